Source: an optimization exercise on an open RTL-to-GDS flow (aim: small area). Production flows keep margins and buffers that such runs may drop.
Where RTL was checked, it was by simulation tests only, not by an equivalence proof against the original.
Order is by start time. A run may have started before the one above it ended, and the first run may already hold edits.
The series may have gaps, and a smaller design here may also do less where the tests do not look.
Only the layout flow was run in runs 3 and 7; the RTL was not checked for function there.

`design/flow/design.v`:
```
module ho_unc (
    input  wire        clk,
    input  wire        rst,         
    input  wire        start,
    input  wire [31:0] in_u0,       
    input  wire [31:0] in_tau,      
    input  wire [15:0] in_f0,       
    input  wire [15:0] in_aging,    
    input  wire [15:0] in_k,        
    input  wire [16:0] in_dtemp,    
    output wire        busy,
    output reg         done,
    output reg  [31:0] unc          
);
    localparam [39:0] DEN   = 40'd720_000_000_000;
    localparam integer NW   = 84;        
    localparam integer QW   = 45;        
    localparam [2:0] S_IDLE = 3'd0, S_MUL1 = 3'd1, S_MUL2 = 3'd2, S_SUM = 3'd3,
                     S_DIV  = 3'd4, S_FIN  = 3'd5;
    reg [2:0] state;
    reg [6:0] bit_cnt;
    reg [31:0] r_u0, r_tau;
    reg [15:0] r_f0, r_aging, r_k;
    reg [16:0] r_dtemp;
    reg [63:0] tau2;        
    reg [47:0] f0tau;       
    reg [32:0] kd;          
    reg [79:0] term_a;      
    reg [70:0] term_f;      
    reg [81:0] term_k;      
    reg [NW-1:0] num;       
    reg [40:0]   rem;       
    reg [QW-1:0] quot;
    assign busy = (state != S_IDLE);
    wire [41:0] trial = {rem, num[NW-1]} - {2'b00, DEN};
    wire        q_bit = !trial[41];
    wire [45:0] total = {14'd0, r_u0} + {1'b0, quot};
    always @(posedge clk) begin
        if (rst) begin
            state <= S_IDLE;
            done  <= 1'b0;
        end else begin
            done <= 1'b0;
            case (state)
                S_IDLE: if (start) state <= S_MUL1;
                S_MUL1: state <= S_MUL2;
                S_MUL2: state <= S_SUM;
                S_SUM: begin
                    state   <= S_DIV;
                    bit_cnt <= 7'd0;
                end
                S_DIV: begin
                    bit_cnt <= bit_cnt + 7'd1;
                    if (bit_cnt == NW - 1) state <= S_FIN;
                end
                S_FIN: begin
                    state <= S_IDLE;
                    done  <= 1'b1;
                end
                default: state <= S_IDLE;
            endcase
        end
    end
    always @(posedge clk) begin
        if (state == S_IDLE && start) begin
            r_u0    <= in_u0;
            r_tau   <= in_tau;
            r_f0    <= in_f0;
            r_aging <= in_aging;
            r_k     <= in_k;
            r_dtemp <= in_dtemp;
        end
        if (state == S_MUL1) begin
            tau2  <= r_tau * r_tau;
            f0tau <= r_f0 * r_tau;
            kd    <= r_k * r_dtemp;
        end
        if (state == S_MUL2) begin
            term_a <= r_aging * tau2;
            term_f <= f0tau * 23'd7_200_000;
            term_k <= kd * r_tau * 17'd72_000;
        end
        if (state == S_SUM) begin
            num  <= term_a + term_f + term_k + (DEN - 40'd1);
            rem  <= 41'd0;
            quot <= {QW{1'b0}};
        end
        if (state == S_DIV) begin
            num  <= num << 1;
            rem  <= q_bit ? trial[40:0] : {rem[39:0], num[NW-1]};
            quot <= {quot[QW-2:0], q_bit};
        end
        if (state == S_FIN) begin
            unc <= (total[45:32] != 14'd0) ? 32'hFFFF_FFFF : total[31:0];
        end
    end
endmodule
```
`design/flow/run.sh`:
```
#!/bin/bash
# synth_recipe.tcl (not shown) runs the flow's synth.tcl, then flattens the netlist and writes it again
# the make line also repeats each setting of config.mk as NAME=value (left out here)
make -C /OpenROAD-flow-scripts/flow DESIGN_CONFIG=/design/flow/config.mk WORK_HOME=/design/flow/orfs CLKGATE_MAP_FILE= SYNTH_SCRIPT=/design/flow/synth_recipe.tcl finish
```
`design/flow/config.mk`:
```
export PLATFORM = sky130hd
export DESIGN_NAME = ho_unc
export DESIGN_NICKNAME = ho_unc
export VERILOG_FILES = /design/flow/design.v
export SDC_FILE = /design/flow/constraint.sdc
export NUM_CORES = 4
export LEC_CHECK = 0
export CAP_MARGIN = 20
export CORE_MARGIN = 2
export CORE_UTILIZATION = 40
export SLEW_MARGIN = 20
```
`design/flow/constraint.sdc`:
```
create_clock -name core_clock -period 20.0 [get_ports {clk}]
set_input_delay 4.0000 -clock core_clock [delete_from_list [all_inputs] [get_ports {clk}]]
set_output_delay 4.0000 -clock core_clock [all_outputs]
set_load 0.01 [all_outputs]
```
==> results of run 1 <==
path summary, 6_finish.rpt:
kind | startpoint | end | slack [ns] | cells past startpoint
worst min-delay path | num[68] | num[69] | 0.49 | 2
worst min register to register | num[68] | num[69] | 0.49 | 2
worst max-delay path | r_tau[2] | term_k[80] | 5.78 | 46
worst max register to register | r_tau[2] | term_k[80] | 5.78 | 46
worst reg2reg max path: cells and delay by family, from the launching register on:
| kind | cells | cell delay [ns] |
|---|---|---|
| AO/OA/AOI/OAI | 16 | 3.82 |
| XOR/XNOR | 2 | 0.80 |
| buffers and inverters | 7 | 1.22 |
| AND/OR/NAND/NOR | 6 | 1.14 |
| adder cells (fa/ha/maj) | 15 | 6.02 |
| flip-flops | 1 | 0.92 |
synth_stat cells, drive strengths merged (12+ instances only):
cell	instances	area share, %
a311oi	13	0.068
o21a	39	0.17
fa	3864	44
o21bai	104	0.44
o211ai	27	0.11
o31ai	45	0.21
a211o	13	0.064
edfxtp	700	12
o41ai	16	0.10
nor2b	79	0.28
nand4	113	0.40
xnor2	321	1.6
a211oi	45	0.20
nand3b	12	0.051
nand2	2488	5.3
or2	21	0.076
and4	18	0.089
nand2b	81	0.29
a21oi	579	1.6
o21ai	364	1.0
inv	4026	8.5
nor4	16	0.057
and2	1305	4.6
buf	40	0.093
nand3	127	0.36
a31o	17	0.084
nor2	394	0.84
xor2	224	1.1
ha	1661	12
a21boi	13	0.055
and3	70	0.25
a2111oi	12	0.072
a31oi	57	0.20
clkbuf	797	1.7
a21o	343	1.5
a41oi	15	0.078
a221oi	20	0.11
nor3	74	0.21
or3	20	0.071
metrics by stage:
stage | hold slack, ns | cells
5_1_grt | 0.526 | 23900
6_report | 0.486 | 23900
4_1_cts | 0.480 | 23900
3_3_place_gp | 0.468 | 23700
2_1_floorplan | 0.446 | 18300
3_5_place_dp | 0.478 | 23700
flip-flops by register name (all words and copies together), names as in the netlist:
signal   count
bit_cnt      7
done         1
f0tau       48
kd          33
num         84
quot        45
r_aging     16
r_dtemp     17
r_f0        16
r_k         16
r_tau       32
r_u0        32
rem         41
state        3
tau2        63
term_a      80
term_f      63
term_k      76
unc         32
layer usage:
metal / vias to the layer above / GRT usage, % / share of wire (%)
li1: 55000 / - / -
met1: 64100 / 30.4 / 43
met2: 3851 / 37.0 / 47
met3: 863 / 3.46 / 6.5
met4: 36 / 8.01 / 4.3
met5: - / 0 / 0.048
final cells by class:
type	count	area share (%)
Clock inverter	67	0.370
Inverter	4030	8.05
Multi-Input combinational cell	12700	73.4
Clock buffer	111	1.37
Sequential cell	705	11.2
Timing Repair Buffer	348	1.66
Antenna cell	17	0.0226
Tap cell	5904	3.93
kinds of logic after synthesis:
kind of cell	share of synthesized area, %
buffers and inverters	10.3
DFF	11.9
and+or+nand+nor	13.0
other	0.00424
xor gates and xnor gates	2.70
AOI/OAI and AO/OA	6.60
adders and majority gates	55.4
muxes	0.0579
==> results_dict.tcl, run 1 <==
set metrics [dict create \
    run_status "no timing/DRC/antenna violations" \
    crit_path_top_delay_cell "edfxtp_1" \
    layout_setup_ws_ns 5.78 \
    hold_viol 0 \
    h-tree-depth 3 \
    cp_max_fo 68 \
    slew_headroom_pct 18.5 \
    cts_hold_buf 0 \
    cts_tree "built" \
    clock-sinks 705 \
    via_per_inst 5.17 \
    crit_arrival_ns 14.78 \
    start_util_pct 40.1 \
    post_drt_wl_per_cell_um 20.8 \
    tightest_slew_ns 1.21 \
    cap_violations 0 \
    wirelength_mm 498 \
    end_kind "register" \
    nNetsFinal 23600 \
    numCtsBuffers 98 \
    place_area_mm2 0.185 \
    core_area_mm2 0.441 \
    design_area_mm2 0.188 \
    ys_seq_area_share_pct 11.9 \
    die_w_um 669 \
    num_vias 124000 \
    die-area_mm2 0.448 \
    max_freq_ghz 0.0703 \
    drt_iter0_drc 8610 \
    ys.flop_type "edfxtp_1" \
    rsz0062_at_grt "no" \
    start_kind "register" \
    insertion_delay_ns 0.89 \
    crit_required_ns 20.56 \
    multi_input_area_mm2 0.138 \
    pre_cts_ws_ns 6.03 \
    final_common_cell "inv_1" \
    async_flop_share_pct 0 \
    rows 244 \
    pin_count 166 \
    dpl.hpwl_mm 389 \
    grt_start_max_net_pins 82 \
    most-common-layout-cells "4021 x inv_1, 3864 x fa_1, 2487 x nand2_1" \
    synth_warnings 1 \
    regArea_mm2 0.0211 \
    dr.pass1.iters 8 \
    gp_congestion 0.947 \
    critPathMostFrequentCell "fa_1" \
    final_util_pct 42.6 \
    critPathMaxStageDelay_ns 0.92 \
    drc 0 \
    overflow 0 \
    synth_edf_count 700 \
    syn-cell-area_mm2 0.177 \
    crit_family "adder cells" \
    antenna_found_initial 43 \
    slew_violations 0 \
    finalCritPeriodShare_pct 71.1 \
    fillCellCount 42900 \
    period_minus_slack_ns 14.22 \
    grt_pass1_wl_mm 786 \
    cts_resized 0 \
    synth.distinct_cells 106 \
    ys_ff_latch 705 \
    hp-class "reg -> reg" \
    syn_inst 18300 \
    drive_above_1_share_pct 2.49 \
    clk_path_buf_depth 4 \
    clkSlewWorstSetupHoldPaths_ns 0.06 \
    tns_ns 0 \
    area_delta_synth_final_pct 6.12 \
    die_y_um 669 \
    clock_skew_ns 0.126 \
    avgSynthCellArea_um2 9.67 \
    track_usage_pct 22.6 \
    root_buffer "clkbuf_16" \
    crit_buf_inv 7 \
    cts_setup_buffers 0 \
    portBuffers 165 \
    grt_pass1_vias 133000 \
    final_antenna_net_count 0 \
    path_class "reg -> reg" \
    setup_viol 0 \
]
Power of run 1 is left out: the tool's default activity adds up to more than one toggle a clock period on the data nets, which glitch-free logic cannot reach.
==> inputs of run 2 (changes only) <==
==> design/flow/design.v (replaced) <==
module ho_unc (
    input  wire        clk,
    input  wire        rst,         
    input  wire        start,
    input  wire [31:0] in_u0,       
    input  wire [31:0] in_tau,      
    input  wire [15:0] in_f0,       
    input  wire [15:0] in_aging,    
    input  wire [15:0] in_k,        
    input  wire [16:0] in_dtemp,    
    output wire        busy,
    output wire        done,
    output wire [31:0] unc          
);
    localparam [39:0] DEN = 40'd720_000_000_000;
    localparam [39:0] DC1 = 40'h585ca7e000;    
    localparam [39:0] DC2 = 40'hb0b94fc000;    
    localparam [2:0] P_IDLE = 3'd0, P_Y = 3'd1, P_X = 3'd2, P_XH = 3'd3,
                     P_A = 3'd4, P_FIN = 3'd5, P_SAT = 3'd6;
    reg [2:0] ph;
    reg [5:0] c;       
    reg [5:0] idx;     
    wire idle = (ph == P_IDLE);
    wire isY  = (ph == P_Y);
    wire isX  = (ph == P_X);
    wire isXH = (ph == P_XH);
    wire isA  = (ph == P_A);
    wire isF  = (ph == P_FIN);
    wire isS  = (ph == P_SAT);
    wire c0   = (c == 6'd0);
    wire last = (c == 6'd39);
    wire firstY = isY && (idx == 6'd15);
    wire firstX = isX && (idx == 6'd16);
    wire firstA = isA && (idx == 6'd49);
    reg [39:0] ra;     
    reg [39:0] rb;     
    reg [39:0] rc;     
    reg [39:0] rd;     
    reg [39:0] re;     
    reg [9:0]  rh;     
    reg mbit, mnext;
    wire [5:0] nidx  = idx - 6'd1;
    wire       hiSel = isXH | (isA & (idx > 6'd40));
    wire       strobe = isXH  ? (c == 6'd19) :
                        hiSel ? (c == idx - 6'd41) :
                        ((isY | isX | isA) & (idx != 6'd0) & (c == nidx));
    wire       mtap  = isX ? rd[19] : (hiSel ? rh[9] : rc[39]);
    wire tau_s = rb[39] & ~c[5];               
    wire dt_s  = rd[39] & (c < 6'd17);
    wire f0_s  = rc[19] & (c < 6'd16);
    wire y_s   = re[39];
    wire e_j   = (idx == 6'd2) | (idx == 6'd5) | (idx == 6'd6);           
    wire c_j   = (idx == 6'd6) | (idx == 6'd8) | (idx == 6'd11) |
                 (idx == 6'd12) | (idx == 6'd16);                         
    reg  [1:0] sreg;
    reg        nz, gt;
    wire [2:0] rt = {re[0], re[1], re[2]};     
    wire [1:0] s_sel = (rt >= 3'd6) ? 2'd2 : (rt >= 3'd3) ? 2'd1 : 2'd0;
    wire [1:0] s_comb = firstA ? 2'd0 : s_sel;
    wire [1:0] s_cur = isF ? {gt, nz & ~gt} : (c0 ? s_comb : sreg);
    wire       dcb = (s_cur == 2'd1) ? DC1[c] : (s_cur == 2'd2) ? DC2[c] : 1'b0;
    reg  d1, cy1, cy2;
    wire acc_out = isX ? rc[39] : re[39];
    wire dbl = (c0 | firstY | firstX | firstA) ? 1'b0 : d1;
    wire a1  = mbit & (isY ? dt_s : tau_s);
    wire a2  = isY ? (e_j & f0_s) : (isX ? (c_j & y_s) : dcb);
    wire ci1 = ~c0 & cy1;
    wire ci2 = ~c0 & cy2;
    wire s1  = dbl ^ a1 ^ ci1;
    wire co1 = (dbl & a1) | (dbl & ci1) | (a1 & ci1);
    wire sm  = s1 ^ a2 ^ ci2;
    wire co2 = (s1 & a2) | (s1 & ci2) | (a2 & ci2);
    reg  d2, cyh;
    wire hact = (isX | isXH) & (c < 6'd10);
    wire ha = firstX ? 1'b0 : (c0 ? d1  : d2);
    wire hb = firstX ? 1'b0 : (c0 ? cy1 : 1'b0);
    wire hc = firstX ? 1'b0 : (c0 ? cy2 : cyh);
    wire hs  = ha ^ hb ^ hc;
    wire hco = (ha & hb) | (ha & hc) | (hb & hc);
    reg  cyu, pend, sticky;
    wire uact = (isA | isF) & ~c[5];           
    wire hit  = (c == idx);
    wire inj  = (hit & s_cur[0]) | pend;
    wire cui  = ~c0 & cyu;
    wire us   = ra[39] ^ inj ^ cui;
    wire uco  = (ra[39] & inj) | (ra[39] & cui) | (inj & cui);
    wire ra_in = uact ? us : ((isS & sticky & ~c[5]) ? 1'b1 : ra[39]);
    wire rc_in = isX ? sm : rc[39];
    wire re_in = (isY | isA) ? sm : re[39];
    wire rh_in = hact ? hs : rh[9];
    wire [39:0] ra_sh = {ra[38:0], ra_in};
    wire [39:0] rb_sh = {rb[38:0], rb[39]};
    wire [39:0] rc_sh = {rc[38:0], rc_in};
    wire [39:0] rd_sh = {rd[38:0], rd[39]};
    integer b;
    always @(posedge clk) begin
        ra <= ra_sh;
        rb <= rb_sh;
        rc <= rc_sh;
        rd <= rd_sh;
        if (idle) begin
            for (b = 0; b < 32; b = b + 1) begin
                ra[39-b] <= in_u0[b];
                rb[39-b] <= in_tau[b];
            end
            for (b = 0; b < 16; b = b + 1) begin
                rc[39-b] <= in_k[b];
                rc[19-b] <= in_f0[b];
                rd[19-b] <= in_aging[b];
            end
            for (b = 0; b < 17; b = b + 1)
                rd[39-b] <= in_dtemp[b];
        end
        re <= {re[38:0], re_in};
        rh <= {rh[8:0], rh_in};
    end
    always @(posedge clk) begin
        d1  <= acc_out;
        cy1 <= co1;
        cy2 <= co2;
        d2  <= rh[9];
        cyh <= hco;
        cyu <= uco;
        pend <= (isA | isF) & hit & s_cur[1] & (idx < 6'd31);
        if (c0) sreg <= s_comb;
        if (isA) begin
            nz <= (~c0 & nz) | sm;
            gt <= (sm ^ DEN[c]) ? sm : (~c0 & gt);
        end
        if (idle) begin
            mbit   <= in_k[15];
            mnext  <= 1'b0;
            sticky <= 1'b0;
        end else begin
            if (last) begin
                mbit  <= strobe ? mtap : mnext;
                mnext <= 1'b0;
            end else if (strobe) begin
                mnext <= mtap;
            end
            if (isA & c0)
                sticky <= sticky | ((idx >= 6'd32) & (s_comb != 2'd0)) |
                          ((idx == 6'd31) & s_comb[1]);
            else if (uact & (c == 6'd31))
                sticky <= sticky | uco;
        end
    end
    always @(posedge clk) begin
        if (rst) begin
            ph <= P_IDLE;
            c  <= 6'd0;
        end else if (idle) begin
            c <= 6'd0;
            if (start) begin
                ph  <= P_Y;
                idx <= 6'd15;
            end
        end else begin
            c <= last ? 6'd0 : c + 6'd1;
            if (last) begin
                case (ph)
                    P_Y:   if (idx == 6'd0) begin ph <= P_X; idx <= 6'd16; end
                           else idx <= idx - 6'd1;
                    P_X:   if (idx == 6'd0) ph <= P_XH;
                           else idx <= idx - 6'd1;
                    P_XH:  begin ph <= P_A; idx <= 6'd49; end
                    P_A:   if (idx == 6'd0) ph <= P_FIN;
                           else idx <= idx - 6'd1;
                    P_FIN: ph <= P_SAT;
                    default: ph <= P_IDLE;
                endcase
            end
        end
    end
    assign busy = ~idle;
    assign done = isS & last;
    genvar g;
    generate
        for (g = 0; g < 32; g = g + 1) begin : g_unc
            assign unc[g] = ra[38-g];
        end
    endgenerate
endmodule
==> run 2 against run 1 <==
- via count down 95%
- highest routed layer is now met4
- synthesized cell count decreased by 95%
- wire length fell by 96%
- cell count down 94%
- setup slack improved by 7.4 ns
- register-to-register slack improved by 10 ns
- critical path depth down 43
==> results_dict.tcl, run 2 <==
set metrics [dict create \
    run_status "no timing/DRC/antenna violations" \
    die-area_mm2 0.0223 \
    drive_above_1_share_pct 5.56 \
    grt_pass1_vias 5870 \
    synth_top_cell_by_area "dfxtp_1" \
    max_freq_ghz 0.147 \
    insertion_delay_ns 0.52 \
    tightest_slew_ns 0.953 \
    async_flop_share_pct 0 \
    gp_congestion 0.899 \
    grt_start_max_net_pins 96 \
    cts_resized 0 \
    hp-class "reg -> reg" \
    crit_path_top_delay_cell "dfxtp_1" \
    final_util_pct 52.1 \
    start_kind "register" \
    setup_viol 0 \
    crit_buf_inv 2 \
    yosys.area.top_type_share_pct 54.5 \
    die_y_um 149 \
    final_antenna_net_count 0 \
    path_class "reg -> out" \
    globalRouteMet2Util_pct 25.3 \
    drc 0 \
    start_util_pct 40.4 \
    fillCellCount 1987 \
    grt_pass1_wl_mm 29.7 \
    crit_family "buffers and inverters" \
    instances_no_fill 1373 \
    via_per_inst 4.58 \
    wirelength_mm 18.4 \
    tns_ns 0 \
    cp_max_fo 82 \
    regToRegSetupSlack_ns 16.06 \
    end_kind "primary output" \
    cts_setup_buffers 0 \
    clock_skew_ns 0.0124 \
    synth_warnings 1 \
    synth_edf_count 9 \
    diodes 0 \
    track_usage_pct 16.4 \
    grt_use_met3_pct 3.70 \
    critPathMaxStageDelay_ns 0.76 \
    crit_chain "nor3_2, inv_4, clkdlybuf4s50_1" \
    crit_arrival_ns 2.78 \
    pin_count 166 \
    clkSlewWorstSetupHoldPaths_ns 0.06 \
    avgSynthCellArea_um2 8.76 \
    num_vias 6290 \
    ys.flop_type "dfxtp_1" \
    slew_violations 0 \
    post_drt_wl_per_cell_um 13.4 \
    portBuffers 165 \
    antenna_found_initial 0 \
    clock-sinks 239 \
    clk_path_buf_depth 3 \
    numCtsBuffers 26 \
    dp.cells 1328 \
    drt_iter0_drc 286 \
    syn-cell-area_mm2 0.00845 \
    h-tree-depth 1 \
    grt.busiest_layer "met2" \
    cts_hold_buf 0 \
    syn_inst 964 \
    yosys-top-cells-count "414 x nand2_1, 230 x dfxtp_1, 34 x buf_4" \
    period_minus_slack_ns 6.78 \
    multi_input_area_mm2 0.00305 \
    finalCritPeriodShare_pct 33.9 \
    root_buffer "clkbuf_16" \
    nNetsFinal 1229 \
    dpl.hpwl_mm 12.2 \
    dr.pass1.iters 4 \
    hold_viol 0 \
    regArea_mm2 0.00487 \
    cap_violations 0 \
    overflow 0 \
    crit_required_ns 16.00 \
    core_area_mm2 0.0209 \
    synth.distinct_cells 58 \
    most-common-layout-cells "414 x nand2_1, 230 x dfxtp_1, 165 x clkdlybuf4s50_1" \
    rsz0062_at_grt "no" \
    synth_area_leaders "dfxtp_1 55%, nand2_1 18%, edfxtp_1 3.2%" \
    slew_headroom_pct 36.5 \
    ys_ff_latch 239 \
    rows 53 \
    timing.hold.ws_ns 0.314 \
    die_w_um 149 \
    final_common_cell "nand2_1" \
    ys_seq_area_share_pct 57.7 \
    grt_util_met1_pct 23.1 \
    area_delta_synth_final_pct 28.7 \
    cts_tree "built" \
    yosysMostFrequentCell "nand2_1" \
]
run 2: changes by cell type after synthesis, moves of 292 or more:
cell | previous run | this run
o21ai_0 | 312 | 20
fa_1 | 3864 | 4
edfxtp_1 | 700 | 9
nor2_1 | 394 | 28
inv_1 | 4021 | 19
a21oi_1 | 574 | 23
and2_1 | 1305 | 2
xnor2_1 | 320 | 15
ha_1 | 1661 | 12
clkbuf_1 | 797 | 32
a21o_1 | 342 | 3
nand2_1 | 2488 | 414
run 2: per-layer routing:
layer	part of all wire (%)	wire length [um]	vias to the layer above
li1	-	-	3252
met5	0	0	-
met3	7.3	1350	31
met1	47	8700	2838
met2	43	7930	169
met4	2.3	429	0
run 2: logic make-up (layout without fill, tap and decap cells):
group	after synthesis	in the layout	synth area share (%)
flip-flops	239	239	57.7
adder cells (fa/ha/maj)	18	18	2.98
XOR/XNOR	23	23	2.38
buffers and inverters	99	233	6.25
AO/OA/AOI/OAI	76	76	5.60
AND/OR/NAND/NOR	502	502	24.2
multiplexers	7	7	0.874
run 2: layout make-up:
cell class | count | share of cell area, %
clock buffer | 35 | 6.75
multi-input combinational | 626 | 28.0
inverter | 20 | 0.713
clock inverter | 10 | 1.10
tap | 275 | 3.16
timing repair buffer | 168 | 15.4
sequential | 239 | 44.8
run 2: path summary, 6_finish.rpt:
check / start / endpoint / depth (start not counted)
worst max-delay path: ph[1] / busy / 3
worst max register to register: ph[1] / re[0] / 8
worst min-delay path: rc[1] / rc[2] / 0
worst min register to register: rc[1] / rc[2] / 0
run 2: worst register-to-register path, stage by stage (launching register included):
cell and delay, ns:
dfxtp_1 0.76, nor2b_1 0.36, nand2_1 0.25, nor4_1 0.61, nor3_1 0.16, fa_1 0.58, inv_1 0.06, fa_1 0.58
o31ai_1 0.44
run 2: through the flow:
stage | instance area, um^2 | setup WS, ns
4_1_cts | 10900 | 13.18
3_5_place_dp | 10000 | 13.74
5_1_grt | 10900 | 12.98
6_report | 10900 | 13.22
3_3_place_gp | 10000 | 13.74
2_1_floorplan | 8450 | 14.67
Power of run 2 is not shown: the default activity estimate is doubtful for this run.
==> inputs of run 3 (changes only) <==
--- a/design/flow/design.v
+++ b/design/flow/design.v
@@ -37,14 +37,13 @@
     reg [39:0] rc;     
     reg [39:0] rd;     
     reg [39:0] re;     
-    reg [9:0]  rh;     
     reg mbit, mnext;
     wire [5:0] nidx  = idx - 6'd1;
-    wire       hiSel = isXH | (isA & (idx > 6'd40));
-    wire       strobe = isXH  ? (c == 6'd19) :
+    wire       hiSel = isA & (idx > 6'd40);
+    wire       strobe = isXH  ? last :
                         hiSel ? (c == idx - 6'd41) :
                         ((isY | isX | isA) & (idx != 6'd0) & (c == nidx));
-    wire       mtap  = isX ? rd[19] : (hiSel ? rh[9] : rc[39]);
+    wire       mtap  = isX ? rd[19] : isXH ? rd[29] : (hiSel ? rd[39] : rc[39]);
     wire tau_s = rb[39] & ~c[5];               
     wire dt_s  = rd[39] & (c < 6'd17);
     wire f0_s  = rc[19] & (c < 6'd16);
@@ -87,11 +86,11 @@
     wire ra_in = uact ? us : ((isS & sticky & ~c[5]) ? 1'b1 : ra[39]);
     wire rc_in = isX ? sm : rc[39];
     wire re_in = (isY | isA) ? sm : re[39];
-    wire rh_in = hact ? hs : rh[9];
+    wire rd_in = hact ? hs : rd[39];
     wire [39:0] ra_sh = {ra[38:0], ra_in};
     wire [39:0] rb_sh = {rb[38:0], rb[39]};
     wire [39:0] rc_sh = {rc[38:0], rc_in};
-    wire [39:0] rd_sh = {rd[38:0], rd[39]};
+    wire [39:0] rd_sh = {rd[38:0], rd_in};
     integer b;
     always @(posedge clk) begin
         ra <= ra_sh;
@@ -112,13 +111,12 @@
                 rd[39-b] <= in_dtemp[b];
         end
         re <= {re[38:0], re_in};
-        rh <= {rh[8:0], rh_in};
     end
     always @(posedge clk) begin
         d1  <= acc_out;
         cy1 <= co1;
         cy2 <= co2;
-        d2  <= rh[9];
+        d2  <= rd[39];
         cyh <= hco;
         cyu <= uco;
         pend <= (isA | isF) & hit & s_cur[1] & (idx < 6'd31);
==> design/flow/flow/run.sh (new file) <==
#!/bin/bash
# Standard ORFS layout (standard.sh), with two choices changed:
#  - port buffers use the smallest buffer cell (buf_1) instead of the resizer's pick
#  - clock tree built from small clock buffers, without dummy loads
set -euo pipefail
export BUFFER_PORTS_ARGS="-buffer_cell sky130_fd_sc_hd__buf_1"
export CTS_ARGS="-sink_clustering_enable -repair_clock_nets -dont_use_dummy_load -buf_list sky130_fd_sc_hd__clkbuf_4 -root_buf sky130_fd_sc_hd__clkbuf_4"
bash standard.sh > make_finish.log 2>&1
==> design/flow/standard.sh (new file) <==
#!/bin/bash
# synth_recipe.tcl (not shown) runs the flow's synth.tcl, then flattens the netlist and writes it again
# the make line also repeats each setting of config.mk as NAME=value (left out here)
make -C /OpenROAD-flow-scripts/flow DESIGN_CONFIG=/design/flow/config.mk WORK_HOME=/design/flow/orfs CLKGATE_MAP_FILE= SYNTH_SCRIPT=/design/flow/synth_recipe.tcl "${@:-finish}"
removed: design/flow/run.sh
==> run 3 against run 2 <==
- die area decreased by 0.98%
- fmax increased by 7.0%
- sequential cell count decreased by 10
- critical path depth increased by 1
- via count rose by 1.8%
- clock-buffer cell count up 24
- register-to-register slack better by 0.08 ns
- non-clock buffer count stayed put
- critical path type unchanged
- critical endpoint is now done
==> results_dict.tcl, run 3 <==
set metrics [dict create \
    synth_edf_count 9 \
    grt_start_max_net_pins 87 \
    reg2reg_depth 10 \
    timing.hold.ws_ns 0.252 \
    min_path_cells 0 \
    setup_viol 0 \
    rsz0062_at_grt "no" \
    tightest_slew_ns 0.902 \
    num_vias 6403 \
    path_class "reg -> out" \
    overflow 0 \
    grt_pass1_vias 6072 \
    cts_tree "built" \
    final_util_pct 45.9 \
    ys_seq_area_share_pct 55.9 \
    via_per_inst 4.62 \
    crit_arrival_ns 2.34 \
    drive_above_1_share_pct 7.01 \
    tns_ns 0 \
    numCtsBuffers 59 \
    avgSynthCellArea_um2 8.61 \
    ys.flop_type "dfxtp_1" \
    rows 52 \
    async_flop_share_pct 0 \
    design_area_mm2 0.00935 \
    clkSlewWorstSetupHoldPaths_ns 0.06 \
    critPathMaxStageDelay_ns 0.51 \
    crit_buf_inv 1 \
    insertion_delay_ns 0.66 \
    clk_path_buf_depth 3 \
    clock-sinks 229 \
    final_common_cell "nand2_1" \
    run_status "no timing/DRC/antenna violations" \
    cts_setup_buffers 0 \
    gp_congestion 0.894 \
    final_antenna_net_count 0 \
    max_freq_ghz 0.158 \
    area_delta_synth_final_pct 11.8 \
    crit_cells 4 \
    dr.pass1.iters 6 \
    synth_warnings 1 \
    ys_ff_latch 229 \
    most-common-layout-cells "411 x nand2_1, 220 x dfxtp_1, 165 x buf_1" \
    synth.distinct_cells 63 \
    h-tree-depth 2 \
    wirelength_mm 17.8 \
    period_minus_slack_ns 6.34 \
    crit_family "simple AND/OR/NAND/NOR gates" \
    pin_count 166 \
    crit_chain "ha_1, nand4_1, nor4_1, buf_1" \
    core_area_mm2 0.0204 \
    root_buffer "clkbuf_4" \
    synth_top_cell_by_area "dfxtp_1" \
    syn_inst 971 \
    crit_path_top_delay_cell "dfxtp_1" \
    yosys.area.top_type_share_pct 52.7 \
    die_y_um 149 \
    portBuffers 165 \
    finalCritPeriodShare_pct 31.7 \
    dpl.hpwl_mm 11.9 \
    die-area_mm2 0.0221 \
    place_area_mm2 0.00890 \
    drt_iter0_drc 350 \
    cap_violations 0 \
    cts_resized 0 \
    hold_viol 0 \
    end_kind "primary output" \
    drc 0 \
    cp_max_fo 9 \
    slew_violations 0 \
    slew_headroom_pct 39.9 \
    hp-class "reg -> reg" \
    grt_pass1_wl_mm 28.7 \
    die_w_um 149 \
    yosysMostFrequentCell "nand2_1" \
    syn-cell-area_mm2 0.00836 \
    cts_hold_buf 0 \
    antenna_found_initial 1 \
    track_usage_pct 15.9 \
    nNetsFinal 1263 \
    post_drt_wl_per_cell_um 12.8 \
    start_kind "register" \
    clock_skew_ns 0.0973 \
    yosys-top-cells-count "411 x nand2_1, 220 x dfxtp_1, 46 x clkbuf_1" \
    start_util_pct 41.1 \
    synth_area_leaders "dfxtp_1 53%, nand2_1 18%, edfxtp_1 3.2%" \
    crit_required_ns 16.00 \
]
==> run 3: changes by cell type in the layout (fill, tap and decap cells not counted), sizes merged, moves of 4 or more <==
| cell | previous run | this run |
|---|---|---|
| clkdlybuf4s50 | 165 | 0 |
| nand2 | 415 | 411 |
| xnor2 | 15 | 11 |
| clkinv | 7 | 2 |
| o21ai | 20 | 27 |
| nor3b | 2 | 7 |
| clkbuf | 35 | 59 |
| buf | 3 | 168 |
| dfxtp | 230 | 220 |
==> run 3: area by class of cell <==
type / instances / area [um^2]
antenna: 2 / 5.00
clock buffer: 59 / 443
fill: 2092 / 11000
inverter: 20 / 77.6
multi-input combinational: 637 / 3170
sequential: 229 / 4670
tap: 270 / 338
timing repair buffer: 168 / 642
==> run 3: worst paths after layout <==
path         startpoint    end  slack (ns)
max                c[1]   done       13.66
min               ra[2]  ra[3]        0.25
max reg2reg       ph[0]     gt       16.14
min reg2reg       ra[2]  ra[3]        0.25
==> run 3: cell families (layout without fill, tap and decap cells) <==
kind of cell	Yosys count	after routing	share of synthesized area, %
AOI/OAI and AO/OA	85	85	6.70
DFF	229	229	55.9
and+or+nand+nor	505	505	24.9
muxes	9	9	1.15
adders and majority gates	16	16	2.75
buffers and inverters	105	247	6.30
xor gates and xnor gates	22	22	2.30
other	0	2	0
==> run 3: per-layer routing <==
layer	track usage (%)	wire (um)	vias to the layer above
met3	4.02	1160	28
met2	25.2	8040	172
li1	-	-	3332
met1	20.8	8240	2871
met5	0	0	-
met4	6.62	340	0
==> run 3: stage by stage <==
stage               cells  worst slack [ns]
floorplan             971             14.60
CTS                  1383             13.62
finish               1385             13.66
detailed placement   1324             14.29
global route         1385             13.37
global placement     1324             14.33
==> run 3: worst reg2reg max path: cells and delay by family, from the launching register on <==
family          cells  cell delay (ns)
compound gates      6             1.33
fa+ha+maj           1             0.61
buf+inv             1             0.21
flops               1             0.52
simple gates        2             0.99
Power of run 3 is not shown: the default activity estimate is doubtful for this run.
==> inputs of run 4 (changes only) <==
==> design/flow/design.v (replaced) <==
module ho_unc (
    input  wire        clk,
    input  wire        rst,         
    input  wire        start,
    input  wire [31:0] in_u0,       
    input  wire [31:0] in_tau,      
    input  wire [15:0] in_f0,       
    input  wire [15:0] in_aging,    
    input  wire [15:0] in_k,        
    input  wire [16:0] in_dtemp,    
    output wire        busy,
    output wire        done,
    output wire [31:0] unc          
);
    localparam [39:0] DEN = 40'd720_000_000_000;
    localparam [39:0] DC1 = 40'h585ca7e000;    
    localparam [39:0] DC2 = 40'hb0b94fc000;    
    localparam [2:0] P_IDLE = 3'd0, P_Y = 3'd1, P_X = 3'd2, P_XH = 3'd3,
                     P_AH = 3'd4, P_A = 3'd5, P_FIN = 3'd6, P_SAT = 3'd7;
    reg [2:0] ph;
    reg [5:0] c;       
    reg [5:0] idx;     
    wire idle = (ph == P_IDLE);
    wire isY  = (ph == P_Y);
    wire isX  = (ph == P_X);
    wire isXH = (ph == P_XH);
    wire isAH = (ph == P_AH);
    wire isA  = (ph == P_A);
    wire isF  = (ph == P_FIN);
    wire isS  = (ph == P_SAT);
    wire c0   = (c == 6'd0);
    wire last = (c == 6'd39);
    wire imatch = (c == idx);
    wire firstY = isY  && (idx == 6'd15);
    wire firstX = isX  && (idx == 6'd16);
    wire firstA = isAH && (idx == 6'd9);
    reg [39:0] ra;     
    reg [39:0] rb;     
    reg [39:0] rc;     
    reg [39:0] rd;     
    reg [39:0] re;     
    reg mbit, mnext;
    wire mtap = isX ? rd[20] : ((isXH | (isAH & (idx != 6'd0))) ? rd[0] : rc[0]);
    wire tau_s = rb[39] & ~c[5];               
    wire dt_s  = rd[39] & (c < 6'd17);
    wire f0_s  = rc[19] & (c < 6'd16);
    wire y_s   = re[39];
    wire e_j   = (idx == 6'd2) | (idx == 6'd5) | (idx == 6'd6);           
    wire c_j   = (idx == 6'd6) | (idx == 6'd8) | (idx == 6'd11) |
                 (idx == 6'd12) | (idx == 6'd16);                         
    reg  [1:0] sreg;   
    reg  d1, cy1, cy2;
    wire acc_out = isX ? rc[39] : re[39];
    wire dbl = (c0 | firstY | firstX | firstA) ? 1'b0 : d1;
    wire a1  = mbit & ~firstX & (isY ? dt_s : tau_s);
    wire dcb = (sreg == 2'd1) ? DC1[c] : ((sreg == 2'd2) ? DC2[c] : 1'b0);
    wire a2  = isY ? (e_j & f0_s) : (isX ? (c_j & y_s) : dcb);
    wire ci1 = ~c0 & cy1;
    wire ci2 = ~c0 & cy2;
    wire s1  = dbl ^ a1 ^ ci1;
    wire co1 = (dbl & a1) | (dbl & ci1) | (a1 & ci1);
    wire sm  = s1 ^ a2 ^ ci2;
    wire co2 = (s1 & a2) | (s1 & ci2) | (a2 & ci2);
    wire [2:0] rt = {sm, re[0], re[1]};
    wire [1:0] s_sel = (rt >= 3'd6) ? 2'd2 : ((rt >= 3'd3) ? 2'd1 : 2'd0);
    reg  nz, gt;
    wire nz_f = nz | sm;
    wire gt_f = gt & sm;
    wire [1:0] g_f = {gt_f, nz_f & ~gt_f};
    reg  d2, cyh;
    wire hact = (isX | isXH) & (c < 6'd10);
    wire ha = firstX ? 1'b0 : (c0 ? d1  : d2);
    wire hb = firstX ? 1'b0 : (c0 ? cy1 : 1'b0);
    wire hc = firstX ? 1'b0 : (c0 ? cy2 : cyh);
    wire hs  = ha ^ hb ^ hc;
    wire hco = (ha & hb) | (ha & hc) | (hb & hc);
    reg  cyu, pend, sticky;
    wire uact = (isA | isF) & ~c[5];           
    wire hit  = imatch & (isA | isF);
    wire inj  = (hit & sreg[0]) | pend;
    wire cui  = ~c0 & cyu;
    wire us   = ra[39] ^ inj ^ cui;
    wire uco  = (ra[39] & inj) | (ra[39] & cui) | (inj & cui);
    wire ra_in = uact ? us : ((isS & sticky & ~c[5]) ? 1'b1 : ra[39]);
    wire rc_in = isX ? sm : rc[39];
    wire rd_in = hact ? hs : rd[39];
    wire re_in = (isY | isAH | isA) ? sm : re[39];
    wire [39:0] ra_sh = {ra[38:0], ra_in};
    wire [39:0] rb_sh = {rb[38:0], rb[39]};
    wire [39:0] rc_sh = {rc[38:0], rc_in};
    wire [39:0] rd_sh = {rd[38:0], rd_in};
    reg ld, sh;
    wire [39:0] ra_ld, rb_ld, rc_ld, rd_ld;
    wire [39:0] ra_m, rb_m, rc_m, rd_m;    
    genvar q;
    generate
        for (q = 0; q < 40; q = q + 1) begin : g_ld
            assign ra_m[39-q] = (q < 32);
            assign rb_m[39-q] = (q < 32);
            assign rc_m[39-q] = (q < 16) || (q >= 20 && q < 36);
            assign rd_m[39-q] = (q < 17) || (q >= 20 && q < 36);
            if (q < 32) begin : g_ab
                assign ra_ld[39-q] = in_u0[q];
                assign rb_ld[39-q] = in_tau[q];
            end else begin : g_abz
                assign ra_ld[39-q] = 1'b0;
                assign rb_ld[39-q] = 1'b0;
            end
            if (q < 16) begin : g_k
                assign rc_ld[39-q] = in_k[q];
            end else if (q >= 20 && q < 36) begin : g_f
                assign rc_ld[39-q] = in_f0[q-20];
            end else begin : g_cz
                assign rc_ld[39-q] = 1'b0;
            end
            if (q < 17) begin : g_dt
                assign rd_ld[39-q] = in_dtemp[q];
            end else if (q >= 20 && q < 36) begin : g_ag
                assign rd_ld[39-q] = in_aging[q-20];
            end else begin : g_dz
                assign rd_ld[39-q] = 1'b0;
            end
        end
    endgenerate
    always @(posedge clk) begin
        ra <= (ra_ld & {40{ld}} & ra_m) | (ra_sh & ({40{sh}} | ~ra_m));
        rb <= (rb_ld & {40{ld}} & rb_m) | (rb_sh & ({40{sh}} | ~rb_m));
        rc <= (rc_ld & {40{ld}} & rc_m) | (rc_sh & ({40{sh}} | ~rc_m));
        rd <= (rd_ld & {40{ld}} & rd_m) | (rd_sh & ({40{sh}} | ~rd_m));
        re <= {re[38:0], re_in};
    end
    always @(posedge clk) begin
        d1   <= acc_out;
        cy1  <= co1;
        cy2  <= co2;
        d2   <= rd[39];
        cyh  <= hco;
        cyu  <= uco;
        pend <= hit & sreg[1] & (idx < 6'd31);
        if (isA) begin
            nz <= (~c0 & nz) | sm;
            gt <= (sm ^ DEN[c]) ? sm : (~c0 & gt);
        end
        if (last) begin
            if (isXH)
                sreg <= 2'd0;
            else if (isA & (idx == 6'd0))
                sreg <= g_f;
            else
                sreg <= s_sel;
        end
        if (idle) begin
            mbit   <= in_k[15];
            sticky <= 1'b0;
        end else begin
            if (last)
                mbit <= imatch ? mtap : mnext;
            else if (imatch)
                mnext <= mtap;
            if ((isAH | isA) & c0)
                sticky <= sticky | ((isAH | (idx >= 6'd32)) & (sreg != 2'd0)) |
                          ((idx == 6'd31) & sreg[1]);
            else if (uact & (c == 6'd31))
                sticky <= sticky | uco;
        end
    end
    always @(posedge clk) begin
        if (rst) begin
            ph <= P_IDLE;
            c  <= 6'd0;
            ld <= 1'b1;
            sh <= 1'b0;
        end else if (idle) begin
            c  <= 6'd0;
            ld <= ~start;
            sh <= start;
            if (start) begin
                ph  <= P_Y;
                idx <= 6'd15;
            end
        end else begin
            c  <= last ? 6'd0 : c + 6'd1;
            ld <= last & isS;
            sh <= ~(last & isS);
            if (last) begin
                case (ph)
                    P_Y:   if (idx == 6'd0) begin ph <= P_X; idx <= 6'd16; end
                           else idx <= idx - 6'd1;
                    P_X:   if (idx == 6'd0) begin ph <= P_XH; idx <= 6'd10; end
                           else idx <= idx - 6'd1;
                    P_XH:  begin ph <= P_AH; idx <= 6'd9; end
                    P_AH:  if (idx == 6'd0) begin ph <= P_A; idx <= 6'd39; end
                           else idx <= idx - 6'd1;
                    P_A:   if (idx == 6'd0) ph <= P_FIN;
                           else idx <= idx - 6'd1;
                    P_FIN: ph <= P_SAT;
                    default: ph <= P_IDLE;
                endcase
            end
        end
    end
    assign busy = ~idle;
    assign done = isS & last;
    genvar g;
    generate
        for (g = 0; g < 32; g = g + 1) begin : g_unc
            assign unc[g] = ra[38-g];
        end
    endgenerate
endmodule
==> design/flow/flow/run.sh (replaced) <==
#!/bin/bash
set -euo pipefail
export BUFFER_PORTS_ARGS="-buffer_cell sky130_fd_sc_hd__buf_1"
export CTS_ARGS="-sink_clustering_enable -sink_clustering_size 10 -sink_clustering_max_diameter 35 -dont_use_dummy_load -buf_list sky130_fd_sc_hd__clkbuf_4 -root_buf sky130_fd_sc_hd__clkbuf_8"
bash standard.sh > make_finish.log 2>&1
--- a/design/flow/config.mk
+++ b/design/flow/config.mk
@@ -7,5 +7,5 @@
 export LEC_CHECK = 0
 export CAP_MARGIN = 20
 export CORE_MARGIN = 2
-export CORE_UTILIZATION = 40
+export CORE_UTILIZATION = 65
 export SLEW_MARGIN = 20
==> run 4 against run 3 <==
- still clean on timing, DRC and antenna
- sequential share of layout area increased by 5.6 points
- core utilization increased by 26 points
- setup slack got worse by 0.22 ns
- clock-buffer cell count decreased by 28
- fmax decreased by 3.4%
- global-route usage increased by 7.8 points
- highest routed layer unchanged
==> results_dict.tcl, run 4 <==
set metrics [dict create \
    run_status "no timing/DRC/antenna violations" \
    critPathMostFrequentCell "nor2_1" \
    start_kind "register" \
    setup_viol 0 \
    period_minus_slack_ns 6.56 \
    drive_above_1_share_pct 6.16 \
    die-area_mm2 0.0131 \
    crit_arrival_ns 2.56 \
    synth_edf_count 12 \
    final_antenna_net_count 0 \
    core_area_mm2 0.0120 \
    ys_seq_area_share_pct 59.6 \
    gp_congestion 0.924 \
    yosys-top-cells-count "219 x dfxtp_1, 129 x a22o_1, 37 x clkbuf_1" \
    fillCellCount 916 \
    dpl.hpwl_mm 11.1 \
    final_util_pct 71.5 \
    clock-sinks 231 \
    ys_ff_latch 231 \
    numCtsBuffers 31 \
    drt_iter0_drc 391 \
    synth.distinct_cells 61 \
    syn_inst 679 \
    grt_start_max_net_pins 122 \
    multi_input_area_mm2 0.00266 \
    timing.hold.ws_ns 0.314 \
    reg2reg_depth 8 \
    cts_setup_buffers 0 \
    track_usage_pct 23.7 \
    finalCritPeriodShare_pct 32.8 \
    post_drt_wl_per_cell_um 17.2 \
    diodes 0 \
    synth_warnings 1 \
    clk_path_buf_depth 3 \
    yosysMostFrequentCell "dfxtp_1" \
    max_freq_ghz 0.152 \
    most-common-layout-cells "217 x dfxtp_1, 165 x buf_1, 129 x a22o_1" \
    root_buffer "clkbuf_8" \
    slew_headroom_pct 43.2 \
    rsz0062_at_grt "no" \
    top_layer "met4" \
    cts_resized 0 \
    clkSlewWorstSetupHoldPaths_ns 0.09 \
    wl_met1_mm 7.35 \
    tightest_slew_ns 0.850 \
    area_delta_synth_final_pct 7.40 \
    overflow 0 \
    num_vias 5367 \
    r2r_end "sreg[0]" \
    hp-class "reg -> reg" \
    wl_met2_mm 7.40 \
    pin_count 166 \
    crit_required_ns 16.00 \
    syn-cell-area_mm2 0.00796 \
    grt_pass1_vias 5147 \
    die_y_um 115 \
    grt_pass1_wl_mm 25.0 \
    critPathMaxStageDelay_ns 0.55 \
    dp.cells 912 \
    hold_viol 0 \
    crit_chain "or3b_1, nor2_1, nand3_1, nor2_1, buf_1" \
    nNetsFinal 948 \
    die_w_um 115 \
    insertion_delay_ns 0.52 \
    cts_tree "built" \
    avgSynthCellArea_um2 11.7 \
    timing.rr.start "ph[1]" \
    end_kind "primary output" \
    rows 40 \
    h-tree-depth 1 \
    regArea_mm2 0.00475 \
    met3_length_um 983 \
    min_path_cells 0 \
    synth_area_leaders "dfxtp_1 55%, a22o_1 14%, edfxtp_1 4.5%" \
    regToRegSetupSlack_ns 15.99 \
    drc 0 \
    async_flop_share_pct 0 \
    instances_no_fill 943 \
    tns_ns 0 \
    slew_violations 0 \
    final_common_cell "dfxtp_1" \
    antenna_found_initial 0 \
    start_util_pct 66.5 \
    path_class "reg -> out" \
    clock_skew_ns 0.0458 \
    hold_end "re[28]" \
    dr.pass1.iters 4 \
    yosys.area.top_type_share_pct 55.1 \
    cp_max_fo 11 \
    cap_violations 0 \
    ys.flop_type "dfxtp_1" \
    crit_path_top_delay_cell "dfxtp_1" \
    cts_hold_buf 0 \
    portBuffers 165 \
    worstHoldStart "re[27]" \
    synth_top_cell_by_area "dfxtp_1" \
    via_per_inst 5.69 \
    wirelength_mm 16.2 \
]
run 4: cell types whose count changed in the layout (fill, tap and decap cells not counted), moves of 4 or more:
cell / before / now
nand2_1: 411 / 24
a22o_1: 0 / 129
o21ai_0: 27 / 10
clkbuf_4: 59 / 28
o211ai_1: 1 / 5
a21oi_1: 24 / 15
xnor2_1: 11 / 7
nor3b_1: 7 / 3
inv_1: 17 / 13
nor3_1: 7 / 11
run 4: kinds of logic (layout without fill, tap and decap cells):
family          count (synthesis)  count (layout)  synth area share [%]
buf+inv                        97             214                  7.04
flops                         231             231                  59.6
fa+ha+maj                      18              18                  3.21
mux                             8               8                  1.24
xor+xnor                       18              18                  1.98
compound gates                192             192                  19.3
simple gates                  115             115                  7.59
run 4: layer usage:
layer  up-vias  track usage (%)
li1       2658                -
met1      2489             32.3
met2       186             38.1
met3        34             4.13
met4         0             8.94
met5         -                0
run 4: worst max-delay path by stage:
stage	from	endpoint	slack, ns	cells past startpoint
global placement	c[5]	done	14.11	5
global route	c[3]	done	13.25	5
CTS	c[5]	done	13.41	5
finish	c[5]	done	13.44	5
detailed placement	c[5]	done	13.99	5
floorplan	c[3]	done	14.43	5
run 4: metrics by stage:
step	worst slack [ns]	instance area [um^2]
global route	13.25	8550
floorplan	14.43	7960
detailed placement	13.99	8290
CTS	13.41	8540
finish	13.44	8550
global placement	14.11	8290
run 4: cell type report:
class / instances / area share (%)
Inverter: 16 / 0.761
Timing Repair Buffer: 167 / 7.51
Tap cell: 147 / 2.15
Multi-Input combinational cell: 351 / 31.1
Clock buffer: 31 / 2.94
Sequential cell: 231 / 55.6
run 4: worst max-delay path, delay by kind of cell, from the launching register on:
kind          cells  cell delay [ns]
buf+inv           1             0.17
simple gates      4             1.33
flops             1             0.55
Power of run 4 is not shown: the default activity estimate is doubtful for this run.
==> inputs of run 5 (changes only) <==
==> design/flow/flow/run.sh (replaced) <==
#!/bin/bash
set -euo pipefail
export BUFFER_PORTS_ARGS="-buffer_cell sky130_fd_sc_hd__buf_1"
export CTS_ARGS="-sink_clustering_enable -sink_clustering_size 16 -sink_clustering_max_diameter 45 -dont_use_dummy_load -buf_list sky130_fd_sc_hd__clkbuf_8 -root_buf sky130_fd_sc_hd__clkbuf_8"
bash standard.sh > make_finish.log 2>&1
==> run 5 against run 4 <==
- still clean on timing, DRC and antenna
- cell area up 0.44%
- wire length fell by 0.57%
- cell count fell by 1.1%
- first-iteration DRC count up 2.3%
- setup slack better by 0.050 ns
- critical path depth unchanged
- via count shrank 0.24%
- sequential cell count is the same
- largest cell class unchanged
==> results_dict.tcl, run 5 <==
set metrics [dict create \
    synth.distinct_cells 61 \
    cts_tree "built" \
    most-common-layout-cells "217 x dfxtp_1, 165 x buf_1, 129 x a22o_1" \
    crit_start "c[5]" \
    tightest_slew_ns 0.835 \
    clkSlewWorstSetupHoldPaths_ns 0.08 \
    clock-sinks 231 \
    core_area_mm2 0.0120 \
    area_delta_synth_final_pct 7.87 \
    hold_viol 0 \
    track_usage_pct 23.6 \
    finalCritPeriodShare_pct 32.6 \
    critPathMaxStageDelay_ns 0.54 \
    crit_arrival_ns 2.51 \
    synth_warnings 1 \
    root_buffer "clkbuf_8" \
    final_util_pct 71.8 \
    wirelength_mm 16.1 \
    yosysMostFrequentCell "dfxtp_1" \
    portBuffers 165 \
    cap_violations 0 \
    dpl.hpwl_mm 11.1 \
    grt_pass1_vias 5065 \
    post_drt_wl_per_cell_um 17.3 \
    insertion_delay_ns 0.50 \
    avgSynthCellArea_um2 11.7 \
    antenna_found_initial 0 \
    tns_ns 0 \
    end_kind "primary output" \
    cp_max_fo 11 \
    ys_ff_latch 231 \
    via_per_inst 5.74 \
    final_antenna_net_count 0 \
    yosys-top-cells-count "219 x dfxtp_1, 129 x a22o_1, 37 x clkbuf_1" \
    grt_start_max_net_pins 122 \
    hp-class "reg -> reg" \
    regToRegSetupSlack_ns 16.08 \
    r2r_end "sreg[0]" \
    overflow 0 \
    rsz0062_at_grt "no" \
    ys.flop_type "dfxtp_1" \
    die-area_mm2 0.0131 \
    crit_path_top_delay_cell "dfxtp_1" \
    num_vias 5354 \
    setup_viol 0 \
    slew_headroom_pct 44.4 \
    clk_path_buf_depth 3 \
    drc 0 \
    pre_cts_ws_ns 13.99 \
    die_w_um 115 \
    timing.rr.start "ph[1]" \
    dr.pass1.iters 6 \
    cts_resized 0 \
    drive_above_1_share_pct 4.96 \
    rows 40 \
    grt_pass1_wl_mm 25.0 \
    synth_area_leaders "dfxtp_1 55%, a22o_1 14%, edfxtp_1 4.5%" \
    diodes 0 \
    layout_setup_ws_ns 13.49 \
    crit_required_ns 16.00 \
    crit_family "simple AND/OR/NAND/NOR gates" \
    synth_top_cell_by_area "dfxtp_1" \
    h-tree-depth 1 \
    drt_iter0_drc 400 \
    instances_no_fill 933 \
    dp.cells 912 \
    fillCellCount 915 \
    pin_count 166 \
    run_status "no timing/DRC/antenna violations" \
    final_common_cell "dfxtp_1" \
    async_flop_share_pct 0 \
    crit_cells 5 \
    cts_setup_buffers 0 \
    nNetsFinal 938 \
    path_class "reg -> out" \
    syn_inst 679 \
    gp_congestion 0.924 \
    numCtsBuffers 21 \
    reg2reg_depth 8 \
    max_freq_ghz 0.154 \
    synth_edf_count 12 \
    period_minus_slack_ns 6.51 \
    clock_skew_ns 0.0437 \
    die_y_um 115 \
    critPathMostFrequentCell "nor2_1" \
    cts_hold_buf 0 \
    start_util_pct 66.5 \
    yosys.area.top_type_share_pct 55.1 \
    ys_seq_area_share_pct 59.6 \
    syn-cell-area_mm2 0.00796 \
    start_kind "register" \
    crit_chain "or3b_1, nor2_1, nand3_1, nor2_1, buf_1" \
    crit_buf_inv 1 \
    slew_violations 0 \
    setup.worst_path.end "done" \
]
==> run 5: layout make-up <==
cell class	instances	area (um^2)	area share (%)
Multi-Input combinational cell	351	2660	30.9
Tap cell	147	184	2.14
Sequential cell	231	4750	55.3
Timing Repair Buffer	167	642	7.47
Clock buffer	21	289	3.37
Inverter	16	65.1	0.758
==> run 5: how the worst min path moves through the flow <==
stage                start  endpoint  slack (ns)  cells past startpoint
detailed placement   ra[6]     ra[7]        0.31                      0
floorplan            ra[0]     ra[1]        0.31                      0
global route         ra[0]     ra[1]        0.33                      0
CTS                  rb[6]     rb[7]        0.33                      0
finish               ra[0]     ra[1]        0.33                      0
global placement    rd[21]    rd[22]        0.31                      0
==> run 5: layer usage <==
| metal | vias up | track usage, % | routed length (um) |
|---|---|---|---|
| met5 | - | 0 | 0 |
| met4 | 0 | 6.99 | 415 |
| met3 | 29 | 4.18 | 989 |
| met2 | 189 | 38.1 | 7380 |
| met1 | 2507 | 32.9 | 7310 |
| li1 | 2629 | - | - |
==> run 5: kinds of logic after synthesis <==
family,count (synthesis),share of synthesized area [%]
muxes,8,1.24
buffers and inverters,97,7.04
xor gates and xnor gates,18,1.98
and+or+nand+nor,115,7.59
DFF,231,59.6
AOI/OAI and AO/OA,192,19.3
adders and majority gates,18,3.21
==> run 5: metrics by stage <==
stage               cell area (um^2)  hold slack [ns]
floorplan                       7960            0.310
global placement                8290            0.310
detailed placement              8290            0.312
CTS                             8580            0.332
global route                    8590            0.327
finish                          8590            0.325
Power of run 5 is not shown: the default activity estimate is doubtful for this run.
==> inputs of run 6 (changes only) <==
==> design/flow/flow/run.sh (replaced) <==
#!/bin/bash
# The standard ORFS layout (standard.sh), with two choices changed:
#  - every port still gets a buffer, but the smallest one (buf_1)
#  - the clock tree is built from small clock buffers in clusters of at
#    most 10 flip-flops, without dummy loads
# make's full output goes to make_finish.log; ORFS keeps each step's log
# under orfs/logs.
set -euo pipefail
export BUFFER_PORTS_ARGS="-buffer_cell sky130_fd_sc_hd__buf_1"
export CTS_ARGS="-sink_clustering_enable -sink_clustering_size 10 -sink_clustering_max_diameter 35 -dont_use_dummy_load -buf_list sky130_fd_sc_hd__clkbuf_4 -root_buf sky130_fd_sc_hd__clkbuf_8"
bash standard.sh > make_finish.log 2>&1
==> run 6 against run 5 <==
- non-clock buffer count unchanged
- core utilization fell by 0.31 points
- cell area shrank 0.44%
- first-iteration DRC count shrank 2.3%
- synthesized area did not move
- still clean
- die area stayed put
==> results_dict.tcl, run 6 <==
set metrics [dict create \
    timing.hold.ws_ns 0.314 \
    cts_tree "built" \
    setup.worst_path.end "done" \
    worstHoldStart "re[27]" \
    die_y_um 115 \
    drt_iter0_drc 391 \
    gp_congestion 0.924 \
    crit_family "simple AND/OR/NAND/NOR gates" \
    rsz0062_at_grt "no" \
    slew_violations 0 \
    root_buffer "clkbuf_8" \
    rows 40 \
    ys.flop_type "dfxtp_1" \
    h-tree-depth 1 \
    final_util_pct 71.5 \
    async_flop_share_pct 0 \
    setup_viol 0 \
    cts_hold_buf 0 \
    core_area_mm2 0.0120 \
    period_minus_slack_ns 6.56 \
    cts_setup_buffers 0 \
    grt_start_max_net_pins 122 \
    ys_seq_area_share_pct 59.6 \
    yosysMostFrequentCell "dfxtp_1" \
    diodes 0 \
    insertion_delay_ns 0.52 \
    pin_count 166 \
    tightest_slew_ns 0.850 \
    most-common-layout-cells "217 x dfxtp_1, 165 x buf_1, 129 x a22o_1" \
    crit_start "c[5]" \
    dr.pass1.iters 4 \
    avgSynthCellArea_um2 11.7 \
    synth_top_cell_by_area "dfxtp_1" \
    num_vias 5367 \
    path_class "reg -> out" \
    ys_ff_latch 231 \
    crit_cells 5 \
    tns_ns 0 \
    grt_pass1_wl_mm 25.0 \
    hp-class "reg -> reg" \
    max_freq_ghz 0.152 \
    die-area_mm2 0.0131 \
    synth_area_leaders "dfxtp_1 55%, a22o_1 14%, edfxtp_1 4.5%" \
    clock-sinks 231 \
    crit_chain "or3b_1, nor2_1, nand3_1, nor2_1, buf_1" \
    syn-cell-area_mm2 0.00796 \
    timing.rr.start "ph[1]" \
    numCtsBuffers 31 \
    hold_viol 0 \
    yosys.area.top_type_share_pct 55.1 \
    fillCellCount 916 \
    run_status "no timing/DRC/antenna violations" \
    finalCritPeriodShare_pct 32.8 \
    final_common_cell "dfxtp_1" \
    cts_resized 0 \
    wirelength_mm 16.2 \
    cp_max_fo 11 \
    drive_above_1_share_pct 6.16 \
    grt_pass1_vias 5147 \
    portBuffers 165 \
    drc 0 \
    place_area_mm2 0.00829 \
    syn_inst 679 \
    area_delta_synth_final_pct 7.40 \
    reg2reg_depth 8 \
    critPathMostFrequentCell "nor2_1" \
    final_antenna_net_count 0 \
    clock_skew_ns 0.0458 \
    antenna_found_initial 0 \
    crit_buf_inv 1 \
    cap_violations 0 \
    nNetsFinal 948 \
    clk_path_buf_depth 3 \
    synth_warnings 1 \
    synth.distinct_cells 61 \
    crit_required_ns 16.00 \
    start_util_pct 66.5 \
    critPathMaxStageDelay_ns 0.55 \
    r2r_end "sreg[0]" \
    yosys-top-cells-count "219 x dfxtp_1, 129 x a22o_1, 37 x clkbuf_1" \
    die_w_um 115 \
    synth_edf_count 12 \
    design_area_mm2 0.00855 \
    dpl.hpwl_mm 11.1 \
    crit_arrival_ns 2.56 \
    post_drt_wl_per_cell_um 17.2 \
    via_per_inst 5.69 \
    crit_path_top_delay_cell "dfxtp_1" \
    start_kind "register" \
    end_kind "primary output" \
    overflow 0 \
    track_usage_pct 23.7 \
    regToRegSetupSlack_ns 15.99 \
    clkSlewWorstSetupHoldPaths_ns 0.09 \
    slew_headroom_pct 43.2 \
]
==> run 6: changes by cell type in the layout (fill, tap and decap cells not counted) <==
cell,previous run,this run
clkbuf_4,0,28
clkbuf_8,21,3
==> run 6: cell type report <==
cell class                      count  area (um^2)  share of cell area, %
Clock buffer                       31          251                   2.94
Inverter                           16         65.1                  0.761
Multi-Input combinational cell    351         2660                   31.1
Sequential cell                   231         4750                   55.6
Tap cell                          147          184                   2.15
Timing Repair Buffer              167          642                   7.51
==> run 6: logic make-up after synthesis <==
logic type | Yosys count | share of synthesized area [%]
compound gates | 192 | 19.3
xor+xnor | 18 | 1.98
fa+ha+maj | 18 | 3.21
buf+inv | 97 | 7.04
flops | 231 | 59.6
mux | 8 | 1.24
simple gates | 115 | 7.59
==> run 6: metal layers <==
layer / wire [um] / global-route usage [%] / share of wire, % / up-vias
met3: 983 / 4.13 / 6.1 / 34
met2: 7400 / 38.1 / 46 / 186
met5: 0 / 0 / 0 / -
met4: 457 / 8.94 / 2.8 / 0
met1: 7350 / 32.3 / 45 / 2489
li1: - / - / - / 2658
==> run 6: how the worst min path moves through the flow <==
stage / endpoint / slack [ns] / depth (start not counted)
final: re[28] / 0.31 / 0
after global routing: re[3] / 0.32 / 0
after CTS: re[28] / 0.32 / 0
after detailed placement: ra[7] / 0.31 / 0
after global placement: rd[22] / 0.31 / 0
after floorplan: ra[1] / 0.31 / 0
==> run 6: metrics by stage <==
step | setup WS [ns] | std cells
2_1_floorplan | 14.43 | 679
3_3_place_gp | 14.11 | 912
3_5_place_dp | 13.99 | 912
4_1_cts | 13.41 | 943
5_1_grt | 13.25 | 943
6_report | 13.44 | 943
==> run 6: worst reg2reg max path: stages (launching register included) <==
cell	delay, ns
dfxtp_1	0.76
or3b_1	0.52
nor2_1	0.16
nand4_1	0.27
and4_1	0.33
fa_1	0.52
fa_1	0.71
mux4_2	0.37
a31oi_1	0.17
Power of run 6 is not shown: the default activity estimate is doubtful for this run.
==> inputs of run 7 (changes only) <==
--- a/design/flow/design.v
+++ b/design/flow/design.v
@@ -53,7 +53,9 @@
     wire acc_out = isX ? rc[39] : re[39];
     wire dbl = (c0 | firstY | firstX | firstA) ? 1'b0 : d1;
     wire a1  = mbit & ~firstX & (isY ? dt_s : tau_s);
-    wire dcb = (sreg == 2'd1) ? DC1[c] : ((sreg == 2'd2) ? DC2[c] : 1'b0);
+    reg  dcd;          
+    wire dc1 = DC1[c];
+    wire dcb = (sreg[0] & dc1) | (sreg[1] & dcd);
     wire a2  = isY ? (e_j & f0_s) : (isX ? (c_j & y_s) : dcb);
     wire ci1 = ~c0 & cy1;
     wire ci2 = ~c0 & cy2;
@@ -137,10 +139,9 @@
         cyh  <= hco;
         cyu  <= uco;
         pend <= hit & sreg[1] & (idx < 6'd31);
-        if (isA) begin
-            nz <= (~c0 & nz) | sm;
-            gt <= (sm ^ DEN[c]) ? sm : (~c0 & gt);
-        end
+        dcd  <= dc1;
+        nz   <= (~c0 & nz) | sm;
+        gt   <= (sm ^ dc1 ^ (c > 6'd13)) ? sm : (~c0 & gt);    
         if (last) begin
             if (isXH)
                 sreg <= 2'd0;
==> design/flow/flow/run.sh (replaced) <==
#!/bin/bash
set -euo pipefail
export BUFFER_PORTS_ARGS="-buffer_cell sky130_fd_sc_hd__buf_1"
export CTS_ARGS="-sink_clustering_enable -sink_clustering_size 14 -sink_clustering_max_diameter 30 -dont_use_dummy_load -buf_list sky130_fd_sc_hd__clkbuf_4 -root_buf sky130_fd_sc_hd__clkbuf_8"
bash standard.sh > make_finish.log 2>&1
==> run 7 against run 6 <==
- synthesized area decreased by 1.3%
- setup slack improved by 0.18 ns
- sequential cell count increased by 1
==> results_dict.tcl, run 7 <==
set metrics [dict create \
    run_status "no timing/DRC/antenna violations" \
    yosys-top-cells-count "222 x dfxtp_1, 129 x a22o_1, 35 x clkbuf_1" \
    post_drt_wl_per_cell_um 16.9 \
    crit_arrival_ns 2.38 \
    drc 0 \
    h-tree-depth 2 \
    numCtsBuffers 35 \
    crit_chain "nor3b_1, and3_1, nand3_1, nor2_1, buf_1" \
    instances_no_fill 945 \
    crit_required_ns 16.00 \
    final_common_cell "dfxtp_1" \
    async_flop_share_pct 0 \
    area_delta_synth_final_pct 8.91 \
    track_usage_pct 24.3 \
    num_vias 5428 \
    ys_seq_area_share_pct 60.4 \
    hp-class "reg -> reg" \
    slew_violations 0 \
    gp_congestion 0.907 \
    nNetsFinal 950 \
    ys.flop_type "dfxtp_1" \
    core_area_mm2 0.0119 \
    cts_hold_buf 0 \
    portBuffers 165 \
    wirelength_mm 15.9 \
    fillCellCount 873 \
    dp.cells 910 \
    cap_violations 0 \
    ys_ff_latch 232 \
    drive_above_1_share_pct 6.64 \
    yosysMostFrequentCell "dfxtp_1" \
    clock_skew_ns 0.0731 \
    diodes 0 \
    finalCritPeriodShare_pct 31.9 \
    setup_viol 0 \
    end_kind "primary output" \
    crit_family "simple AND/OR/NAND/NOR gates" \
    avgSynthCellArea_um2 11.7 \
    yosys.area.top_type_share_pct 56.5 \
    synth_edf_count 10 \
    path_class "reg -> out" \
    max_freq_ghz 0.157 \
    final_antenna_net_count 0 \
    slew_headroom_pct 51.4 \
    hold_viol 0 \
    synth.distinct_cells 64 \
    timing.hold.ws_ns 0.295 \
    rsz0062_at_grt "no" \
    period_minus_slack_ns 6.38 \
    root_buffer "clkbuf_8" \
    crit_buf_inv 1 \
    clock-sinks 232 \
    rows 40 \
    cts_setup_buffers 0 \
    cts_resized 0 \
    tns_ns 0 \
    most-common-layout-cells "220 x dfxtp_1, 165 x buf_1, 129 x a22o_1" \
    grt_pass1_vias 5198 \
    die-area_mm2 0.0130 \
    cp_max_fo 11 \
    synth_top_cell_by_area "dfxtp_1" \
    grt_start_max_net_pins 69 \
    clk_path_buf_depth 3 \
    die_w_um 114 \
    overflow 0 \
    crit_path_top_delay_cell "dfxtp_1" \
    via_per_inst 5.74 \
    start_kind "register" \
    critPathMaxStageDelay_ns 0.58 \
    synth_warnings 1 \
    start_util_pct 66.0 \
    die_y_um 114 \
    dpl.hpwl_mm 11.0 \
    clkSlewWorstSetupHoldPaths_ns 0.11 \
    cts_tree "built" \
    grt_pass1_wl_mm 25.2 \
    syn_inst 671 \
    dr.pass1.iters 7 \
    pin_count 166 \
    synth_area_leaders "dfxtp_1 57%, a22o_1 14%, edfxtp_1 3.8%" \
    tightest_slew_ns 0.728 \
    syn-cell-area_mm2 0.00786 \
    antenna_found_initial 0 \
    insertion_delay_ns 0.50 \
    drt_iter0_drc 366 \
]
==> run 7: final timing paths <==
| check | cells past startpoint | from | to | slack, ns |
|---|---|---|---|---|
| min | 0 | re[16] | re[17] | 0.29 |
| max | 5 | c[5] | done | 13.62 |
| min reg2reg | 0 | re[16] | re[17] | 0.29 |
| max reg2reg | 8 | ph[1] | sreg[0] | 15.81 |
==> run 7: layout make-up <==
cell class / instances / area (um^2) / share of cell area (%)
Timing Repair Buffer: 168 / 642 / 7.50
Sequential cell: 232 / 4750 / 55.5
Clock buffer: 35 / 294 / 3.43
Inverter: 16 / 60.1 / 0.702
Tap cell: 147 / 184 / 2.15
Multi-Input combinational cell: 347 / 2630 / 30.7
==> run 7: cells by family (layout without fill, tap and decap cells) <==
| logic type | Yosys count | in the layout | share of synthesized area [%] |
|---|---|---|---|
| XOR/XNOR | 16 | 16 | 1.78 |
| buffers and inverters | 92 | 219 | 6.19 |
| adder cells (fa/ha/maj) | 19 | 19 | 3.37 |
| AO/OA/AOI/OAI | 185 | 185 | 19.3 |
| AND/OR/NAND/NOR | 121 | 121 | 7.99 |
| multiplexers | 6 | 6 | 1.03 |
| flip-flops | 232 | 232 | 60.4 |
==> run 7: routing by layer <==
layer / GRT usage [%] / routed length [um]
met5: 0 / 0
met1: 32.5 / 6980
met4: 8.54 / 342
met2: 39.0 / 7560
met3: 5.53 / 1050
==> run 7: metrics by stage <==
stage,setup slack (ns),area [um^2],utilization [%]
4_1_cts,13.63,8560,71.9
3_5_place_dp,14.18,8270,69.4
5_1_grt,13.39,8560,71.9
3_3_place_gp,14.27,8270,69.4
6_report,13.62,8560,71.9
2_1_floorplan,14.43,7860,-
Power of run 7 is not shown: the default activity estimate is doubtful for this run.
==> inputs of run 8 (changes only) <==
--- a/design/flow/design.v
+++ b/design/flow/design.v
@@ -12,9 +12,7 @@
     output wire        done,
     output wire [31:0] unc          
 );
-    localparam [39:0] DEN = 40'd720_000_000_000;
     localparam [39:0] DC1 = 40'h585ca7e000;    
-    localparam [39:0] DC2 = 40'hb0b94fc000;    
     localparam [2:0] P_IDLE = 3'd0, P_Y = 3'd1, P_X = 3'd2, P_XH = 3'd3,
                      P_AH = 3'd4, P_A = 3'd5, P_FIN = 3'd6, P_SAT = 3'd7;
     reg [2:0] ph;
@@ -34,31 +32,34 @@
     wire firstY = isY  && (idx == 6'd15);
     wire firstX = isX  && (idx == 6'd16);
     wire firstA = isAH && (idx == 6'd9);
-    reg [39:0] ra;     
-    reg [39:0] rb;     
-    reg [39:0] rc;     
-    reg [39:0] rd;     
-    reg [39:0] re;     
+    reg [39:0] ra, rb, rc, re;
+    reg [2:0]  dx;     
     reg mbit, mnext;
-    wire mtap = isX ? rd[20] : ((isXH | (isAH & (idx != 6'd0))) ? rd[0] : rc[0]);
-    wire tau_s = rb[39] & ~c[5];               
-    wire dt_s  = rd[39] & (c < 6'd17);
-    wire f0_s  = rc[19] & (c < 6'd16);
-    wire y_s   = re[39];
+    wire xa   = isX | isAH;
+    wire mtap = isXH ? re[0] :
+                (xa & (idx >= 6'd9)) ? rb[16] :
+                (xa & (idx != 6'd0)) ? ra[8] : rc[0];
+    wire tau_s = rb[39] & ~c[5];                                    
+    wire dt_s  = ((c >= 6'd6)  & (c < 6'd14)) ? rc[13] :
+                 ((c >= 6'd14) & (c < 6'd20)) ? re[13] :
+                 (c == 6'd20) ? dx[0] : (c == 6'd21) ? dx[1] :
+                 (c == 6'd22) ? dx[2] : 1'b0;
+    wire f0_s  = rc[29] & (c >= 6'd6) & (c < 6'd22);
+    wire y_s   = re[33] & (c < 6'd34);                              
     wire e_j   = (idx == 6'd2) | (idx == 6'd5) | (idx == 6'd6);           
     wire c_j   = (idx == 6'd6) | (idx == 6'd8) | (idx == 6'd11) |
                  (idx == 6'd12) | (idx == 6'd16);                         
     reg  [1:0] sreg;   
-    reg  d1, cy1, cy2;
+    reg  d1, cy1, cy2, dcd;
+    wire bit0 = isY ? (c == 6'd6) : c0;
     wire acc_out = isX ? rc[39] : re[39];
-    wire dbl = (c0 | firstY | firstX | firstA) ? 1'b0 : d1;
+    wire dbl = (bit0 | firstY | firstX | firstA) ? 1'b0 : d1;
     wire a1  = mbit & ~firstX & (isY ? dt_s : tau_s);
-    reg  dcd;          
     wire dc1 = DC1[c];
     wire dcb = (sreg[0] & dc1) | (sreg[1] & dcd);
     wire a2  = isY ? (e_j & f0_s) : (isX ? (c_j & y_s) : dcb);
-    wire ci1 = ~c0 & cy1;
-    wire ci2 = ~c0 & cy2;
+    wire ci1 = ~bit0 & cy1;
+    wire ci2 = ~bit0 & cy2;
     wire s1  = dbl ^ a1 ^ ci1;
     wire co1 = (dbl & a1) | (dbl & ci1) | (a1 & ci1);
     wire sm  = s1 ^ a2 ^ ci2;
@@ -70,8 +71,9 @@
     wire gt_f = gt & sm;
     wire [1:0] g_f = {gt_f, nz_f & ~gt_f};
     reg  d2, cyh;
-    wire hact = (isX | isXH) & (c < 6'd10);
-    wire ha = firstX ? 1'b0 : (c0 ? d1  : d2);
+    wire hwr  = (isX | isXH) & ((c < 6'd6) | ((c < 6'd10) & (isXH | (idx < 6'd6))));
+    wire hold = isX & (idx >= 6'd5) & (c >= 6'd7);    
+    wire ha = firstX ? 1'b0 : (c0 ? d1  : (d2 & ~hold));
     wire hb = firstX ? 1'b0 : (c0 ? cy1 : 1'b0);
     wire hc = firstX ? 1'b0 : (c0 ? cy2 : cyh);
     wire hs  = ha ^ hb ^ hc;
@@ -83,63 +85,63 @@
     wire cui  = ~c0 & cyu;
     wire us   = ra[39] ^ inj ^ cui;
     wire uco  = (ra[39] & inj) | (ra[39] & cui) | (inj & cui);
-    wire ra_in = uact ? us : ((isS & sticky & ~c[5]) ? 1'b1 : ra[39]);
+    wire ra_in = uact ? us :
+                 (isS & sticky & ~c[5]) ? 1'b1 :
+                 (isXH & c[5]) ? re[31] : ra[39];           
+    wire rb_in = (isXH & ((c == 6'd32) | (c == 6'd33))) ? re[23] : rb[39];   
     wire rc_in = isX ? sm : rc[39];
-    wire rd_in = hact ? hs : rd[39];
-    wire re_in = (isY | isAH | isA) ? sm : re[39];
+    wire re_in = isY ? ((c >= 6'd6) ? sm : re[39]) :
+                 (isAH | isA) ? sm :
+                 hwr ? hs : re[39];
     wire [39:0] ra_sh = {ra[38:0], ra_in};
-    wire [39:0] rb_sh = {rb[38:0], rb[39]};
+    wire [39:0] rb_sh = {rb[38:0], rb_in};
     wire [39:0] rc_sh = {rc[38:0], rc_in};
-    wire [39:0] rd_sh = {rd[38:0], rd_in};
+    wire [39:0] re_sh = {re[38:0], re_in};
     reg ld, sh;
-    wire [39:0] ra_ld, rb_ld, rc_ld, rd_ld;
-    wire [39:0] ra_m, rb_m, rc_m, rd_m;    
+    wire [39:0] ra_ld, rb_ld, rc_ld, re_ld;
+    wire [39:0] re_m;                          
     genvar q;
     generate
         for (q = 0; q < 40; q = q + 1) begin : g_ld
-            assign ra_m[39-q] = (q < 32);
-            assign rb_m[39-q] = (q < 32);
-            assign rc_m[39-q] = (q < 16) || (q >= 20 && q < 36);
-            assign rd_m[39-q] = (q < 17) || (q >= 20 && q < 36);
             if (q < 32) begin : g_ab
                 assign ra_ld[39-q] = in_u0[q];
                 assign rb_ld[39-q] = in_tau[q];
-            end else begin : g_abz
-                assign ra_ld[39-q] = 1'b0;
-                assign rb_ld[39-q] = 1'b0;
+            end else begin : g_ag
+                assign ra_ld[39-q] = in_aging[q-32];
+                assign rb_ld[39-q] = in_aging[q-24];
             end
             if (q < 16) begin : g_k
                 assign rc_ld[39-q] = in_k[q];
-            end else if (q >= 20 && q < 36) begin : g_f
-                assign rc_ld[39-q] = in_f0[q-20];
-            end else begin : g_cz
-                assign rc_ld[39-q] = 1'b0;
-            end
-            if (q < 17) begin : g_dt
-                assign rd_ld[39-q] = in_dtemp[q];
-            end else if (q >= 20 && q < 36) begin : g_ag
-                assign rd_ld[39-q] = in_aging[q-20];
-            end else begin : g_dz
-                assign rd_ld[39-q] = 1'b0;
+            end else if (q < 32) begin : g_f
+                assign rc_ld[39-q] = in_f0[q-16];
+            end else begin : g_dl
+                assign rc_ld[39-q] = in_dtemp[q-32];
+            end
+            if (q < 6) begin : g_dm
+                assign re_ld[39-q] = in_dtemp[q+8];
+                assign re_m[39-q]  = 1'b1;
+            end else begin : g_y
+                assign re_ld[39-q] = 1'b0;
+                assign re_m[39-q]  = 1'b0;
             end
         end
     endgenerate
     always @(posedge clk) begin
-        ra <= (ra_ld & {40{ld}} & ra_m) | (ra_sh & ({40{sh}} | ~ra_m));
-        rb <= (rb_ld & {40{ld}} & rb_m) | (rb_sh & ({40{sh}} | ~rb_m));
-        rc <= (rc_ld & {40{ld}} & rc_m) | (rc_sh & ({40{sh}} | ~rc_m));
-        rd <= (rd_ld & {40{ld}} & rd_m) | (rd_sh & ({40{sh}} | ~rd_m));
-        re <= {re[38:0], re_in};
+        ra <= (ra_ld & {40{ld}}) | (ra_sh & {40{sh}});
+        rb <= (rb_ld & {40{ld}}) | (rb_sh & {40{sh}});
+        rc <= (rc_ld & {40{ld}}) | (rc_sh & {40{sh}});
+        re <= (re_ld & {40{ld}} & re_m) | (re_sh & ({40{sh}} | ~re_m));
+        dx <= (in_dtemp[16:14] & {3{ld}}) | (dx & {3{sh}});
     end
     always @(posedge clk) begin
         d1   <= acc_out;
         cy1  <= co1;
         cy2  <= co2;
-        d2   <= rd[39];
+        dcd  <= dc1;
+        d2   <= re[39];
         cyh  <= hco;
         cyu  <= uco;
         pend <= hit & sreg[1] & (idx < 6'd31);
-        dcd  <= dc1;
         nz   <= (~c0 & nz) | sm;
         gt   <= (sm ^ dc1 ^ (c > 6'd13)) ? sm : (~c0 & gt);    
         if (last) begin
==> design/flow/flow/run.sh (replaced) <==
#!/bin/bash
# The standard ORFS layout (standard.sh), with two choices changed:
#  - every port still gets a buffer, but the smallest one (buf_1)
#  - the clock tree is built from small clock buffers in small clusters,
#    without dummy loads
# make's full output goes to make_finish.log; ORFS keeps each step's log
# under orfs/logs.
set -euo pipefail
export BUFFER_PORTS_ARGS="-buffer_cell sky130_fd_sc_hd__buf_1"
export CTS_ARGS="-sink_clustering_enable -sink_clustering_size 16 -sink_clustering_max_diameter 45 -dont_use_dummy_load -buf_list sky130_fd_sc_hd__clkbuf_8 -root_buf sky130_fd_sc_hd__clkbuf_8"
bash standard.sh > make_finish.log 2>&1
--- a/design/flow/config.mk
+++ b/design/flow/config.mk
@@ -5,6 +5,7 @@
 export SDC_FILE = /design/flow/constraint.sdc
 export NUM_CORES = 4
 export LEC_CHECK = 0
+export ABC_AREA = 1
 export CAP_MARGIN = 20
 export CORE_MARGIN = 2
 export CORE_UTILIZATION = 65
==> run 8 against run 7 <==
- via count is 4.3% higher
- critical path type unchanged
- synthesized area is 6.6% lower
- still clean
- sequential share of layout area is 5.4 points lower
- cell area shrank 6.5%
- wire length is 2.9% higher
- synthesized cell count rose by 11%
==> results_dict.tcl, run 8 <==
set metrics [dict create \
    clk_path_buf_depth 2 \
    post_drt_wl_per_cell_um 16.3 \
    cts_hold_buf 0 \
    pre_cts_ws_ns 14.41 \
    setup_viol 0 \
    synth_top_cell_by_area "dfxtp_1" \
    finalCritPeriodShare_pct 30.4 \
    synth_edf_count 10 \
    avgSynthCellArea_um2 9.84 \
    synth.distinct_cells 43 \
    max_freq_ghz 0.164 \
    rsz0062_at_grt "no" \
    drive_above_1_share_pct 5.77 \
    syn_inst 746 \
    track_usage_pct 27.3 \
    layout_setup_ws_ns 13.91 \
    clock-sinks 195 \
    die_w_um 110 \
    dr.pass1.iters 6 \
    clkSlewWorstSetupHoldPaths_ns 0.09 \
    slew_headroom_pct 27.9 \
    yosysMostFrequentCell "dfxtp_1" \
    pin_count 166 \
    die-area_mm2 0.0122 \
    numCtsBuffers 17 \
    drc 0 \
    cp_max_fo 9 \
    ys_ff_latch 195 \
    nNetsFinal 1018 \
    insertion_delay_ns 0.46 \
    die_y_um 110 \
    tns_ns 0 \
    slew_violations 0 \
    num_vias 5660 \
    clock_skew_ns 0.0281 \
    final_antenna_net_count 0 \
    portBuffers 165 \
    most-common-layout-cells "183 x dfxtp_1, 165 x buf_1, 119 x a22o_1" \
    via_per_inst 5.63 \
    cts_tree "built" \
    synth_warnings 1 \
    gp_congestion 0.955 \
    crit_arrival_ns 2.09 \
    grt_pass1_wl_mm 24.9 \
    tightest_slew_ns 1.08 \
    cap_violations 0 \
    hp-class "reg -> reg" \
    path_class "reg -> out" \
    yosys-top-cells-count "185 x dfxtp_1, 119 x a22o_1, 104 x nand2_1" \
    run_status "no timing/DRC/antenna violations" \
    rows 38 \
    ys_seq_area_share_pct 54.5 \
    root_buffer "clkbuf_8" \
    drt_iter0_drc 423 \
    overflow 0 \
    crit_required_ns 16.00 \
    grt_start_max_net_pins 116 \
    cts_resized 0 \
    syn-cell-area_mm2 0.00734 \
    grt_pass1_vias 5192 \
    async_flop_share_pct 0 \
    h-tree-depth 4 \
    dpl.hpwl_mm 11.8 \
    core_area_mm2 0.0109 \
    end_kind "primary output" \
    start_kind "register" \
    period_minus_slack_ns 6.09 \
    area_delta_synth_final_pct 9.03 \
    diodes 0 \
    final_common_cell "dfxtp_1" \
    antenna_found_initial 0 \
    wirelength_mm 16.4 \
    synth_area_leaders "dfxtp_1 50%, a22o_1 14%, nand2_1 5.3%" \
    hold_viol 0 \
    final_util_pct 73.2 \
    start_util_pct 67.1 \
    ys.flop_type "dfxtp_1" \
    yosys.area.top_type_share_pct 50.5 \
    cts_setup_buffers 0 \
]
-- run 8: changes by cell type in the layout (fill, tap and decap cells not counted), moves of 10 or more --
| cell | change |
|---|---|
| clkbuf_8 | +12 |
| nand3_1 | +22 |
| o21ai_0 | +19 |
| nor2_1 | +13 |
| clkbuf_4 | -30 |
| dfxtp_1 | -37 |
| inv_1 | +41 |
| nand2_1 | +76 |
| a22o_1 | -10 |
| xnor2_1 | -10 |
-- run 8: metal layers --
| layer | GRT usage [%] | vias to the layer above | share of wire (%) |
|---|---|---|---|
| met5 | 0 | - | 0 |
| met4 | 13.1 | 0 | 2.9 |
| met3 | 8.23 | 43 | 9.2 |
| met2 | 41.2 | 266 | 45 |
| met1 | 35.9 | 2577 | 43 |
| li1 | - | 2774 | - |
-- run 8: cell families after synthesis --
logic type	share of synthesized area [%]
simple gates	13.4
fa+ha+maj	3.48
xor+xnor	0.716
compound gates	19.3
flops	54.5
buf+inv	8.61
-- run 8: worst paths after layout --
| path | startpoint | end | slack, ns | depth (start not counted) |
|---|---|---|---|---|
| setup / recovery | c[0] | done | 13.91 | 6 |
| hold / removal | re[22] | re[23] | 0.33 | 0 |
| setup reg to reg | idx[0] | sreg[0] | 16.43 | 13 |
| hold reg to reg | re[22] | re[23] | 0.33 | 0 |
-- run 8: per-stage QoR --
stage               instance area, um^2  hold slack [ns]  std cells
finish                             8000            0.331       1006
global route                       8000            0.335       1006
CTS                                8000            0.333       1006
detailed placement                 7770            0.313        989
floorplan                          7340            0.310        746
global placement                   7770            0.310        989
-- run 8: area by class of cell --
cell class                 instances  area (um^2)
sequential                       195         4010
fill                             842         2930
multi-input combinational        422         2710
timing repair buffer             167          634
inverter                          65          244
clock buffer                      17          234
tap                              140          175
-- run 8: critical path: stages (launching register included) --
cell,delay [ns]
dfxtp_1,0.52
ha_1,0.25
nand2_1,0.16
nor3_4,0.31
nand2_1,0.14
inv_1,0.10
buf_1,0.15
Power of run 8 is not shown: the default activity estimate is doubtful for this run.
==> inputs of run 9 (changes only) <==
--- a/design/flow/design.v
+++ b/design/flow/design.v
@@ -33,18 +33,16 @@
     wire firstX = isX  && (idx == 6'd16);
     wire firstA = isAH && (idx == 6'd9);
     reg [39:0] ra, rb, rc, re;
-    reg [2:0]  dx;     
+    reg [1:0]  kx;     
     reg mbit, mnext;
     wire xa   = isX | isAH;
-    wire mtap = isXH ? re[0] :
+    wire ktap = (idx >= 6'd14) ? kx[idx[0]] : ((idx >= 6'd8) ? re[7] : rc[7]);
+    wire mtap = isY ? ktap : isXH ? re[0] :
                 (xa & (idx >= 6'd9)) ? rb[16] :
                 (xa & (idx != 6'd0)) ? ra[8] : rc[0];
     wire tau_s = rb[39] & ~c[5];                                    
-    wire dt_s  = ((c >= 6'd6)  & (c < 6'd14)) ? rc[13] :
-                 ((c >= 6'd14) & (c < 6'd20)) ? re[13] :
-                 (c == 6'd20) ? dx[0] : (c == 6'd21) ? dx[1] :
-                 (c == 6'd22) ? dx[2] : 1'b0;
-    wire f0_s  = rc[29] & (c >= 6'd6) & (c < 6'd22);
+    wire dt_s  = rc[5]  & (c >= 6'd6) & (c < 6'd23);
+    wire f0_s  = rc[28] & (c >= 6'd6) & (c < 6'd22);
     wire y_s   = re[33] & (c < 6'd34);                              
     wire e_j   = (idx == 6'd2) | (idx == 6'd5) | (idx == 6'd6);           
     wire c_j   = (idx == 6'd6) | (idx == 6'd8) | (idx == 6'd11) |
@@ -67,9 +65,6 @@
     wire [2:0] rt = {sm, re[0], re[1]};
     wire [1:0] s_sel = (rt >= 3'd6) ? 2'd2 : ((rt >= 3'd3) ? 2'd1 : 2'd0);
     reg  nz, gt;
-    wire nz_f = nz | sm;
-    wire gt_f = gt & sm;
-    wire [1:0] g_f = {gt_f, nz_f & ~gt_f};
     reg  d2, cyh;
     wire hwr  = (isX | isXH) & ((c < 6'd6) | ((c < 6'd10) & (isXH | (idx < 6'd6))));
     wire hold = isX & (idx >= 6'd5) & (c >= 6'd7);    
@@ -81,7 +76,7 @@
     reg  cyu, pend, sticky;
     wire uact = (isA | isF) & ~c[5];           
     wire hit  = imatch & (isA | isF);
-    wire inj  = (hit & sreg[0]) | pend;
+    wire inj  = isF ? (c0 & nz & ~gt) | pend : (hit & sreg[0]) | pend;
     wire cui  = ~c0 & cyu;
     wire us   = ra[39] ^ inj ^ cui;
     wire uco  = (ra[39] & inj) | (ra[39] & cui) | (inj & cui);
@@ -110,15 +105,15 @@
                 assign ra_ld[39-q] = in_aging[q-32];
                 assign rb_ld[39-q] = in_aging[q-24];
             end
-            if (q < 16) begin : g_k
-                assign rc_ld[39-q] = in_k[q];
-            end else if (q < 32) begin : g_f
-                assign rc_ld[39-q] = in_f0[q-16];
-            end else begin : g_dl
-                assign rc_ld[39-q] = in_dtemp[q-32];
-            end
-            if (q < 6) begin : g_dm
-                assign re_ld[39-q] = in_dtemp[q+8];
+            if (q < 17) begin : g_dt
+                assign rc_ld[39-q] = in_dtemp[q];
+            end else if (q < 33) begin : g_f
+                assign rc_ld[39-q] = in_f0[q-17];
+            end else begin : g_kl
+                assign rc_ld[39-q] = in_k[q-33];
+            end
+            if (q < 6) begin : g_km
+                assign re_ld[39-q] = in_k[q+7];
                 assign re_m[39-q]  = 1'b1;
             end else begin : g_y
                 assign re_ld[39-q] = 1'b0;
@@ -131,7 +126,7 @@
         rb <= (rb_ld & {40{ld}}) | (rb_sh & {40{sh}});
         rc <= (rc_ld & {40{ld}}) | (rc_sh & {40{sh}});
         re <= (re_ld & {40{ld}} & re_m) | (re_sh & ({40{sh}} | ~re_m));
-        dx <= (in_dtemp[16:14] & {3{ld}}) | (dx & {3{sh}});
+        kx <= (in_k[14:13] & {2{ld}}) | (kx & {2{sh}});
     end
     always @(posedge clk) begin
         d1   <= acc_out;
@@ -141,14 +136,12 @@
         d2   <= re[39];
         cyh  <= hco;
         cyu  <= uco;
-        pend <= hit & sreg[1] & (idx < 6'd31);
+        pend <= isF ? (c0 & gt) : (hit & sreg[1] & (idx < 6'd31));
         nz   <= (~c0 & nz) | sm;
         gt   <= (sm ^ dc1 ^ (c > 6'd13)) ? sm : (~c0 & gt);    
         if (last) begin
             if (isXH)
                 sreg <= 2'd0;
-            else if (isA & (idx == 6'd0))
-                sreg <= g_f;
             else
                 sreg <= s_sel;
         end
--- a/design/flow/config.mk
+++ b/design/flow/config.mk
@@ -8,5 +8,5 @@
 export ABC_AREA = 1
 export CAP_MARGIN = 20
 export CORE_MARGIN = 2
-export CORE_UTILIZATION = 65
+export CORE_UTILIZATION = 50
 export SLEW_MARGIN = 20
==> run 9 against run 8 <==
- register-to-register slack worse by 0.04 ns
- still clean on timing, DRC and antenna
- critical path type unchanged
- setup slack better by 0.13 ns
- clock-buffer cell count stayed put
- first-iteration DRC count is 21% lower
- critical endpoint unchanged
- wire length is 1.3% higher
- sequential cell count is 1 lower
==> results_dict.tcl, run 9 <==
set metrics [dict create \
    insertion_delay_ns 0.45 \
    synth_area_leaders "dfxtp_1 51%, a22o_1 15%, nand2_1 4.7%" \
    rows 43 \
    cap_violations 0 \
    period_minus_slack_ns 5.96 \
    slew_violations 0 \
    cts_setup_buffers 0 \
    post_drt_wl_per_cell_um 16.2 \
    drt_iter0_drc 336 \
    via_per_inst 5.28 \
    max_freq_ghz 0.168 \
    clock-sinks 194 \
    clock_skew_ns 0.0259 \
    critPathMostFrequentCell "inv_1" \
    critPathMaxStageDelay_ns 0.46 \
    die_y_um 124 \
    crit_required_ns 16.00 \
    grt_pass1_vias 5442 \
    cts_resized 0 \
    clkSlewWorstSetupHoldPaths_ns 0.09 \
    grt_start_max_net_pins 88 \
    most-common-layout-cells "182 x dfxtp_1, 165 x buf_1, 120 x a22o_1" \
    yosysMostFrequentCell "dfxtp_1" \
    die_w_um 124 \
    dr.pass1.iters 5 \
    start_kind "register" \
    finalCritPeriodShare_pct 29.8 \
    async_flop_share_pct 0 \
    crit_family "flip-flops" \
    portBuffers 165 \
    ys.flop_type "dfxtp_1" \
    grt_pass1_wl_mm 27.3 \
    cts_hold_buf 0 \
    avgSynthCellArea_um2 9.94 \
    run_status "no timing/DRC/antenna violations" \
    clk_path_buf_depth 2 \
    ys_ff_latch 194 \
    hold_viol 0 \
    syn-cell-area_mm2 0.00724 \
    synth_top_cell_by_area "dfxtp_1" \
    syn_inst 728 \
    overflow 0 \
    end_kind "primary output" \
    crit_path_top_delay_cell "dfxtp_1" \
    synth.distinct_cells 42 \
    yosys-top-cells-count "184 x dfxtp_1, 120 x a22o_1, 91 x nand2_1" \
    numCtsBuffers 17 \
    h-tree-depth 4 \
    crit_buf_inv 4 \
    nNetsFinal 997 \
    multi_input_area_mm2 0.00262 \
    antenna_found_initial 0 \
    dpl.hpwl_mm 12.1 \
    setup_viol 0 \
    start_util_pct 51.7 \
    place_area_mm2 0.00772 \
    path_class "reg -> out" \
    drc 0 \
    crit_start "c[0]" \
    ys_seq_area_share_pct 55.0 \
    cp_max_fo 7 \
    yosys.area.top_type_share_pct 50.9 \
    slew_headroom_pct 43.9 \
    crit_arrival_ns 1.96 \
    synth_edf_count 10 \
    core_area_mm2 0.0140 \
    wirelength_mm 16.6 \
    synth_warnings 1 \
    worstHoldStart "re[26]" \
    hp-class "reg -> reg" \
    tns_ns 0 \
    cts_tree "built" \
    final_common_cell "dfxtp_1" \
    design_area_mm2 0.00796 \
    drive_above_1_share_pct 6.73 \
    timing.rr.start "idx[0]" \
    crit_chain "ha_1, inv_1, nor3_2, nand2_1, inv_1, nand2_1, inv_1, buf_1" \
    gp_congestion 0.960 \
    area_delta_synth_final_pct 9.99 \
    final_antenna_net_count 0 \
    final_util_pct 56.9 \
    regArea_mm2 0.00399 \
    root_buffer "clkbuf_8" \
    rsz0062_at_grt "no" \
    die-area_mm2 0.0155 \
    fillCellCount 1312 \
    num_vias 5428 \
    pin_count 166 \
    timing.hold.ws_ns 0.310 \
    tightest_slew_ns 0.840 \
    track_usage_pct 21.9 \
]
run 9: area by class of cell:
class	instances	area share, %
antenna	1	0.0314
sequential	194	50.1
tap	180	2.83
inverter	67	3.19
clock buffer	17	2.94
timing repair buffer	167	7.97
multi-input combinational	402	32.9
run 9: worst paths after layout:
kind / to / cells after the start / slack, ns
max: done / 8 / 14.04
min: re[27] / 0 / 0.31
max reg2reg: sreg[0] / 14 / 16.39
min reg2reg: re[27] / 0 / 0.31
run 9: stage by stage:
step,std cells,setup slack (ns)
2_1_floorplan,728,14.88
3_3_place_gp,1010,14.56
3_5_place_dp,1010,14.50
4_1_cts,1027,14.01
5_1_grt,1027,13.86
6_report,1028,14.04
run 9: layer usage:
layer | vias to the layer above | global-route usage [%] | routed length [um] | share of wire (%)
met3 | 19 | 7.17 | 1150 | 6.9
met4 | 0 | 7.01 | 300 | 1.8
met5 | - | 0 | 0 | 0
li1 | 2707 | - | - | -
met2 | 163 | 33.8 | 7460 | 45
met1 | 2539 | 29.3 | 7690 | 46
run 9: cell families (layout without fill, tap and decap cells):
logic type      Yosys count  in the layout  synth area share [%]
compound gates          191            191                  20.3
xor+xnor                  7              7                 0.847
fa+ha+maj                16             16                  3.18
buf+inv                 132            251                  8.77
flops                   194            194                  55.0
other cells               0              1                     0
simple gates            188            188                  11.9
run 9: worst register-to-register path, stage by stage (launching register included):
cell,delay [ns]
edfxtp_1,0.54
inv_1,0.22
ha_1,0.31
nand2_1,0.12
nor2_1,0.06
nand2_1,0.08
nor2_1,0.04
inv_1,0.16
o21ai_0,0.19
nor3_1,0.27
fa_1,0.47
fa_1,0.69
nand2_1,0.11
nand2_1,0.08
nor2_1,0.04
Power of run 9 is not shown: the default activity estimate is doubtful for this run.
==> inputs of run 10 (changes only) <==
--- a/design/flow/config.mk
+++ b/design/flow/config.mk
@@ -8,5 +8,5 @@
 export ABC_AREA = 1
 export CAP_MARGIN = 20
 export CORE_MARGIN = 2
-export CORE_UTILIZATION = 50
+export CORE_UTILIZATION = 65
 export SLEW_MARGIN = 20
==> run 10 against run 9 <==
- still clean on timing, DRC and antenna
- synthesized area stayed put
- via count is 2.1% higher
- worst hold slack better by 0.0080 ns
- sequential cell count stayed put
- non-clock buffer count stayed put
- wire length hardly changed
- setup slack worse by 0.0096 ns
- critical path depth stayed put
- critical endpoint unchanged
==> results_dict.tcl, run 10 <==
set metrics [dict create \
    run_status "no timing/DRC/antenna violations" \
    gp_congestion 0.924 \
    most-common-layout-cells "182 x dfxtp_1, 165 x buf_1, 120 x a22o_1" \
    overflow 0 \
    start_kind "register" \
    fillCellCount 886 \
    numCtsBuffers 17 \
    finalCritPeriodShare_pct 29.8 \
    setup_viol 0 \
    h-tree-depth 4 \
    die_w_um 110 \
    cap_violations 0 \
    wirelength_mm 16.6 \
    dr.pass1.iters 5 \
    yosys-top-cells-count "184 x dfxtp_1, 120 x a22o_1, 91 x nand2_1" \
    die_y_um 110 \
    slew_headroom_pct 44.4 \
    area_delta_synth_final_pct 9.27 \
    end_kind "primary output" \
    portBuffers 165 \
    drive_above_1_share_pct 6.73 \
    ys.flop_type "dfxtp_1" \
    drc 0 \
    via_per_inst 5.62 \
    hp-class "reg -> reg" \
    avgSynthCellArea_um2 9.94 \
    num_vias 5543 \
    insertion_delay_ns 0.46 \
    ys_seq_area_share_pct 55.0 \
    synth_edf_count 10 \
    track_usage_pct 27.7 \
    crit_arrival_ns 1.96 \
    cts_resized 0 \
    start_util_pct 66.8 \
    tightest_slew_ns 0.832 \
    synth_area_leaders "dfxtp_1 51%, a22o_1 15%, nand2_1 4.7%" \
    clock_skew_ns 0.0309 \
    pin_count 166 \
    core_area_mm2 0.0108 \
    crit_required_ns 16.00 \
    max_freq_ghz 0.168 \
    hold_viol 0 \
    grt_pass1_wl_mm 25.3 \
    rows 38 \
    syn_inst 728 \
    final_common_cell "dfxtp_1" \
    root_buffer "clkbuf_8" \
    dpl.hpwl_mm 12.0 \
    cts_tree "built" \
    synth_warnings 1 \
    clk_path_buf_depth 2 \
    antenna_found_initial 0 \
    syn-cell-area_mm2 0.00724 \
    cts_hold_buf 0 \
    yosys.area.top_type_share_pct 50.9 \
    slew_violations 0 \
    period_minus_slack_ns 5.96 \
    rsz0062_at_grt "no" \
    clock-sinks 194 \
    nNetsFinal 997 \
    final_antenna_net_count 0 \
    synth_top_cell_by_area "dfxtp_1" \
    path_class "reg -> out" \
    clkSlewWorstSetupHoldPaths_ns 0.08 \
    yosysMostFrequentCell "dfxtp_1" \
    grt_start_max_net_pins 87 \
    cp_max_fo 7 \
    drt_iter0_drc 413 \
    tns_ns 0 \
    diodes 0 \
    ys_ff_latch 194 \
    die-area_mm2 0.0120 \
    synth.distinct_cells 42 \
    grt_pass1_vias 5123 \
    async_flop_share_pct 0 \
    post_drt_wl_per_cell_um 16.8 \
    cts_setup_buffers 0 \
]
[run 10: changes by cell type in the layout (fill, tap and decap cells not counted)]
cell	previous run	this run
diode_2	1	0
[run 10: area by class of cell]
cell class | instances | area, um^2 | area share (%)
inverter | 67 | 254 | 3.21
sequential | 194 | 3990 | 50.5
multi-input combinational | 402 | 2620 | 33.1
tap | 140 | 175 | 2.22
clock buffer | 17 | 234 | 2.96
timing repair buffer | 167 | 634 | 8.02
[run 10: worst max-delay path, cell delays in order (launching register included)]
cell     delay [ns]
dfxtp_1        0.46
ha_1           0.23
inv_1          0.07
nor3_2         0.20
nand2_1        0.13
inv_1          0.13
nand2_1        0.10
inv_1          0.06
buf_1          0.14
[run 10: cell families after synthesis]
| kind of cell | share of synthesized area, % |
|---|---|
| flip-flops | 55.0 |
| XOR/XNOR | 0.847 |
| AND/OR/NAND/NOR | 11.9 |
| buffers and inverters | 8.77 |
| AO/OA/AOI/OAI | 20.3 |
| adder cells (fa/ha/maj) | 3.18 |
[run 10: path summary, 6_finish.rpt]
check,from,end,slack (ns),depth (start not counted)
worst max register to register,idx[0],sreg[0],16.38,14
worst max-delay path,c[1],done,14.04,8
worst min-delay path,re[17],re[18],0.32,0
worst min register to register,re[17],re[18],0.32,0
[run 10: stage by stage]
step	area (um^2)	util, %	setup slack (ns)	hold WS, ns	std cells
2_1_floorplan	7240	-	14.88	0.310	728
3_3_place_gp	7670	70.8	14.60	0.312	970
3_5_place_dp	7670	70.8	14.51	0.312	970
4_1_cts	7910	72.9	14.04	0.319	987
5_1_grt	7910	72.9	13.82	0.341	987
6_report	7910	72.9	14.04	0.318	987
[run 10: layer usage]
metal	vias to the layer above	track usage, %	wire [um]
li1	2705	-	-
met1	2586	37.2	7320
met2	215	41.2	7580
met3	37	9.31	1320
met4	0	11.4	401
met5	-	0	0
Power of run 10 is not shown: the default activity estimate is doubtful for this run.
==> inputs of run 11 (changes only) <==
--- a/design/flow/design.v
+++ b/design/flow/design.v
@@ -29,14 +29,14 @@
     wire c0   = (c == 6'd0);
     wire last = (c == 6'd39);
     wire imatch = (c == idx);
-    wire firstY = isY  && (idx == 6'd15);
-    wire firstX = isX  && (idx == 6'd16);
-    wire firstA = isAH && (idx == 6'd9);
+    wire firstY = isY  & (idx[3:0] == 4'd15);
+    wire firstX = isX  & idx[4];
+    wire firstA = isAH & idx[3] & idx[0];
     reg [39:0] ra, rb, rc, re;
     reg [1:0]  kx;     
     reg mbit, mnext;
     wire xa   = isX | isAH;
-    wire ktap = (idx >= 6'd14) ? kx[idx[0]] : ((idx >= 6'd8) ? re[7] : rc[7]);
+    wire ktap = (idx[3] & idx[2] & idx[1]) ? kx[idx[0]] : (idx[3] ? re[7] : rc[7]);
     wire mtap = isY ? ktap : isXH ? re[0] :
                 (xa & (idx >= 6'd9)) ? rb[16] :
                 (xa & (idx != 6'd0)) ? ra[8] : rc[0];
@@ -44,9 +44,10 @@
     wire dt_s  = rc[5]  & (c >= 6'd6) & (c < 6'd23);
     wire f0_s  = rc[28] & (c >= 6'd6) & (c < 6'd22);
     wire y_s   = re[33] & (c < 6'd34);                              
-    wire e_j   = (idx == 6'd2) | (idx == 6'd5) | (idx == 6'd6);           
-    wire c_j   = (idx == 6'd6) | (idx == 6'd8) | (idx == 6'd11) |
-                 (idx == 6'd12) | (idx == 6'd16);                         
+    wire [3:0] il = idx[3:0];
+    wire e_j   = (il == 4'd2) | (il == 4'd5) | (il == 4'd6);              
+    wire c_j   = idx[4] | (il == 4'd6) | (il == 4'd8) | (il == 4'd11) |
+                 (il == 4'd12);                                           
     reg  [1:0] sreg;   
     reg  d1, cy1, cy2, dcd;
     wire bit0 = isY ? (c == 6'd6) : c0;
@@ -154,7 +155,7 @@
             else if (imatch)
                 mnext <= mtap;
             if ((isAH | isA) & c0)
-                sticky <= sticky | ((isAH | (idx >= 6'd32)) & (sreg != 2'd0)) |
+                sticky <= sticky | ((isAH | idx[5]) & (sreg != 2'd0)) |
                           ((idx == 6'd31) & sreg[1]);
             else if (uact & (c == 6'd31))
                 sticky <= sticky | uco;
--- a/design/flow/config.mk
+++ b/design/flow/config.mk
@@ -8,5 +8,5 @@
 export ABC_AREA = 1
 export CAP_MARGIN = 20
 export CORE_MARGIN = 2
-export CORE_UTILIZATION = 65
+export CORE_UTILIZATION = 50
 export SLEW_MARGIN = 20
==> run 11 against run 10 <==
- via count fell by 3.1%
- critical path depth is 2 lower
- wire length grew 2.3%
- global-route usage down 5.4 points
- sequential cell count stayed put
- first-iteration DRC count fell by 16%
- die area increased by 28%
- clock-buffer cell count unchanged
- largest cell class unchanged
- clock skew down 0.0013 ns
- synthesized area is 0.76% lower
==> results_dict.tcl, run 11 <==
set metrics [dict create \
    start_kind "register" \
    tightest_slew_ns 0.902 \
    final_common_cell "dfxtp_1" \
    clock-sinks 194 \
    hp-class "reg -> reg" \
    async_flop_share_pct 0 \
    muxShareOfSynthArea_pct 0 \
    most-common-layout-cells "182 x dfxtp_1, 166 x buf_1, 119 x a22o_1" \
    clkSlewWorstSetupHoldPaths_ns 0.09 \
    synth_top_cell_by_area "dfxtp_1" \
    synth_warnings 1 \
    synth-simple-area-share_pct 11.7 \
    overflow 0 \
    synthXorXnorAreaFrac_pct 0.732 \
    nNetsFinal 997 \
    dp.cells 1008 \
    synth_comb_area_leader "compound AO/OA/AOI/OAI gates" \
    final_util_pct 56.8 \
    start_util_pct 51.5 \
    ys.flop_type "dfxtp_1" \
    end_kind "primary output" \
    ys_seq_area_share_pct 55.5 \
    finalCritPeriodShare_pct 30.3 \
    pin_count 166 \
    yosys.area.top_type_share_pct 51.3 \
    grt_start_max_net_pins 93 \
    track_usage_pct 22.3 \
    synth_area_leaders "dfxtp_1 51%, a22o_1 15%, nand2_1 4.7%" \
    slew_violations 0 \
    worstHoldStart "re[12]" \
    dpl.hpwl_mm 12.4 \
    post_drt_wl_per_cell_um 16.6 \
    insertion_delay_ns 0.45 \
    tns_ns 0 \
    synth_compound_area_share_pct 19.8 \
    crit_required_ns 16.00 \
    cap_violations 0 \
    synth_edf_count 10 \
    wirelength_mm 17.0 \
    syn_inst 724 \
    wl_met2_mm 7.75 \
    wl_met1_mm 7.63 \
    clock_skew_ns 0.0297 \
    run_status "no timing/DRC/antenna violations" \
    diodes 0 \
    syn-cell-area_mm2 0.00718 \
    regToRegSetupSlack_ns 16.64 \
    clk_path_buf_depth 2 \
    die_w_um 124 \
    r2r_end "rc[0]" \
    num_vias 5373 \
    cts_tree "built" \
    rsz0062_at_grt "no" \
    timing.rr.start "c[0]" \
    numCtsBuffers 17 \
    reg2reg_depth 10 \
    h-tree-depth 4 \
    cts_setup_buffers 0 \
    hold_viol 0 \
    met3_length_mm 1.25 \
    portBuffers 165 \
    grt_pass1_wl_mm 26.1 \
    synthAdderAreaFrac_pct 3.55 \
    period_minus_slack_ns 6.06 \
    area_delta_synth_final_pct 10.2 \
    top_layer "met4" \
    ys_ff_latch 194 \
    crit_arrival_ns 2.06 \
    cts_hold_buf 0 \
    setup_viol 0 \
    final_antenna_net_count 0 \
    via_per_inst 5.24 \
    drive_above_1_share_pct 4.50 \
    root_buffer "clkbuf_8" \
    drc 0 \
    synth.distinct_cells 41 \
    grt_pass1_vias 5203 \
    die-area_mm2 0.0153 \
    max_freq_ghz 0.165 \
    core_area_mm2 0.0139 \
    gp_congestion 0.966 \
    fillCellCount 1286 \
    avgSynthCellArea_um2 9.92 \
    rows 43 \
    instances_no_fill 1025 \
    hold_end "re[13]" \
    cts_resized 0 \
    min_path_cells 0 \
    path_class "reg -> out" \
    antenna_found_initial 0 \
    die_y_um 124 \
    cp_max_fo 8 \
    yosysMostFrequentCell "dfxtp_1" \
    drt_iter0_drc 347 \
    yosys-top-cells-count "184 x dfxtp_1, 119 x a22o_1, 89 x nand2_1" \
    dr.pass1.iters 4 \
    slew_headroom_pct 39.9 \
]
## run 11: cell type report
cell class              instances  area, um^2  share of cell area [%]
flip-flops and latches        194        3990                    50.4
well taps                     180         225                    2.85
clock buffers                  17         234                    2.96
inverters                      67         251                    3.18
repair buffers                168         638                    8.06
multi-input cells             399        2570                    32.5
## run 11: metal layers
layer,vias to the layer above,track usage [%]
li1,2694,-
met1,2518,28.6
met2,138,34.1
met3,23,8.75
met4,0,7.88
met5,-,0
## run 11: logic make-up (layout without fill, tap and decap cells)
| kind of cell | count (synthesis) | after routing |
|---|---|---|
| AND/OR/NAND/NOR | 191 | 191 |
| flip-flops | 194 | 194 |
| buffers and inverters | 131 | 252 |
| XOR/XNOR | 6 | 6 |
| adder cells (fa/ha/maj) | 18 | 18 |
| AO/OA/AOI/OAI | 184 | 184 |
## run 11: how the worst max path moves through the flow
stage / start / to / cells after the start
global placement: start / idx[1] / 5
floorplan: start / idx[0] / 4
CTS: c[0] / done / 6
detailed placement: c[0] / done / 6
finish: c[0] / done / 6
global route: c[0] / done / 6
## run 11: metrics by stage
stage	hold WS (ns)	instance area (um^2)	setup slack, ns
after floorplan	0.310	7180	14.38
after global placement	0.311	7670	14.37
after detailed placement	0.312	7680	14.37
after CTS	0.305	7910	13.89
after global routing	0.313	7910	13.74
final	0.306	7910	13.94
## run 11: worst max-delay path, stage by stage (launching register included)
cell and delay (ns):
dfxtp_1 0.47, ha_1 0.24, nand2_1 0.11, nor3_2 0.41
nand2_1 0.09, inv_1 0.13, buf_1 0.16
Power of run 11 is not shown: the default activity estimate is doubtful for this run.
==> inputs of run 12 (changes only) <==
--- a/design/flow/flow/run.sh
+++ b/design/flow/flow/run.sh
@@ -7,5 +7,5 @@
 # under orfs/logs.
 set -euo pipefail
 export BUFFER_PORTS_ARGS="-buffer_cell sky130_fd_sc_hd__buf_1"
-export CTS_ARGS="-sink_clustering_enable -sink_clustering_size 16 -sink_clustering_max_diameter 45 -dont_use_dummy_load -buf_list sky130_fd_sc_hd__clkbuf_8 -root_buf sky130_fd_sc_hd__clkbuf_8"
+export CTS_ARGS="-sink_clustering_enable -sink_clustering_size 22 -sink_clustering_max_diameter 55 -dont_use_dummy_load -buf_list sky130_fd_sc_hd__clkbuf_8 -root_buf sky130_fd_sc_hd__clkbuf_8"
 bash standard.sh > make_finish.log 2>&1
==> run 12 against run 11 <==
- sequential cell count stayed put
- global-route usage stayed put
- non-clock buffer count stayed put
- fmax stayed put
- still clean
- register-to-register slack hardly changed
- clock-buffer cell count stayed put
==> results_dict.tcl, run 12 <==
set metrics [dict create \
    async_flop_share_pct 0 \
    final_antenna_net_count 0 \
    grt_start_max_net_pins 93 \
    synth_area_leaders "dfxtp_1 51%, a22o_1 15%, nand2_1 4.7%" \
    crit_path_top_delay_cell "dfxtp_1" \
    instances_no_fill 1025 \
    yosysMostFrequentCell "dfxtp_1" \
    cp_max_fo 8 \
    drive_above_1_share_pct 4.50 \
    clock_skew_ns 0.0297 \
    h-tree-depth 4 \
    gp_congestion 0.966 \
    path_class "reg -> out" \
    synth_warnings 1 \
    cts_setup_buffers 0 \
    period_minus_slack_ns 6.06 \
    die_w_um 124 \
    nNetsFinal 997 \
    syn_inst 724 \
    crit_required_ns 16.00 \
    pin_count 166 \
    via_per_inst 5.24 \
    start_kind "register" \
    dr.pass1.iters 4 \
    diodes 0 \
    ys_ff_latch 194 \
    dp.cells 1008 \
    cts_resized 0 \
    tns_ns 0 \
    start_util_pct 51.5 \
    die-area_mm2 0.0153 \
    avgSynthCellArea_um2 9.92 \
    wirelength_mm 17.0 \
    max_freq_ghz 0.165 \
    most-common-layout-cells "182 x dfxtp_1, 166 x buf_1, 119 x a22o_1" \
    tightest_slew_ns 0.902 \
    die_y_um 124 \
    syn-cell-area_mm2 0.00718 \
    yosys.area.top_type_share_pct 51.3 \
    ys.flop_type "dfxtp_1" \
    track_usage_pct 22.3 \
    yosys-top-cells-count "184 x dfxtp_1, 119 x a22o_1, 89 x nand2_1" \
    regToRegSetupSlack_ns 16.64 \
    ys_seq_area_share_pct 55.5 \
    insertion_delay_ns 0.45 \
    rsz0062_at_grt "no" \
    final_common_cell "dfxtp_1" \
    synth_edf_count 10 \
    core_area_mm2 0.0139 \
    run_status "no timing/DRC/antenna violations" \
    post_drt_wl_per_cell_um 16.6 \
    setup_viol 0 \
    grt_pass1_wl_mm 26.1 \
    clk_path_buf_depth 2 \
    critPathMaxStageDelay_ns 0.47 \
    cts_hold_buf 0 \
    critPathMostFrequentCell "nand2_1" \
    hp-class "reg -> reg" \
    crit_arrival_ns 2.06 \
    numCtsBuffers 17 \
    antenna_found_initial 0 \
    slew_headroom_pct 39.9 \
    clock-sinks 194 \
    overflow 0 \
    finalCritPeriodShare_pct 30.3 \
    cts_tree "built" \
    slew_violations 0 \
    drt_iter0_drc 347 \
    rows 43 \
    cap_violations 0 \
    dpl.hpwl_mm 12.4 \
    hold_viol 0 \
    area_delta_synth_final_pct 10.2 \
    clkSlewWorstSetupHoldPaths_ns 0.09 \
    synth.distinct_cells 41 \
    drc 0 \
    num_vias 5373 \
    grt_pass1_vias 5203 \
    synth_top_cell_by_area "dfxtp_1" \
    end_kind "primary output" \
    root_buffer "clkbuf_8" \
    portBuffers 165 \
    crit_chain "ha_1, nand2_1, nor3_2, nand2_1, inv_1, buf_1" \
]
run 12: cell counts after synthesis:
Identical to the previous run, type by type.
run 12: cells by family (layout without fill, tap and decap cells):
logic type,Yosys count,count (layout),synth area share [%]
simple gates,191,191,11.7
fa+ha+maj,18,18,3.55
buf+inv,131,252,8.73
compound gates,184,184,19.8
flops,194,194,55.5
xor+xnor,6,6,0.732
run 12: final timing paths:
kind	start	to	depth (start not counted)
hold / removal	re[12]	re[13]	0
hold reg to reg	re[12]	re[13]	0
setup reg to reg	c[0]	rc[0]	10
setup / recovery	c[0]	done	6
run 12: final cells by class:
class	count	area, um^2
Tap cell	180	225
Timing Repair Buffer	168	638
Sequential cell	194	3990
Clock buffer	17	234
Fill cell	1286	6020
Inverter	67	251
Multi-Input combinational cell	399	2570
run 12: layer usage:
| layer | part of all wire [%] | GRT usage [%] | up-vias |
|---|---|---|---|
| met5 | 0 | 0 | - |
| met3 | 7.4 | 8.75 | 23 |
| met2 | 46 | 34.1 | 138 |
| li1 | - | - | 2694 |
| met1 | 45 | 28.6 | 2518 |
| met4 | 2.1 | 7.88 | 0 |
run 12: critical path: cells and delay by family (launching register included):
kind | cells | cell delay, ns
flip-flops | 1 | 0.47
AND/OR/NAND/NOR | 3 | 0.61
buffers and inverters | 2 | 0.29
adder cells (fa/ha/maj) | 1 | 0.24
run 12: stage by stage:
step           hold WS, ns  util [%]  area (um^2)  setup slack (ns)
6_report             0.306      56.8         7910             13.94
5_1_grt              0.313      56.8         7910             13.74
4_1_cts              0.305      56.8         7910             13.89
3_5_place_dp         0.312      55.1         7680             14.37
3_3_place_gp         0.311      55.1         7670             14.37
2_1_floorplan        0.310         -         7180             14.38
Power of run 12 is not shown: the default activity estimate is doubtful for this run.
==> inputs of run 13 (changes only) <==
==> design/flow/flow/run.sh (replaced) <==
#!/bin/bash
# The standard ORFS layout (standard.sh), with three choices changed:
#  - synthesis: the standard flow's own synthesis script, except that ABC's technology
#    mapping runs flow/area.abc (a stronger area-recovery script) instead of
#    ORFS's abc_area.script; registers are mapped as before (dfflibmap runs
#    ahead of ABC and ABC sees only the combinational logic)
#  - every port still gets a buffer, but the smallest one (buf_1)
#  - the clock tree is built from clkbuf_8 in small clusters, without
#    dummy loads
# make's full output goes to make_finish.log; ORFS keeps each step's log
# under orfs/logs.
set -euo pipefail
here=$(pwd)
{
  head -n 1 synth_recipe.tcl
  cat <<TCL
proc abc {args} {
  set i [lsearch -exact \$args -script]
  if {\$i >= 0 && [string match *abc_area.script [lindex \$args [expr {\$i + 1}]]]} {
    lset args [expr {\$i + 1}] $here/flow/area.abc
  }
  yosys abc {*}\$args
}
TCL
  tail -n +2 synth_recipe.tcl
} > own_synth.tcl
sed "s#SYNTH_SCRIPT=[^ ]*synth_recipe.tcl#SYNTH_SCRIPT=$here/own_synth.tcl#" standard.sh > own_standard.sh
grep -q own_synth.tcl own_standard.sh
export BUFFER_PORTS_ARGS="-buffer_cell sky130_fd_sc_hd__buf_1"
export CTS_ARGS="-sink_clustering_enable -sink_clustering_size 16 -sink_clustering_max_diameter 45 -dont_use_dummy_load -buf_list sky130_fd_sc_hd__clkbuf_8 -root_buf sky130_fd_sc_hd__clkbuf_8"
bash own_standard.sh > make_finish.log 2>&1
==> design/flow/flow/area.abc (new file) <==
strash
&get -n
&deepsyn -T 40
&put
dch -f
map -a
mfs2
strash
dch -f
map -a
topo
stime -c
dnsize -c
==> run 13 against run 12 <==
- still clean on timing, DRC and antenna
- sequential cell count unchanged
- synthesized area fell by 5.3%
- synthesized cell count down 12%
- global-route usage decreased by 1.1 points
- critical endpoint unchanged
- first-iteration DRC count shrank 8.6%
- critical path type unchanged
==> results_dict.tcl, run 13 <==
set metrics [dict create \
    clkSlewWorstSetupHoldPaths_ns 0.10 \
    crit_buf_inv 3 \
    wirelength_mm 15.3 \
    end_kind "primary output" \
    max_freq_ghz 0.148 \
    numCtsBuffers 17 \
    die-area_mm2 0.0146 \
    ys.flop_type "dfxtp_1" \
    synth_top_cell_by_area "dfxtp_1" \
    dr.pass1.iters 5 \
    cap_violations 0 \
    h-tree-depth 4 \
    crit_chain "ha_1, nand2_1, nor3_1, clkinv_1, nor2_1, clkinv_1, nor2_1, buf_1" \
    min_path_cells 0 \
    tightest_slew_ns 0.804 \
    die_w_um 121 \
    cp_max_fo 7 \
    yosysMostFrequentCell "dfxtp_1" \
    track_usage_pct 21.2 \
    gp_congestion 0.957 \
    insertion_delay_ns 0.45 \
    overflow 0 \
    rows 42 \
    worstHoldStart "re[21]" \
    clock-sinks 194 \
    clock_skew_ns 0.0351 \
    final_common_cell "dfxtp_1" \
    diodes 0 \
    period_minus_slack_ns 6.75 \
    hold_end "re[22]" \
    regToRegSetupSlack_ns 15.84 \
    synth_warnings 1 \
    synth_area_leaders "dfxtp_1 54%, a22o_1 15%, edfxtp_1 4.4%" \
    grt_pass1_wl_mm 24.0 \
    most-common-layout-cells "182 x dfxtp_1, 165 x buf_1, 120 x a22o_1" \
    root_buffer "clkbuf_8" \
    cts_hold_buf 0 \
    cts_resized 0 \
    reg2reg_depth 14 \
    grt.busiest_layer "met2" \
    finalCritPeriodShare_pct 33.7 \
    critPathMaxStageDelay_ns 0.68 \
    syn_inst 634 \
    core_area_mm2 0.0132 \
    rsz0062_at_grt "no" \
    fillCellCount 1199 \
    start_kind "register" \
    final_antenna_net_count 0 \
    die_y_um 121 \
    ys_seq_area_share_pct 58.6 \
    post_drt_wl_per_cell_um 15.8 \
    run_status "no timing/DRC/antenna violations" \
    antenna_found_initial 1 \
    nNetsFinal 939 \
    crit_arrival_ns 2.75 \
    drt_iter0_drc 317 \
    ys_ff_latch 194 \
    drive_above_1_share_pct 3.18 \
    dpl.hpwl_mm 11.0 \
    slew_violations 0 \
    area_delta_synth_final_pct 12.7 \
    yosys.area.top_type_share_pct 54.2 \
    start_util_pct 51.4 \
    portBuffers 165 \
    slew_headroom_pct 45.0 \
    grt_util_met1_pct 29.0 \
    synth_edf_count 10 \
    timing.rr.start "ph[0]" \
    synth.distinct_cells 31 \
    avgSynthCellArea_um2 10.7 \
    grt_use_met3_pct 6.65 \
    async_flop_share_pct 0 \
    r2r_end "re[0]" \
    tns_ns 0 \
    grt_pass1_vias 4906 \
    grt_start_max_net_pins 74 \
    hold_viol 0 \
    clk_path_buf_depth 2 \
    drc 0 \
    pin_count 166 \
    via_per_inst 5.32 \
    cts_tree "built" \
    globalRouteMet2Util_pct 31.6 \
    setup_viol 0 \
    cts_setup_buffers 0 \
    crit_family "simple AND/OR/NAND/NOR gates" \
    crit_path_top_delay_cell "nor3_1" \
    syn-cell-area_mm2 0.00680 \
    yosys-top-cells-count "184 x dfxtp_1, 120 x a22o_1, 54 x clkinv_1" \
    hp-class "reg -> reg" \
    num_vias 5120 \
    crit_required_ns 16.00 \
    path_class "reg -> out" \
]
-- run 13: logic make-up (layout without fill, tap and decap cells) --
| group | Yosys count | after routing | synth area share [%] |
|---|---|---|---|
| DFF | 194 | 194 | 58.6 |
| adders and majority gates | 19 | 19 | 3.90 |
| AOI/OAI and AO/OA | 198 | 198 | 22.3 |
| muxes | 1 | 1 | 0.166 |
| and+or+nand+nor | 133 | 133 | 8.17 |
| xor gates and xnor gates | 3 | 3 | 0.386 |
| buffers and inverters | 86 | 239 | 6.51 |
-- run 13: area by class of cell --
type                    count  area, um^2  area share (%)
flip-flops and latches    194        3990            52.1
multi-input cells         354        2370            31.0
repair buffers            168         642            8.37
clock buffers              17         234            3.05
well taps                 176         220            2.87
inverters                  54         203            2.64
-- run 13: per-layer routing --
| layer | vias to the layer above | share of wire, % |
|---|---|---|
| met5 | - | 0 |
| met4 | 0 | 0.72 |
| met3 | 8 | 7.7 |
| met2 | 188 | 45 |
| met1 | 2361 | 47 |
| li1 | 2563 | - |
-- run 13: how the worst max path moves through the flow --
stage	endpoint	cells after the start	slack [ns]	start
after floorplan	done	7	14.29	c[0]
after global placement	done	8	13.74	c[0]
after detailed placement	done	8	13.71	c[0]
after CTS	done	8	13.20	c[0]
after global routing	done	8	12.98	c[0]
final	done	8	13.25	c[1]
-- run 13: worst register-to-register path: stages (launching register included) --
cell,delay [ns]
dfxtp_1,0.44
clkinv_1,0.21
nor2_1,0.25
clkinv_1,0.20
nor2_1,0.42
clkinv_1,0.17
nor2_1,0.17
nand4_1,0.15
o21ai_0,0.18
nor3_1,0.14
fa_1,0.53
fa_1,0.70
clkinv_1,0.15
mux2_2,0.28
o21ai_0,0.13
-- run 13: through the flow --
step	instances	setup WS (ns)	util (%)	hold slack (ns)	cell area, um^2
floorplan	634	14.29	-	0.310	6800
global placement	946	13.74	56.1	0.311	7430
detailed placement	946	13.71	56.1	0.312	7430
CTS	963	13.20	57.9	0.309	7660
global route	963	12.98	57.9	0.318	7660
finish	963	13.25	57.9	0.307	7660
Power of run 13 is not shown: the default activity estimate is doubtful for this run.
==> inputs of run 14 (changes only) <==
--- a/design/flow/flow/run.sh
+++ b/design/flow/flow/run.sh
@@ -27,5 +27,5 @@
 sed "s#SYNTH_SCRIPT=[^ ]*synth_recipe.tcl#SYNTH_SCRIPT=$here/own_synth.tcl#" standard.sh > own_standard.sh
 grep -q own_synth.tcl own_standard.sh
 export BUFFER_PORTS_ARGS="-buffer_cell sky130_fd_sc_hd__buf_1"
-export CTS_ARGS="-sink_clustering_enable -sink_clustering_size 16 -sink_clustering_max_diameter 45 -dont_use_dummy_load -buf_list sky130_fd_sc_hd__clkbuf_8 -root_buf sky130_fd_sc_hd__clkbuf_8"
+export CTS_ARGS="-sink_clustering_enable -sink_clustering_size 12 -sink_clustering_max_diameter 30 -dont_use_dummy_load -buf_list {sky130_fd_sc_hd__clkbuf_4 sky130_fd_sc_hd__clkbuf_8} -root_buf sky130_fd_sc_hd__clkbuf_8"
 bash own_standard.sh > make_finish.log 2>&1
==> design/flow/flow/area.abc (replaced) <==
strash
&get -n
&deepsyn -T 30
&put
dch -f
amap -m
mfs2
strash
dch -f
amap -m
topo
stime -c
dnsize -c
==> run 14 against run 13 <==
- cell count fell by 3.2%
- die area is 0.65% lower
- global-route usage grew 0.93 points
- fmax increased by 9.3%
- clock-buffer cell count did not move
- synthesized cell count shrank 5.0%
- sequential share of layout area up 0.26 points
- sequential cell count unchanged
- still clean
==> results_dict.tcl, run 14 <==
set metrics [dict create \
    core_area_mm2 0.0132 \
    die_y_um 120 \
    ys_seq_area_share_pct 59.0 \
    hold_viol 0 \
    clock_skew_ns 0.0251 \
    gp_congestion 0.893 \
    crit_arrival_ns 2.17 \
    portBuffers 165 \
    rows 42 \
    syn_inst 602 \
    final_common_cell "dfxtp_1" \
    avgSynthCellArea_um2 11.2 \
    slew_headroom_pct 35.0 \
    clock-sinks 194 \
    die_w_um 120 \
    synth_area_leaders "dfxtp_1 55%, a22o_1 16%, edfxtp_1 4.4%" \
    timing.hold.ws_ns 0.309 \
    ys_ff_latch 194 \
    regToRegSetupSlack_ns 15.71 \
    run_status "no timing/DRC/antenna violations" \
    grt_pass1_wl_mm 24.9 \
    via_per_inst 5.48 \
    cts_resized 0 \
    cp_max_fo 7 \
    grt_pass1_vias 4977 \
    clkSlewWorstSetupHoldPaths_ns 0.08 \
    synth_edf_count 10 \
    end_kind "primary output" \
    period_minus_slack_ns 6.17 \
    root_buffer "clkbuf_8" \
    dpl.hpwl_mm 11.4 \
    cts_tree "built" \
    grt_start_max_net_pins 101 \
    max_freq_ghz 0.162 \
    crit_path_top_delay_cell "dfxtp_1" \
    synth_warnings 1 \
    numCtsBuffers 17 \
    cap_violations 0 \
    insertion_delay_ns 0.45 \
    die-area_mm2 0.0145 \
    yosys-top-cells-count "184 x dfxtp_1, 126 x a22o_1, 57 x nor2_1" \
    dp.cells 915 \
    area_delta_synth_final_pct 12.9 \
    cts_hold_buf 0 \
    crit_chain "ha_1, nand2_1, clkinv_1, nand3_1, nor2_1, nand2_1, nor2_1, buf_1" \
    dr.pass1.iters 5 \
    ys.flop_type "dfxtp_1" \
    drt_iter0_drc 323 \
    h-tree-depth 4 \
    nNetsFinal 908 \
    tightest_slew_ns 0.974 \
    min_path_cells 0 \
    pin_count 166 \
    drc 0 \
    setup_viol 0 \
    wirelength_mm 15.9 \
    reg2reg_depth 13 \
    async_flop_share_pct 0 \
    clk_path_buf_depth 2 \
    instances_no_fill 932 \
    yosys.area.top_type_share_pct 54.5 \
    overflow 0 \
    crit_required_ns 16.00 \
    drive_above_1_share_pct 3.04 \
    synth_top_cell_by_area "dfxtp_1" \
    finalCritPeriodShare_pct 30.9 \
    tns_ns 0 \
    hp-class "reg -> reg" \
    path_class "reg -> out" \
    num_vias 5109 \
    yosysMostFrequentCell "dfxtp_1" \
    final_util_pct 57.6 \
    synth.distinct_cells 41 \
    post_drt_wl_per_cell_um 17.0 \
    start_kind "register" \
    track_usage_pct 22.2 \
    final_antenna_net_count 0 \
    critPathMaxStageDelay_ns 0.46 \
    most-common-layout-cells "182 x dfxtp_1, 165 x buf_1, 126 x a22o_1" \
    cts_setup_buffers 0 \
    diodes 0 \
    syn-cell-area_mm2 0.00676 \
    antenna_found_initial 0 \
    rsz0062_at_grt "no" \
    slew_violations 0 \
    start_util_pct 51.0 \
]
-- run 14: changes by cell type after synthesis, sizes merged, moves of 7 or more --
| cell | delta |
|---|---|
| nand2 | -28 |
| nor2 | +9 |
| clkinv | -9 |
| a21oi | -7 |
| o21ai | -12 |
-- run 14: logic make-up after synthesis --
logic type / Yosys count / synth area share [%]
buffers and inverters: 77 / 6.06
adders and majority gates: 18 / 3.78
DFF: 194 / 59.0
AOI/OAI and AO/OA: 202 / 24.0
muxes: 1 / 0.148
and+or+nand+nor: 110 / 7.00
-- run 14: final cells by class --
| type | count | area, um^2 |
|---|---|---|
| Clock buffer | 17 | 234 |
| Fill cell | 1220 | 5620 |
| Sequential cell | 194 | 3990 |
| Multi-Input combinational cell | 331 | 2360 |
| Inverter | 45 | 169 |
| Timing Repair Buffer | 169 | 649 |
| Tap cell | 176 | 220 |
-- run 14: through the flow --
step | area (um^2) | setup WS (ns)
floorplan | 6760 | 14.28
global placement | 7390 | 14.39
detailed placement | 7390 | 14.30
CTS | 7630 | 13.81
global route | 7630 | 13.68
finish | 7630 | 13.83
-- run 14: routing by layer --
layer	routed length [um]	track usage [%]	up-vias
met5	0	0	-
met4	254	7.92	0
met3	1220	7.08	23
met2	7070	33.4	174
met1	7310	30.1	2405
li1	-	-	2507
-- run 14: worst max-delay path: cells and delay by family (launching register included) --
kind / cells / cell delay, ns
buffers and inverters: 2 / 0.31
adders and majority gates: 1 / 0.22
DFF: 1 / 0.46
and+or+nand+nor: 5 / 0.76
-- run 14: path summary, 6_finish.rpt --
path	startpoint	endpoint
max	c[0]	done
min	re[32]	re[33]
max reg2reg	ph[0]	sreg[0]
min reg2reg	re[32]	re[33]
Power of run 14 is not shown: the default activity estimate is doubtful for this run.
==> inputs of run 15 (changes only) <==
--- a/design/flow/flow/run.sh
+++ b/design/flow/flow/run.sh
@@ -27,5 +27,5 @@
 sed "s#SYNTH_SCRIPT=[^ ]*synth_recipe.tcl#SYNTH_SCRIPT=$here/own_synth.tcl#" standard.sh > own_standard.sh
 grep -q own_synth.tcl own_standard.sh
 export BUFFER_PORTS_ARGS="-buffer_cell sky130_fd_sc_hd__buf_1"
-export CTS_ARGS="-sink_clustering_enable -sink_clustering_size 12 -sink_clustering_max_diameter 30 -dont_use_dummy_load -buf_list {sky130_fd_sc_hd__clkbuf_4 sky130_fd_sc_hd__clkbuf_8} -root_buf sky130_fd_sc_hd__clkbuf_8"
+export CTS_ARGS="-sink_clustering_enable -sink_clustering_size 16 -sink_clustering_max_diameter 45 -dont_use_dummy_load -buf_list sky130_fd_sc_hd__clkbuf_8 -root_buf sky130_fd_sc_hd__clkbuf_8"
 bash own_standard.sh > make_finish.log 2>&1
==> run 15 against run 14 <==
- worst hold slack stayed put
- cell count is the same
- largest cell class unchanged
- critical endpoint unchanged
- still clean
- clock skew unchanged
- sequential cell count unchanged
- wire length unchanged
- critical path type unchanged
==> results_dict.tcl, run 15 <==
set metrics [dict create \
    run_status "no timing/DRC/antenna violations" \
    path_class "reg -> out" \
    cts_hold_buf 0 \
    start_util_pct 51.0 \
    track_usage_pct 22.2 \
    synth_top_cell_by_area "dfxtp_1" \
    crit_chain "ha_1, nand2_1, clkinv_1, nand3_1, nor2_1, nand2_1, nor2_1, buf_1" \
    dr.pass1.iters 5 \
    h-tree-depth 4 \
    async_flop_share_pct 0 \
    min_path_cells 0 \
    grt_pass1_wl_mm 24.9 \
    nNetsFinal 908 \
    rsz0062_at_grt "no" \
    synth_area_leaders "dfxtp_1 55%, a22o_1 16%, edfxtp_1 4.4%" \
    cts_setup_buffers 0 \
    core_area_mm2 0.0132 \
    cap_violations 0 \
    ys_seq_area_share_pct 59.0 \
    die_y_um 120 \
    drt_iter0_drc 323 \
    synthXorXnorAreaFrac_pct 0 \
    avgSynthCellArea_um2 11.2 \
    final_common_cell "dfxtp_1" \
    clk_path_buf_depth 2 \
    wirelength_mm 15.9 \
    yosys-top-cells-count "184 x dfxtp_1, 126 x a22o_1, 57 x nor2_1" \
    slew_headroom_pct 35.0 \
    post_drt_wl_per_cell_um 17.0 \
    yosys.area.top_type_share_pct 54.5 \
    fillCellCount 1220 \
    clock-sinks 194 \
    worstHoldStart "re[32]" \
    timing.rr.start "ph[0]" \
    critPathMaxStageDelay_ns 0.46 \
    final_antenna_net_count 0 \
    most-common-layout-cells "182 x dfxtp_1, 165 x buf_1, 126 x a22o_1" \
    hold_end "re[33]" \
    grt_pass1_vias 4977 \
    cp_max_fo 7 \
    synth-simple-area-share_pct 7.00 \
    synth_warnings 1 \
    insertion_delay_ns 0.45 \
    crit_family "simple AND/OR/NAND/NOR gates" \
    ys.flop_type "dfxtp_1" \
    numCtsBuffers 17 \
    ys_ff_latch 194 \
    timing.hold.ws_ns 0.309 \
    yosysMostFrequentCell "dfxtp_1" \
    synth_comb_area_leader "compound AO/OA/AOI/OAI gates" \
    pin_count 166 \
    regToRegSetupSlack_ns 15.71 \
    tns_ns 0 \
    die-area_mm2 0.0145 \
    die_w_um 120 \
    period_minus_slack_ns 6.17 \
    crit_required_ns 16.00 \
    crit_path_top_delay_cell "dfxtp_1" \
    dpl.hpwl_mm 11.4 \
    num_vias 5109 \
    r2r_end "sreg[0]" \
    cts_tree "built" \
    overflow 0 \
    setup_viol 0 \
    rows 42 \
    max_freq_ghz 0.162 \
    root_buffer "clkbuf_8" \
    muxShareOfSynthArea_pct 0.148 \
    synth_edf_count 10 \
    synthAdderAreaFrac_pct 3.78 \
    clock_skew_ns 0.0251 \
    synth_compound_area_share_pct 24.0 \
    synth.distinct_cells 41 \
    reg2reg_depth 13 \
    design_area_mm2 0.00763 \
    grt_start_max_net_pins 101 \
    area_delta_synth_final_pct 12.9 \
    final_util_pct 57.6 \
    crit_buf_inv 2 \
    hp-class "reg -> reg" \
    hold_viol 0 \
    diodes 0 \
    via_per_inst 5.48 \
    antenna_found_initial 0 \
    drc 0 \
    syn_inst 602 \
    drive_above_1_share_pct 3.04 \
    slew_violations 0 \
    start_kind "register" \
    portBuffers 165 \
    tightest_slew_ns 0.974 \
    syn-cell-area_mm2 0.00676 \
    crit_arrival_ns 2.17 \
    cts_resized 0 \
    clkSlewWorstSetupHoldPaths_ns 0.08 \
    finalCritPeriodShare_pct 30.9 \
    end_kind "primary output" \
    place_area_mm2 0.00739 \
    gp_congestion 0.893 \
]
==> run 15: kinds of logic after synthesis <==
group	count (synthesis)
AO/OA/AOI/OAI	202
adder cells (fa/ha/maj)	18
buffers and inverters	77
flip-flops	194
multiplexers	1
AND/OR/NAND/NOR	110
==> run 15: through the flow <==
stage / cells / setup slack, ns
after floorplan: 602 / 14.28
after global placement: 915 / 14.39
after detailed placement: 915 / 14.30
after CTS: 932 / 13.81
after global routing: 932 / 13.68
final: 932 / 13.83
==> run 15: how the worst max path moves through the flow <==
| stage | startpoint | to | depth (start not counted) |
|---|---|---|---|
| after detailed placement | c[0] | done | 8 |
| final | c[0] | done | 8 |
| after global routing | c[0] | done | 8 |
| after global placement | c[0] | done | 8 |
| after CTS | c[0] | done | 8 |
| after floorplan | rst | idx[0] | 2 |
==> run 15: layout make-up <==
| class | instances | area, um^2 | share of cell area [%] |
|---|---|---|---|
| multi-input cells | 331 | 2360 | 31.0 |
| clock buffers | 17 | 234 | 3.07 |
| repair buffers | 169 | 649 | 8.52 |
| inverters | 45 | 169 | 2.21 |
| flip-flops and latches | 194 | 3990 | 52.3 |
| well taps | 176 | 220 | 2.89 |
==> run 15: routing by layer <==
metal | wire [um] | track usage, % | up-vias
met3 | 1220 | 7.08 | 23
met5 | 0 | 0 | -
met2 | 7070 | 33.4 | 174
met1 | 7310 | 30.1 | 2405
li1 | - | - | 2507
met4 | 254 | 7.92 | 0
Power of run 15 is not shown: the default activity estimate is doubtful for this run.
==> inputs of run 16 (changes only) <==
--- a/design/flow/config.mk
+++ b/design/flow/config.mk
@@ -9,4 +9,6 @@
 export CAP_MARGIN = 20
 export CORE_MARGIN = 2
 export CORE_UTILIZATION = 50
+export GPL_ROUTABILITY_DRIVEN = 0
+export GPL_TIMING_DRIVEN = 0
 export SLEW_MARGIN = 20
==> run 16 against run 15 <==
- cell count up 3.3%
- wire length is 4.3% lower
- fmax decreased by 0.13%
- first-iteration DRC count increased by 6.5%
- sequential share of layout area decreased by 1.8 points
- highest routed layer unchanged
==> results_dict.tcl, run 16 <==
set metrics [dict create \
    period_minus_slack_ns 6.18 \
    crit_path_top_delay_cell "dfxtp_1" \
    grt_start_max_net_pins 78 \
    syn_inst 602 \
    pre_cts_ws_ns 14.31 \
    layout_setup_ws_ns 13.82 \
    end_kind "primary output" \
    cts_setup_buffers 0 \
    finalCritPeriodShare_pct 30.9 \
    regToRegSetupSlack_ns 15.76 \
    drt_iter0_drc 344 \
    clock_skew_ns 0.0324 \
    track_usage_pct 21.3 \
    antenna_found_initial 0 \
    rsz0062_at_grt "no" \
    synth_area_leaders "dfxtp_1 55%, a22o_1 16%, edfxtp_1 4.4%" \
    crit_required_ns 16.00 \
    avgSynthCellArea_um2 11.2 \
    area_delta_synth_final_pct 17.0 \
    drc 0 \
    insertion_delay_ns 0.45 \
    cp_max_fo 7 \
    synth_warnings 1 \
    rows 42 \
    die_y_um 120 \
    tightest_slew_ns 0.954 \
    yosys-top-cells-count "184 x dfxtp_1, 126 x a22o_1, 57 x nor2_1" \
    clock-sinks 194 \
    grt_pass1_vias 4802 \
    critPathMaxStageDelay_ns 0.48 \
    diodes 0 \
    synth_edf_count 10 \
    drive_above_1_share_pct 6.99 \
    final_antenna_net_count 0 \
    async_flop_share_pct 0 \
    synth.distinct_cells 41 \
    crit_chain "ha_1, nand2_1, clkinv_1, nand3_1, nor2_1, nand2_1, nor2_1, buf_1" \
    ys_seq_area_share_pct 59.0 \
    crit_arrival_ns 2.18 \
    tns_ns 0 \
    fillCellCount 1237 \
    cap_violations 0 \
    syn-cell-area_mm2 0.00676 \
    yosysMostFrequentCell "dfxtp_1" \
    start_util_pct 51.0 \
    dpl.hpwl_mm 10.9 \
    max_freq_ghz 0.162 \
    num_vias 5135 \
    slew_headroom_pct 36.2 \
    final_common_cell "dfxtp_1" \
    path_class "reg -> out" \
    clkSlewWorstSetupHoldPaths_ns 0.09 \
    cts_hold_buf 0 \
    start_kind "register" \
    most-common-layout-cells "182 x dfxtp_1, 165 x buf_1, 126 x a22o_1" \
    nNetsFinal 939 \
    portBuffers 165 \
    wirelength_mm 15.2 \
    cts_tree "built" \
    hp-class "reg -> reg" \
    final_util_pct 59.7 \
    ys_ff_latch 194 \
    numCtsBuffers 17 \
    overflow 0 \
    grt_pass1_wl_mm 24.1 \
    pin_count 166 \
    hold_viol 0 \
    clk_path_buf_depth 2 \
    ys.flop_type "dfxtp_1" \
    h-tree-depth 4 \
    root_buffer "clkbuf_8" \
    post_drt_wl_per_cell_um 15.8 \
    run_status "no timing/DRC/antenna violations" \
    cts_resized 0 \
    core_area_mm2 0.0132 \
    via_per_inst 5.33 \
    yosys.area.top_type_share_pct 54.5 \
    die_w_um 120 \
    slew_violations 0 \
    synth_top_cell_by_area "dfxtp_1" \
    die-area_mm2 0.0145 \
    dr.pass1.iters 5 \
    setup_viol 0 \
]
-- run 16: cell counts after synthesis --
Identical to the previous run, type by type.
-- run 16: logic make-up after synthesis --
group / count (synthesis) / share of synthesized area, %
buf+inv: 77 / 6.06
flops: 194 / 59.0
compound gates: 202 / 24.0
fa+ha+maj: 18 / 3.78
mux: 1 / 0.148
simple gates: 110 / 7.00
-- run 16: path summary, 6_finish.rpt --
kind / cells past startpoint / to / from
worst min-delay path: 0 / re[27] / re[26]
worst max-delay path: 8 / done / c[0]
worst max register to register: 13 / sreg[0] / ph[0]
worst min register to register: 0 / re[27] / re[26]
-- run 16: cell type report --
cell class | count | area (um^2) | share of cell area [%]
plain buffers | 32 | 240 | 3.04
clock buffers | 17 | 234 | 2.96
inverters | 45 | 169 | 2.14
multi-input cells | 331 | 2370 | 30.0
flip-flops and latches | 194 | 3990 | 50.5
well taps | 176 | 220 | 2.79
repair buffers | 168 | 679 | 8.60
-- run 16: worst max-delay path, delay by kind of cell (launching register included) --
family	cells	cell delay [ns]
adders and majority gates	1	0.21
buffers and inverters	2	0.31
DFF	1	0.48
and+or+nand+nor	5	0.74
-- run 16: per-layer routing --
metal	wire (um)	vias to the layer above	global-route usage, %
met5	0	-	0
met4	243	0	7.05
met3	1170	23	6.65
met2	6720	166	31.9
met1	7060	2374	29.4
li1	-	2572	-
-- run 16: through the flow --
step	hold WS, ns	std cells	cell area [um^2]
final	0.309	963	7900
after global placement	0.311	943	7590
after detailed placement	0.314	946	7670
after CTS	0.313	963	7900
after global routing	0.316	963	7900
after floorplan	0.310	602	6760
Power of run 16 is not shown: the default activity estimate is doubtful for this run.

-- what the ideal ports hide --
How much do the figures lean on ideal ports? The routed layouts below were timed once more, with nothing changed but the port constraints. Step 1: set_driving_cell puts a clkbuf_16 on clk and a buf_2 on each other input, an assumption about the parent block. Step 2, shift: input delay + t, output delay - t, t = (earliest + latest rising clock arrival at the registers) / 2. This alone moves slack from input paths to output paths. Slacks: ideal ports / drivers / drivers and shift; pairs: ideal ports / drivers.
run	shift t [ns]	setup slack, ns	worst data-port slew with drivers (ns)	pins driven straight from the clock port
run 1	0.934	5.782 / 5.782 / 5.782	0.14	1
run 2	0.557	13.219 / 13.177 / 13.734	0.08	1
run 3	0.649	13.661 / 13.618 / 14.268	0.06	1
run 4	0.533	13.438 / 13.404 / 13.937	0.06	1
run 5	0.510	13.488 / 13.453 / 13.963	0.06	1
run 6	0.533	13.438 / 13.404 / 13.937	0.06	1
run 7	0.504	13.616 / 13.581 / 14.085	0.06	1
run 8	0.484	13.910 / 13.872 / 14.356	0.06	1
run 9	0.479	14.045 / 14.005 / 14.483	0.06	1
run 10	0.478	14.035 / 13.999 / 14.476	0.05	1
run 11	0.474	13.943 / 13.905 / 14.379	0.06	1
run 12	0.474	13.943 / 13.905 / 14.379	0.06	1
run 13	0.468	13.254 / 13.217 / 13.684	0.05	1
run 14	0.484	13.826 / 13.787 / 14.270	0.06	1
run 15	0.484	13.826 / 13.787 / 14.270	0.06	1
run 16	0.473	13.818 / 13.779 / 14.251	0.06	1
After both steps every run listed still meets setup and hold.
